Background: an optimization exercise with open tools, aiming at small area. Do not read the settings as production practice. In this exercise RTL edits were held to simulation tests only and were not proved equivalent to the original. The runs stand in the order in which they began. Some may have run side by side, so a run need not build on the results above it, and the first need not be the original design. The series may have gaps, and a smaller design here may also do less where the tests do not look.

<file path="design/flow/run.sh">
#!/bin/bash
# synth_recipe.tcl (not shown) runs the flow's synth.tcl, then flattens the netlist and writes it again
# the make line also repeats each setting of config.mk as NAME=value (left out here)
make -C /OpenROAD-flow-scripts/flow DESIGN_CONFIG=/design/flow/config.mk WORK_HOME=/design/flow/orfs CLKGATE_MAP_FILE= SYNTH_SCRIPT=/design/flow/synth_recipe.tcl finish
</file>
<file path="design/flow/config.mk">
export PLATFORM = sky130hd
export DESIGN_NAME = sdm_channel
export DESIGN_NICKNAME = sdm_channel
export VERILOG_FILES = /design/flow/design.v
export SDC_FILE = /design/flow/constraint.sdc
export NUM_CORES = 4
export LEC_CHECK = 0
export CAP_MARGIN = 20
export CORE_MARGIN = 2
export CORE_UTILIZATION = 40
export PLACE_DENSITY = 0.6
export SLEW_MARGIN = 20
</file>
<file path="design/flow/constraint.sdc">
create_clock -name core_clock -period 12.0 [get_ports {clk}]
set_input_delay 2.4000 -clock core_clock [delete_from_list [all_inputs] [get_ports {clk}]]
set_output_delay 2.4000 -clock core_clock [all_outputs]
set_load 0.01 [all_outputs]
</file>
<file path="design/flow/design.v">
module sdm_channel (
    input  wire               clk,
    input  wire               rst,         
    input  wire               en,          
    input  wire               bit_stb,     
    input  wire               bit_in,      
    input  wire               catch_stb,   
    input  wire        [7:0]  tag_in,      
    input  wire        [8:0]  cfg_r,       
    input  wire        [1:0]  cfg_pord,    
    input  wire        [5:0]  cfg_m,       
    input  wire        [1:0]  cfg_deb,     
    input  wire signed [17:0] thr_hi,
    input  wire        [7:0]  hyst_hi,
    input  wire signed [17:0] thr_lo,
    input  wire        [7:0]  hyst_lo,
    input  wire signed [24:0] ofs,         
    output reg                res_stb,
    output wire signed [24:0] res_value,
    output reg                res_valid,
    output reg                res_err,
    output reg         [7:0]  res_tag,
    output reg                pout_stb,
    output wire signed [17:0] prot_p,
    output reg                prot_hi,
    output reg                prot_lo,
    output wire               stuck
);
    localparam HN = 258;    
    wire act       = en & ~rst;
    wire bit_now   = act & bit_stb;
    wire catch_now = act & catch_stb;
    function ge9;
        input [8:0] a, b;
        integer k;
        reg c;
        begin
            c = 1'b1;
            for (k = 0; k < 9; k = k + 1)
                c = (a[k] & ~b[k]) | (c & (a[k] | ~b[k]));
            ge9 = c;
        end
    endfunction
    wire [8:0] rp2 = cfg_r + 9'd2;
    function [8:0] div3;   
        input [8:0] v;
        integer k;
        reg [1:0] r;
        reg [2:0] t;
        reg ge;
        begin
            r = 2'd0;
            div3 = 9'd0;
            for (k = 8; k >= 0; k = k - 1) begin
                t  = {r, v[k]};
                ge = t[2] | (t[1] & t[0]);
                if (k < 7) div3[k] = ge;
                r  = ge ? {t[2] & t[0], t[2] & ~t[0]} : t[1:0];
            end
            div3[8:7] = r;
        end
    endfunction
    wire [8:0] dv   = div3(rp2);
    wire [6:0] len1 = dv[6:0];
    wire [1:0] e    = dv[8:7];
    function integer fmap;
        input integer i, lo, hi, nb;
        integer s, base, top;
        begin
            fmap = i;
            for (s = nb - 1; s >= 0; s = s - 1) begin
                base = (fmap >> s) << s;
                top  = base + (1 << s) - 1;
                if (top < lo || base > hi) fmap = fmap ^ (1 << s);
            end
        end
    endfunction
    reg [HN-1:0] h;
    always @(posedge clk)
        if (bit_now) h <= {h[HN-2:0], bit_in};
    reg [8:0] cnt;    
    always @(posedge clk)
        if (!act) cnt <= 9'd0;
        else if (bit_now && !(cnt[8] & cnt[1])) cnt <= cnt + 9'd1;
    wire [127:0] lA, lB, lC;
    wire [31:0]  lM, l2M, l3M;
    genvar gi;
    generate
        for (gi = 0; gi < 128; gi = gi + 1) begin : g_lc
            assign lA[gi] = h[1 * fmap(gi, 6, 86, 7) - 1];
            assign lB[gi] = h[2 * fmap(gi, 6, 86, 7) - 1];
            assign lC[gi] = h[3 * fmap(gi, 6, 86, 7) - 1];
        end
        for (gi = 0; gi < 32; gi = gi + 1) begin : g_lp
            assign lM[gi]  = h[1 * ((gi < 4) ? 32 : gi) - 1];
            assign l2M[gi] = h[2 * ((gi < 4) ? 32 : gi) - 1];
            assign l3M[gi] = h[3 * ((gi < 4) ? 32 : gi) - 1];
        end
    endgenerate
    wire [8:0] len1x3 = {1'b0, len1, 1'b0} + {2'd0, len1};
    wire [7:0] mx3    = {1'b0, cfg_m, 1'b0} + {2'd0, cfg_m};
    wire [1:0] tA0 = {ge9(cnt, {2'd0, len1}),        lA[len1]};
    wire [1:0] tB0 = {ge9(cnt, {1'b0, len1, 1'b0}),  lB[len1]};
    wire [1:0] tC0 = {ge9(cnt, len1x3),              lC[len1]};
    wire [1:0] tM0 = {ge9(cnt, {3'd0, cfg_m}),       lM[cfg_m[4:0]]};
    wire [1:0] tN0 = {ge9(cnt, {2'd0, cfg_m, 1'b0}), l2M[cfg_m[4:0]]};
    wire [1:0] tP0 = {ge9(cnt, {1'b0, mx3}),         l3M[cfg_m[4:0]]};
    wire [1:0] t1  = {cnt != 9'd0,          h[0]};
    wire [1:0] t2  = {cnt[8:1] != 8'd0,     h[1]};
    reg [1:0] tA1, tA2, tB1, tB2, tC1, tC2, tM1, tM2, tN1;
    always @(posedge clk)
        if (!act) begin
            tA1 <= 2'd0; tA2 <= 2'd0;
            tB1 <= 2'd0; tB2 <= 2'd0;
            tC1 <= 2'd0; tC2 <= 2'd0;
            tM1 <= 2'd0; tM2 <= 2'd0;
            tN1 <= 2'd0;
        end else if (bit_now) begin
            tA1 <= tA0; tA2 <= tA1;
            tB1 <= tB0; tB2 <= tB1;
            tC1 <= tC0; tC2 <= tC1;
            tM1 <= tM0; tM2 <= tM1;
            tN1 <= tN0;
        end
    wire [1:0] tAe = e[1] ? tA2 : e[0] ? tA1 : tA0;
    wire [1:0] tBe = e[1] ? tB2 : e[0] ? tB1 : tB0;
    wire [1:0] tCe = e[1] ? tC2 : e[0] ? tC1 : tC0;
    function signed [2:0] tv;    
        input [1:0] t;
        tv = t[1] ? (t[0] ? 3'sd1 : -3'sd1) : 3'sd0;
    endfunction
    wire signed [2:0] bnew = bit_in ? 3'sd1 : -3'sd1;
    wire signed [4:0] xc = bnew - 2 * tv(tA0) + tv(tB0) - tv(tAe)
                         + 2 * tv(tBe) - tv(tCe);
    reg  signed [9:0]  ca;     
    reg  signed [14:0] cb;     
    reg  signed [20:0] cs;     
    wire signed [9:0]  ca_n = ca + xc;
    wire signed [14:0] cb_n = cb + ca_n;
    wire signed [20:0] cs_n = cs + cb_n;
    always @(posedge clk)
        if (!act) begin
            ca <= 10'sd0; cb <= 15'sd0; cs <= 21'sd0;
        end else if (bit_now) begin
            ca <= ca_n; cb <= cb_n; cs <= cs_n;
        end
    wire p1 = cfg_pord == 2'd1;
    wire p2 = cfg_pord == 2'd2;
    wire p3 = cfg_pord == 2'd3;
    wire signed [4:0] xp =
          (p1 ? bnew - 2 * tv(t1) + tv(t2) - tv(tM0) + 2 * tv(tM1) - tv(tM2) : 5'sd0)
        + (p2 ? bnew - tv(t1) - 2 * tv(tM0) + 2 * tv(tM1) + tv(tN0) - tv(tN1) : 5'sd0)
        + (p3 ? bnew - 3 * tv(tM0) + 3 * tv(tN0) - tv(tP0) : 5'sd0);
    reg  signed [8:0]  q1;     
    reg  signed [12:0] q2;     
    reg  signed [16:0] q3;     
    wire signed [8:0]  q1_n = q1 + xp;
    wire signed [12:0] q2_n = q2 + q1_n;
    wire signed [16:0] q3_n = q3 + q2_n;
    always @(posedge clk)
        if (!act) begin
            q1 <= 9'sd0; q2 <= 13'sd0; q3 <= 17'sd0;
        end else if (bit_now) begin
            q1 <= q1_n; q2 <= q2_n; q3 <= q3_n;
        end
    assign prot_p = q3;
    wire signed [18:0] hi_lvl = thr_hi - (prot_hi ? $signed({1'b0, hyst_hi}) : 19'sd0);
    wire signed [18:0] lo_lvl = thr_lo + (prot_lo ? $signed({1'b0, hyst_lo}) : 19'sd0);
    function sge19;
        input [18:0] a, b;
        input c0;
        integer k;
        reg c;
        reg [18:0] aa, bb;
        begin
            aa = a ^ 19'h40000;
            bb = ~(b ^ 19'h40000);
            c  = ~c0;
            for (k = 0; k < 19; k = k + 1)
                c = (aa[k] & bb[k]) | (c & (aa[k] | bb[k]));
            sge19 = c;
        end
    endfunction
    wire [18:0] pe = {{2{q3_n[16]}}, q3_n};
    wire hi_ge = sge19(pe, hi_lvl, prot_hi);
    wire hi_cond = prot_hi ? ~hi_ge : hi_ge;
    wire lo_ge = sge19(lo_lvl, pe, prot_lo);
    wire lo_cond = prot_lo ? ~lo_ge : lo_ge;
    reg [1:0] hi_cnt, lo_cnt;    
    always @(posedge clk)
        if (!act) begin
            prot_hi <= 1'b0; prot_lo <= 1'b0;
            hi_cnt  <= 2'd0; lo_cnt  <= 2'd0;
        end else if (bit_now && cfg_pord != 2'd0) begin
            if (prot_hi) begin
                if (hi_cond) prot_hi <= 1'b0;
            end else if (!hi_cond) begin
                hi_cnt <= 2'd0;
            end else if (hi_cnt == cfg_deb) begin
                prot_hi <= 1'b1;
                hi_cnt  <= 2'd0;
            end else begin
                hi_cnt <= hi_cnt + 2'd1;
            end
            if (prot_lo) begin
                if (lo_cond) prot_lo <= 1'b0;
            end else if (!lo_cond) begin
                lo_cnt <= 2'd0;
            end else if (lo_cnt == cfg_deb) begin
                prot_lo <= 1'b1;
                lo_cnt  <= 2'd0;
            end else begin
                lo_cnt <= lo_cnt + 2'd1;
            end
        end
    reg  [6:0] run;
    wire [6:0] run_n = (cnt != 9'd0 && bit_in == h[0])
                       ? (run[6] ? run : run + 7'd1) : 7'd1;
    always @(posedge clk)
        if (!act) run <= 7'd0;
        else if (bit_now) run <= run_n;
    assign stuck = run[6];
    always @(posedge clk)
        if (!act) pout_stb <= 1'b0;
        else      pout_stb <= bit_now;
    reg  [3:0]  gs;
    reg  [19:0] z;
    wire [6:0]  len3 = len1 + {5'd0, e};
    wire [8:0]  dig  = (z[19] ? {len1, 1'b0} : 9'd0) + (z[18] ? {2'd0, len1} : 9'd0);
    always @(posedge clk)
        if (!act) begin
            gs <= 4'd0;
            z  <= {1'b0, len3, 12'd0};
        end else if (gs != 4'd14) begin
            gs <= gs + 4'd1;
            z  <= {z[17:0], 2'b00} + {11'd0, dig};
        end
    wire [19:0] gain = z;
    wire [6:0] run_c = bit_now ? run_n : run;
    wire       full  = ge9(cnt, cfg_r) | (bit_now & ge9(cnt + 9'd1, cfg_r));
    reg  signed [24:0] ofs_q;
    always @(posedge clk) begin
        if (!act) res_stb <= 1'b0;
        else      res_stb <= catch_now;
        if (catch_now) begin
            res_valid <= full;
            res_err   <= full & run_c[6];
            res_tag   <= tag_in;
            ofs_q     <= ofs;
        end
    end
    wire signed [25:0] raw = $signed({cs, 4'b0000}) - ofs_q;
    wire [21:0] rh = raw[25:4];
    wire        nz = raw[3:0] != 4'd0;
    function sge22;
        input [21:0] a, b;
        input c0;
        integer k;
        reg c;
        reg [21:0] aa, bb;
        begin
            aa = a ^ 22'h200000;
            bb = ~(b ^ 22'h200000);
            c  = c0;
            for (k = 0; k < 22; k = k + 1)
                c = (aa[k] & bb[k]) | (c & (aa[k] | bb[k]));
            sge22 = c;
        end
    endfunction
    wire        up  = sge22(rh, {2'b00, gain}, nz);
    wire        dn  = ~sge22(rh, ~{2'b00, gain}, 1'b0);    
    wire [19:0] ngain = ~gain + 20'd1;
    wire [24:0] sat = up ? {1'b0, gain, 4'b0000} :
                      dn ? {1'b1, ngain, 4'b0000} : raw[24:0];
    assign res_value = res_valid ? sat : 25'sd0;
endmodule
</file>
==> results of run 1 <==
-- path summary, 6_finish.rpt --
path | start | depth (start not counted) | end
setup / recovery | cfg_m[2] | 57 | hi_cnt[1]$_SDFFE_PN0P_
hold / removal | h[154]$_DFFE_PP_ | 0 | h[155]$_DFFE_PP_
setup reg to reg | h[59]$_DFFE_PP_ | 52 | hi_cnt[1]$_SDFFE_PN0P_
hold reg to reg | h[154]$_DFFE_PP_ | 0 | h[155]$_DFFE_PP_
-- Yosys cell counts (56+ instances only) --
| library cell | number |
|---|---|
| mux2i_1 | 110 |
| fa_1 | 67 |
| clkbuf_1 | 99 |
| edfxtp_1 | 300 |
| xor2_1 | 56 |
| inv_1 | 221 |
| xnor2_1 | 139 |
| a21oi_1 | 186 |
| o21ai_0 | 131 |
| ha_1 | 191 |
| nand3_1 | 118 |
| nor2_1 | 317 |
| nor3_1 | 70 |
| nand2_1 | 327 |
| dfxtp_1 | 144 |
-- per-stage QoR --
step | TNS (ns) | std cells | cell area [um2] | hold WS, ns
2_1_floorplan | -25.69 | 3305 | 31800 | 0.400
3_3_place_gp | -69.41 | 4761 | 37200 | 0.401
3_5_place_dp | -74.75 | 4761 | 37200 | 0.405
4_1_cts | -20.11 | 4905 | 39900 | 0.380
5_1_grt | -36.18 | 4920 | 40500 | 0.396
6_report | -22.39 | 4920 | 40500 | 0.403
-- what timing repair did --
| item | in CTS | in global routing |
|---|---|---|
| cloned | 1 | 0 |
| setup endpoints to repair | 41 | 39 |
| pin swaps | 105 | 72 |
| resized for setup | 161 | 87 |
| setup buffers | 55 | 24 |
-- layer usage --
layer	GRT usage	up-vias	part of all wire
met4	0.0447	0	0.020
met5	0	-	0
met2	0.348	701	0.47
li1	-	13100	-
met1	0.296	12800	0.46
met3	0.0285	129	0.053
-- cell usage in the layout (no fill, tap or decap), types with 36 or more instances in the layout --
cell / count
buf_4: 445
clkbuf_16: 52
a21oi_1: 137
o21ai_0: 105
mux2i_1: 109
xor2_1: 50
nand2_1: 323
nor3_1: 67
edfxtp_1: 300
a21o_1: 52
nand3_1: 115
clkdlybuf4s50_1: 155
fa_1: 65
inv_1: 214
dfxtp_1: 144
ha_1: 165
nor2_1: 310
xnor2_1: 118
a211oi_1: 36
a21oi_2: 43
-- logic make-up after synthesis --
| group | Yosys count | synth area share |
|---|---|---|
| multiplexers | 140 | 0.0547 |
| adder cells (fa/ha/maj) | 295 | 0.131 |
| flip-flops | 444 | 0.380 |
| AO/OA/AOI/OAI | 774 | 0.170 |
| buffers and inverters | 381 | 0.0482 |
| AND/OR/NAND/NOR | 1073 | 0.159 |
| XOR/XNOR | 198 | 0.0568 |
-- registers in the layout, indices dropped and copies added, names as in the netlist, 4 cells and up --
name     flops
res_tag      8
z           20
q3          17
cs          21
q2          13
ca          10
h          258
gs           4
cnt          9
run          7
q1           9
cb          15
ofs_q       25
-- worst max-delay path, delay by kind of cell --
| kind | cells | cell delay [ns] |
|---|---|---|
| adder cells (fa/ha/maj) | 15 | 5.45 |
| AND/OR/NAND/NOR | 4 | 0.50 |
| AO/OA/AOI/OAI | 16 | 2.54 |
| XOR/XNOR | 7 | 1.51 |
| buffers and inverters | 15 | 1.79 |
-- cell type report --
cell class	count	area, um2	share of cell area
clock buffers	61	1340	0.0330
clock inverters	30	320	0.00792
inverters	228	870	0.0215
multi-input cells	2480	19400	0.479
flip-flops and latches	444	11900	0.294
well taps	1040	1300	0.0322
repair buffers	637	5360	0.133
==> results.txt, run 1 <==
----------------------------------------------------
[Run status]
  Status ... failed layout checks
  Failed layout checks ..... setup timing

[Detailed routing]
  Number of DRC violations after detailed-routing iteration 0 ... roughly 2k
  Final routed DRC violation total ... 0
  Post-detailed-route via-to-cell ratio ... 5.44
  Number of antenna-violating nets in the routed design ... 0
  Via total after detailed routing ... 26.7k
  Wirelength per Cell ... 17.7 um
  Detailed Routing Iterations Pass 1 ... 5
  Post-detailed-routing wire length ... 87.3 mm

[Hold path]
  Path class of the lowest-slack min-delay path ... flop to flop

[Logic synthesis]
  Count of distinct cell types in the synthesized netlist ... 108
  Synthesized area per cell ... 9.46 um2
  Predominant post-synthesis flop cell ... edfxtp_1
  Post-synth net total ... 3,673
  Cells after Synth ... roughly 3.3k
  Number of warnings reported in the yosys synthesis log ... 1
  Area share of the leading cell type in the synthesized netlist ... 0.288
  Cell taking the most area after synthesis ... edfxtp_1
  Cell types with the largest area share after synthesis ... edfxtp_1 29%, dfxtp_1 9.2%, ha_1 7.6%
  #FFs+latches synth ... around 440
  Netlist area before placement ... 31,300 um2
  Async SR Flop Fraction ... 0
  Sequential share of the synthesized area ... 0.380
  Number of synthesized flops with an enable pin ... 300

[Clock tree]
  Number of sinks handled by clock tree synthesis ... 444
  Clock tree from TritonCTS ... done
  CTS max path bufs ... 3
  H-tree depth ... 2
  Clock insertion delay at the later pin of the skew report ... 0.62 ns
  Total of hold buffers inserted after clock tree synthesis ... 0
  TritonCTS buffer count ... 52
  CTS Root Cell ... clkbuf_16
  Clock transition at the registers of the reported paths ... around 0.060 ns

[Layout]
  Post-layout util ... 0.522
  Net count of the finished layout ... 4,211
  Number of filler instances in the final layout ... 7,049
  Ratio of cells with drive above 1 in the final layout ... 0.216
  Layout overhead on the synthesized area ... 29.3%
  Final antenna diode count ... 0

[Die]
  Die Outline Area ... 80,400 um2
  Rows ... 102
  Horizontal die dimension ... 284 um
  Die span in y ... 284 um
  Number of top-level pins ... between 150 and 200
  Floorplan core area ... about 77,000 um2
  Initial standard-cell utilization of the core ... 0.404

[Timing]
  Count of endpoints failing setup in the final report ... 25
  FMAX ... about 73 MHz
  Worst slew margin relative to its limit ... 0.292
  Fin Clk Skew ... 0.0344 ns
  Transition time at the pin with the least slew margin ... 1.05 ns
  Unrepaired setup endpoints after global routing ... yes
  Count of final max-slew check failures ... 0
  Post-route fraction of the period consumed by the critical path ... 1.14
  Final worst slack ... -1.67 ns
  Shortest clock period the worst path allows after layout ... 13.67 ns
  Final hold violation count ... 0

[Setup path]
  Worst stage delay on the critical path ... 0.54 ns
  Critical-path cell with the highest stage delay ... fa_1
  Arrival time of data at the critical path endpoint ... 14.19 ns
  Crit path required time ... 12.53 ns
  Crit end category ... flop
  Reg2reg setup slack ... 0.29 ns
  Crit start category ... primary input
  Critical-path maximum fanout ... 5
  Kind of critical path ... primary input to flop
  Cell with the most instances on the worst path ... buf_4

[Global route]
  Total congestion overflow ... 0
  First-pass GRT wire length ... approximately 140 mm
  Vias in the first global route ... 25.8k
  Largest net degree at the start of global routing ... 137
  Antenna violations before repair ... 0
  GR Util All Layers ... 0.211

[Placement]
  Detailed placement HPWL ... 61.2 mm
  RD Place Congestion ... 0.894
  Count of input and output buffers ... 167
  Setup Slack @ Placement ... -2.91 ns

[Run]
  Max-cap viol count ... 0

----------------------------------------------------
Power of run 1 is not shown: the default activity estimate is doubtful for this run.
==> inputs of run 2 (changes only) <==
--- a/design/flow/design.v
+++ b/design/flow/design.v
@@ -61,7 +61,8 @@
         end
     endfunction
-    wire [8:0] dv   = div3(rp2);
-    wire [6:0] len1 = dv[6:0];
-    wire [1:0] e    = dv[8:7];
+    reg  [6:0] len1;
+    reg  [1:0] e;
+    always @(posedge clk)
+        if (!act) {e, len1} <= div3(rp2);
     function integer fmap;
         input integer i, lo, hi, nb;
@@ -136,5 +137,5 @@
     reg  signed [14:0] cb;     
     reg  signed [20:0] cs;     
-    wire signed [9:0]  ca_n = ca + xc;
+    wire signed [9:0]  ca_n = ca + xc_q;
     wire signed [14:0] cb_n = cb + ca_n;
     wire signed [20:0] cs_n = cs + cb_n;
@@ -142,5 +143,5 @@
         if (!act) begin
             ca <= 10'sd0; cb <= 15'sd0; cs <= 21'sd0;
-        end else if (bit_now) begin
+        end else if (v2) begin
             ca <= ca_n; cb <= cb_n; cs <= cs_n;
         end
@@ -152,8 +153,20 @@
         + (p2 ? bnew - tv(t1) - 2 * tv(tM0) + 2 * tv(tM1) + tv(tN0) - tv(tN1) : 5'sd0)
         + (p3 ? bnew - 3 * tv(tM0) + 3 * tv(tN0) - tv(tP0) : 5'sd0);
+    reg               v2;       
+    reg  signed [4:0] xc_q, xp_q;
+    always @(posedge clk)
+        if (!act) begin
+            v2 <= 1'b0; xc_q <= 5'sd0; xp_q <= 5'sd0;
+        end else begin
+            v2 <= bit_now;
+            if (bit_now) begin
+                xc_q <= xc;
+                xp_q <= xp;
+            end
+        end
     reg  signed [8:0]  q1;     
     reg  signed [12:0] q2;     
     reg  signed [16:0] q3;     
-    wire signed [8:0]  q1_n = q1 + xp;
+    wire signed [8:0]  q1_n = q1 + xp_q;
     wire signed [12:0] q2_n = q2 + q1_n;
     wire signed [16:0] q3_n = q3 + q2_n;
@@ -161,5 +174,5 @@
         if (!act) begin
             q1 <= 9'sd0; q2 <= 13'sd0; q3 <= 17'sd0;
-        end else if (bit_now) begin
+        end else if (v2) begin
             q1 <= q1_n; q2 <= q2_n; q3 <= q3_n;
         end
@@ -192,5 +205,5 @@
             prot_hi <= 1'b0; prot_lo <= 1'b0;
             hi_cnt  <= 2'd0; lo_cnt  <= 2'd0;
-        end else if (bit_now && cfg_pord != 2'd0) begin
+        end else if (v2 && cfg_pord != 2'd0) begin
             if (prot_hi) begin
                 if (hi_cond) prot_hi <= 1'b0;
@@ -215,13 +228,13 @@
         end
     reg  [6:0] run;
-    wire [6:0] run_n = (cnt != 9'd0 && bit_in == h[0])
+    wire [6:0] run_n = (cnt[8:1] != 8'd0 && h[0] == h[1])
                        ? (run[6] ? run : run + 7'd1) : 7'd1;
     always @(posedge clk)
         if (!act) run <= 7'd0;
-        else if (bit_now) run <= run_n;
+        else if (v2) run <= run_n;
     assign stuck = run[6];
     always @(posedge clk)
         if (!act) pout_stb <= 1'b0;
-        else      pout_stb <= bit_now;
+        else      pout_stb <= v2;
     reg  [3:0]  gs;
     reg  [19:0] z;
@@ -237,18 +250,26 @@
         end
     wire [19:0] gain = z;
-    wire [6:0] run_c = bit_now ? run_n : run;
-    wire       full  = ge9(cnt, cfg_r) | (bit_now & ge9(cnt + 9'd1, cfg_r));
-    reg  signed [24:0] ofs_q;
+    reg        cat1, cat2;
+    reg [24:0] ofs_lo;
+    reg        ofs_hi;
+    wire signed [25:0] ofs_q = {ofs_hi, ofs_lo};
+    wire signed [25:0] raw_n = $signed({cs, 4'b0000}) - ofs_q;
     always @(posedge clk) begin
-        if (!act) res_stb <= 1'b0;
-        else      res_stb <= catch_now;
+        if (!act) begin
+            cat1 <= 1'b0; cat2 <= 1'b0; res_stb <= 1'b0;
+        end else begin
+            cat1 <= catch_now; cat2 <= cat1; res_stb <= cat2;
+        end
         if (catch_now) begin
-            res_valid <= full;
-            res_err   <= full & run_c[6];
-            res_tag   <= tag_in;
-            ofs_q     <= ofs;
+            res_tag <= tag_in;
+            {ofs_hi, ofs_lo} <= {ofs[24], ofs};
+        end
+        if (cat1) res_valid <= ge9(cnt, cfg_r);
+        if (cat2) begin
+            res_err <= res_valid & run[6];
+            {ofs_hi, ofs_lo} <= raw_n;
         end
     end
-    wire signed [25:0] raw = $signed({cs, 4'b0000}) - ofs_q;
+    wire signed [25:0] raw = ofs_q;
     wire [21:0] rh = raw[25:4];
     wire        nz = raw[3:0] != 4'd0;
--- a/design/flow/config.mk
+++ b/design/flow/config.mk
@@ -6,4 +6,5 @@
 export NUM_CORES = 4
 export LEC_CHECK = 0
+export ABC_AREA = 1
 export CAP_MARGIN = 20
 export CORE_MARGIN = 2
==> run 2 against run 1 <==
Against the previous run:
- the run now finishes clean
- sequential share of layout area up 6.3 points
- largest cell class unchanged
- cell count down 2.0%
- non-clock buffer count fell by 444
- area after synthesis decreased by 2.9%
==> results.txt, run 2 <==
----------------------------------------------------
[Clock tree]
  Number of sinks handled by clock tree synthesis ... 467
  Clock insertion delay at the later pin of the skew report ... 0.64 ns
  TritonCTS buffer count ... 53
  Clock tree from TritonCTS ... done
  Postcts setup bufs ... 0
  Gates resized, CTS repair ... 0
  H-tree depth ... 2
  Total of hold buffers inserted after clock tree synthesis ... 0
  Clock transition at the registers of the reported paths ... 0.06 ns
  CTS Root Cell ... clkbuf_16
  CTS max path bufs ... 3

[Global route]
  First-pass GRT wire length ... 124 mm
  GR Util All Layers ... 0.195
  Total congestion overflow ... 0
  Vias in the first global route ... 23.3k
  Largest net degree at the start of global routing ... 186
  Antenna violations before repair ... 4

[Die]
  Initial standard-cell utilization of the core ... 0.402
  Number of top-level pins ... 168
  Rows ... 101
  Floorplan core area ... 75,600 um2
  Die span in y ... 279 um
  Horizontal die dimension ... about 280 um
  Die Outline Area ... 78,100 um2

[Placement]
  Placed inst area ... 33,000 um2
  Dpl cells ... around 4.7k
  RD Place Congestion ... 0.881
  Detailed placement HPWL ... between 50 and 60 mm
  Count of input and output buffers ... between 150 and 200

[Logic synthesis]
  Async SR Flop Fraction ... 0
  Most common cell in the synthesized netlist ... nand2_1
  Netlist area before placement ... 30,400 um2
  Number of synthesized flops with an enable pin ... 310
  Predominant post-synthesis flop cell ... edfxtp_1
  Cells after Synth ... 3,687
  Sequential share of the synthesized area ... 0.410
  #FFs+latches synth ... 467
  Cell types with the largest area share after synthesis ... edfxtp_1 31%, dfxtp_1 10%, nand2_1 8.8%
  Area share of the leading cell type in the synthesized netlist ... 0.307
  Top post-synthesis cells by count ... 708 x nand2_1, 485 x inv_1, 310 x edfxtp_1
  Synthesized area per cell ... 8.23 um2
  Cell taking the most area after synthesis ... edfxtp_1
  Post-synth net total ... 4,052
  Number of warnings reported in the yosys synthesis log ... 1
  Count of distinct cell types in the synthesized netlist ... 62

[Detailed routing]
  Post-detailed-routing wire length ... 77.0 mm
  Wirelength per Cell ... 16.0 um
  Detailed Routing Iterations Pass 1 ... 5
  Number of antenna-violating nets in the routed design ... 0
  Final routed DRC violation total ... 0
  Post-detailed-route via-to-cell ratio ... 5.17
  Number of DRC violations after detailed-routing iteration 0 ... 1,814
  Via total after detailed routing ... between 20k and 25k

[Setup path]
  Reg2reg setup slack ... about 4.9 ns
  Crit end category ... flop
  Critical-path cell with the highest stage delay ... clkdlybuf4s50_1
  Critical-path maximum fanout ... 25
  Arrival time of data at the critical path endpoint ... roughly 11 ns
  Kind of critical path ... primary input to flop
  Crit path required time ... roughly 12 ns
  Crit start category ... primary input
  Worst stage delay on the critical path ... roughly 1.1 ns

[Timing]
  Shortest clock period the worst path allows after layout ... 10.02 ns
  Count of endpoints failing setup in the final report ... 0
  Final hold violation count ... 0
  FMAX ... between 90 and 100 MHz
  Sum of negative setup slack ... 0 ns
  Unrepaired setup endpoints after global routing ... no
  Fin Clk Skew ... 0.0527 ns
  Transition time at the pin with the least slew margin ... around 1.1 ns
  Worst slew margin relative to its limit ... 0.276
  Count of final max-slew check failures ... 0
  Post-route fraction of the period consumed by the critical path ... 0.835

[Layout]
  Most frequent cells in the layout ... 708 x nand2_1, 483 x inv_1, 310 x edfxtp_1
  Number of standard cells in the layout, taps in and fillers out ... 4,822
  Post-layout util ... 0.462
  Ratio of cells with drive above 1 in the final layout ... 0.0435
  Leading cell type in the layout, fill and taps excluded ... nand2_1
  Layout overhead on the synthesized area ... 14.9%
  Flip-flop count of the largest register, all copies and words added ... 258
  Post-route design area ... 34,900 um2
  Register with the most flip-flops ... h
  Net count of the finished layout ... 4,167

[Run]
  Max-cap viol count ... 0

[Run status]
  Status ... complete, no violations

[Hold path]
  Path class of the lowest-slack min-delay path ... flop to flop

----------------------------------------------------
## run 2: layer usage
metal | GRT usage | wire (um)
met5 | 0 | 31
met4 | 0.0494 | 1610
met2 | 0.314 | 34600
met1 | 0.278 | 36900
met3 | 0.0233 | 3870
## run 2: final timing paths
kind | start | to | cells after the start
worst max-delay path | cfg_m[1] | xp_q[4]$_SDFFE_PN0P_ | 35
worst min-delay path | h[244]$_DFFE_PP_ | h[245]$_DFFE_PP_ | 0
worst max register to register | cnt[1]$_SDFFE_PN0P_ | xp_q[4]$_SDFFE_PN0P_ | 32
worst min register to register | h[244]$_DFFE_PP_ | h[245]$_DFFE_PP_ | 0
## run 2: critical path: cells and delay by family
kind	cells	cell delay (ns)
AO/OA/AOI/OAI	6	0.75
adder cells (fa/ha/maj)	9	3.76
AND/OR/NAND/NOR	9	0.94
buffers and inverters	8	2.18
XOR/XNOR	3	0.45
## run 2: final cells by class
type                       count  area [um2]
timing repair buffer         193        1890
inverter                     501        1880
clock buffer                  65        1430
multi-input combinational   2586       15500
antenna                        1        2.50
tap                          978        1220
clock inverter                31         482
fill                        7349       40700
sequential                   467       12500
## run 2: kinds of logic after synthesis
family          share of synthesized area
buf+inv                            0.0788
xor+xnor                           0.0550
compound gates                      0.152
fa+ha+maj                           0.122
simple gates                        0.182
flops                               0.410
## run 2: per-stage QoR
| stage | worst slack (ns) | hold WS, ns |
|---|---|---|
| finish | 1.98 | 0.388 |
| global route | 1.38 | 0.413 |
| CTS | 1.96 | 0.393 |
| detailed placement | 1.35 | 0.405 |
| global placement | 1.40 | 0.401 |
| floorplan | 0.180 | 0.400 |
Power of run 2 is not shown: the default activity estimate is doubtful for this run.
==> inputs of run 3 (changes only) <==
--- a/design/flow/config.mk
+++ b/design/flow/config.mk
@@ -6,5 +6,4 @@
 export NUM_CORES = 4
 export LEC_CHECK = 0
-export ABC_AREA = 1
 export CAP_MARGIN = 20
 export CORE_MARGIN = 2
==> run 3 against run 2 <==
Against the previous run:
- still clean on timing, DRC and antenna
- core utilization is essentially flat
- synthesized cell count decreased by 22%
- cell count shrank 15%
- clock skew about the same
- routed wire length decreased by 1.2%
- via count is 9.4% lower
- sequential cell count stayed put
- non-clock buffer count fell by 7
- critical path type unchanged
==> results.txt, run 3 <==
----------------------------------------------------
[Logic synthesis]
  Top post-synthesis cells by count ... 310 x edfxtp_1, 285 x nor2_1, 191 x inv_1
  Cell types with the largest area share after synthesis ... edfxtp_1 30%, dfxtp_1 10%, ha_1 7.7%
  Most common cell in the synthesized netlist ... edfxtp_1
  Async SR Flop Fraction ... 0
  Cell taking the most area after synthesis ... edfxtp_1
  Cells after Synth ... approximately 2.9k
  Sequential share of the synthesized area ... 0.406
  Number of warnings reported in the yosys synthesis log ... 1
  Count of distinct cell types in the synthesized netlist ... between 100 and 150
  #FFs+latches synth ... between 400 and 500
  Number of synthesized flops with an enable pin ... 310
  Post-synth net total ... 3,256
  Predominant post-synthesis flop cell ... edfxtp_1
  Area share of the leading cell type in the synthesized netlist ... 0.303
  Synthesized area per cell ... 10.6 um2
  Netlist area before placement ... 30,700 um2

[Die]
  Rows ... approximately 100
  Die Outline Area ... around 79,000 um2
  Horizontal die dimension ... 281 um
  Die span in y ... 281 um
  Initial standard-cell utilization of the core ... 0.404
  Number of top-level pins ... 168
  Floorplan core area ... between 70,000 and 80,000 um2

[Setup path]
  Critical-path maximum fanout ... 7
  Worst stage delay on the critical path ... about 0.58 ns
  Kind of critical path ... primary input to flop
  Arrival time of data at the critical path endpoint ... 10.51 ns
  Crit path required time ... 12.51 ns
  Crit start category ... primary input
  Cell with the most instances on the worst path ... fa_1
  Crit end category ... flop
  Critical-path cell with the highest stage delay ... clkdlybuf4s50_1

[Clock tree]
  Clock transition at the registers of the reported paths ... approximately 0.060 ns
  Clock tree from TritonCTS ... done
  Total of hold buffers inserted after clock tree synthesis ... 0
  Gates resized, CTS repair ... 0
  Postcts setup bufs ... 0
  CTS Root Cell ... clkbuf_16
  TritonCTS buffer count ... 54
  H-tree depth ... 2
  Number of sinks handled by clock tree synthesis ... 467
  Clock insertion delay at the later pin of the skew report ... 0.63 ns
  CTS max path bufs ... 3

[Timing]
  Post-route fraction of the period consumed by the critical path ... 0.833
  Fin Clk Skew ... roughly 0.053 ns
  Shortest clock period the worst path allows after layout ... between 9 and 10 ns
  Count of final max-slew check failures ... 0
  Transition time at the pin with the least slew margin ... between 1 and 1.5 ns
  Final worst slack ... around 2.0 ns
  Sum of negative setup slack ... 0 ns
  Final hold violation count ... 0
  FMAX ... around 100 MHz
  Worst slew margin relative to its limit ... 0.253
  Unrepaired setup endpoints after global routing ... no
  Count of endpoints failing setup in the final report ... 0

[Global route]
  First-pass GRT wire length ... approximately 120 mm
  Largest net degree at the start of global routing ... 180
  Vias in the first global route ... between 20k and 25k
  Antenna violations before repair ... 3
  Global-route track usage on met1 ... 0.249
  Most utilized layer in the global route result ... met2
  Met2 Track Usage GR ... 0.322
  M3 GR Usage ... 0.0266
  Total congestion overflow ... 0
  GR Util All Layers ... 0.191

[Placement]
  RD Place Congestion ... 0.914
  Setup Slack @ Placement ... 1.39 ns
  Count of input and output buffers ... 167
  Dpl cells ... 3,985
  Detailed placement HPWL ... 55.3 mm

[Layout]
  Flip-flop count of the largest register, all copies and words added ... 258
  Leading cell type in the layout, fill and taps excluded ... edfxtp_1
  Layout overhead on the synthesized area ... 14.3%
  Most frequent cells in the layout ... 310 x edfxtp_1, 284 x nor2_1, 191 x inv_1
  Number of standard cells in the layout, taps in and fillers out ... 4,084
  Net count of the finished layout ... between 3k and 4k
  Ratio of cells with drive above 1 in the final layout ... 0.0917
  Register with the most flip-flops ... h
  Final antenna diode count ... 0

[Detailed routing]
  Number of DRC violations after detailed-routing iteration 0 ... 1,794
  Wirelength per Cell ... ~19 um
  Detailed Routing Iterations Pass 1 ... 6
  Post-detailed-route via-to-cell ratio ... 5.54
  Final routed DRC violation total ... 0
  Number of antenna-violating nets in the routed design ... 0
  Post-detailed-routing wire length ... 76.1 mm
  Via total after detailed routing ... 22.6k

[Hold path]
  Path class of the lowest-slack min-delay path ... flop to flop

[Run status]
  Status ... complete, no violations

[Run]
  Max-cap viol count ... 0

----------------------------------------------------
-- run 3: changes by cell type after synthesis, sizes merged, moves of 69 or more --
cell,before,now
mux4,0,96
mux2i,0,96
inv,493,195
a21oi,284,190
o21ai,309,96
xnor2,71,140
nand3,209,45
nand2,722,179
-- run 3: final timing paths --
check | start | end | cells after the start | slack (ns)
setup / recovery | cfg_m[0] | xp_q[4]$_SDFFE_PN0P_ | 30 | 2.00
hold / removal | h[229]$_DFFE_PP_ | h[230]$_DFFE_PP_ | 0 | 0.42
setup reg to reg | cnt[0]$_SDFFE_PN0P_ | xp_q[4]$_SDFFE_PN0P_ | 27 | 4.11
hold reg to reg | h[229]$_DFFE_PP_ | h[230]$_DFFE_PP_ | 0 | 0.42
-- run 3: worst max-delay path: cells and delay by family --
kind | cells | cell delay [ns]
and+or+nand+nor | 3 | 0.33
AOI/OAI and AO/OA | 7 | 0.98
xor gates and xnor gates | 3 | 0.52
buffers and inverters | 3 | 0.67
adders and majority gates | 14 | 5.61
-- run 3: kinds of logic after synthesis --
kind of cell	count (synthesis)	share of synthesized area
multiplexers	214	0.110
AO/OA/AOI/OAI	618	0.134
buffers and inverters	322	0.0401
AND/OR/NAND/NOR	773	0.118
XOR/XNOR	201	0.0580
flip-flops	467	0.406
adder cells (fa/ha/maj)	296	0.134
-- run 3: final cells by class --
type | instances | area (um2)
sequential | 467 | 12500
fill | 7010 | 40900
clock buffer | 73 | 1460
tap | 1030 | 1290
timing repair buffer | 186 | 1820
clock inverter | 26 | 265
multi-input combinational | 2102 | 17000
inverter | 200 | 756
-- run 3: per-stage QoR --
stage                     instance area (um2)  hold slack, ns  utilization
final                                   35100           0.417        0.462
after global routing                    35100           0.422        0.462
after CTS                               35100           0.413        0.462
after detailed placement                33400           0.405        0.439
after global placement                  33400           0.401        0.439
after floorplan                         30700           0.400            -
-- run 3: layer usage --
| metal | wire length [um] | share of wire |
|---|---|---|
| met2 | 36800 | 0.48 |
| met5 | 43 | 0.00056 |
| met1 | 32900 | 0.43 |
| met4 | 2490 | 0.033 |
| met3 | 3880 | 0.051 |
Power of run 3 is not shown: the default activity estimate is doubtful for this run.
==> inputs of run 4 (changes only) <==
--- a/design/flow/config.mk
+++ b/design/flow/config.mk
@@ -6,7 +6,9 @@
 export NUM_CORES = 4
 export LEC_CHECK = 0
+export ABC_AREA = 1
 export CAP_MARGIN = 20
 export CORE_MARGIN = 2
 export CORE_UTILIZATION = 40
+export CTS_BUF_LIST = sky130_fd_sc_hd__clkbuf_4
 export PLACE_DENSITY = 0.6
 export SLEW_MARGIN = 20
==> run 4 against run 3 <==
Against the previous run:
- still clean on timing, DRC and antenna
- clock-buffer cell count is 114 higher
- area after synthesis is 1.1% lower
- setup slack better by 0.35 ns
- critical path depth is 5 higher
==> results.txt, run 4 <==
----------------------------------------------------
[Die]
  Horizontal die dimension ... 279 um
  Number of top-level pins ... 168
  Initial standard-cell utilization of the core ... 0.402
  Rows ... 101
  Die Outline Area ... 78,100 um2
  Floorplan core area ... approximately 76,000 um2
  Die span in y ... 279 um

[Logic synthesis]
  Number of warnings reported in the yosys synthesis log ... 1
  Top post-synthesis cells by count ... 708 x nand2_1, 485 x inv_1, 310 x edfxtp_1
  Cell types with the largest area share after synthesis ... edfxtp_1 31%, dfxtp_1 10%, nand2_1 8.8%
  Number of synthesized flops with an enable pin ... 310
  Most common cell in the synthesized netlist ... nand2_1
  Sequential share of the synthesized area ... 0.410
  Area share of the leading cell type in the synthesized netlist ... 0.307
  Post-synth net total ... 4,052
  Async SR Flop Fraction ... 0
  Cell taking the most area after synthesis ... edfxtp_1
  #FFs+latches synth ... 467
  Netlist area before placement ... slightly above 30,000 um2
  Predominant post-synthesis flop cell ... edfxtp_1
  Cells after Synth ... 3,687
  Synthesized area per cell ... approximately 8.2 um2
  Count of distinct cell types in the synthesized netlist ... 62

[Layout]
  Leading cell type in the layout, fill and taps excluded ... nand2_1
  Ratio of cells with drive above 1 in the final layout ... 0.0725
  Post-layout util ... 0.459
  Register cell area after layout ... 12,500 um2
  Layout overhead on the synthesized area ... 14.3%
  Number of filler instances in the final layout ... between 7k and 8k
  Flip-flop count of the largest register, all copies and words added ... 258
  Register with the most flip-flops ... h
  Net count of the finished layout ... 4,249
  Most frequent cells in the layout ... 708 x nand2_1, 483 x inv_1, 310 x edfxtp_1
  Combined area of the multi-input logic cells ... 15,500 um2
  Number of standard cells in the layout, taps in and fillers out ... 4,968

[Clock tree]
  Clock insertion delay at the later pin of the skew report ... 0.97 ns
  Clock transition at the registers of the reported paths ... 0.07 ns
  CTS Root Cell ... clkbuf_4
  Clock tree from TritonCTS ... done
  Number of sinks handled by clock tree synthesis ... 467
  CTS max path bufs ... 3
  Total of hold buffers inserted after clock tree synthesis ... 0
  H-tree depth ... 4
  Gates resized, CTS repair ... 0
  TritonCTS buffer count ... about 140
  Postcts setup bufs ... 0

[Timing]
  FMAX ... approximately 100 MHz
  Final hold violation count ... 0
  Sum of negative setup slack ... 0 ns
  Final worst slack ... 2.35 ns
  Fin Clk Skew ... 0.0590 ns
  Shortest clock period the worst path allows after layout ... just under 10 ns
  Count of endpoints failing setup in the final report ... 0
  Transition time at the pin with the least slew margin ... 1.03 ns
  Count of final max-slew check failures ... 0
  Post-route fraction of the period consumed by the critical path ... 0.804
  Worst slew margin relative to its limit ... 0.309
  Unrepaired setup endpoints after global routing ... no

[Placement]
  Setup Slack @ Placement ... between 1 and 1.5 ns
  Dpl cells ... 4,724
  RD Place Congestion ... a little under 0.9
  Count of input and output buffers ... 167
  Detailed placement HPWL ... around 55 mm

[Hold path]
  Path class of the lowest-slack min-delay path ... flop to flop

[Detailed routing]
  Final routed DRC violation total ... 0
  Via total after detailed routing ... approximately 25k
  Post-detailed-routing wire length ... roughly 80 mm
  Detailed Routing Iterations Pass 1 ... 5
  Number of antenna-violating nets in the routed design ... 0
  Post-detailed-route via-to-cell ratio ... around 5.1
  Number of DRC violations after detailed-routing iteration 0 ... between 1.5k and 2k
  Wirelength per Cell ... between 15 and 20 um

[Global route]
  Antenna violations before repair ... 7
  Largest net degree at the start of global routing ... 186
  Total congestion overflow ... 0
  First-pass GRT wire length ... roughly 130 mm
  GR Util All Layers ... 0.201
  Vias in the first global route ... 24.0k

[Run]
  Max-cap viol count ... 0

[Setup path]
  Critical-path maximum fanout ... 25
  Crit start category ... primary input
  Top Family by Delay on Critical Path ... adder cells
  Critical-path cell with the highest stage delay ... clkdlybuf4s50_1
  Arrival time of data at the critical path endpoint ... 10.50 ns
  Crit end category ... flop
  Kind of critical path ... primary input to flop
  Crit path required time ... 12.85 ns
  Number of buffer and inverter instances along the worst setup path ... 8
  Worst stage delay on the critical path ... 1.07 ns

[Run status]
  Status ... complete, no violations

----------------------------------------------------
[run 4: cell count changes in the layout (fill, tap and decap cells not counted), sizes merged, moves of 39 or more]
cell,before,now
nand2,179,722
inv,199,496
o21ai,96,309
nand3,45,209
clkbuf,73,187
mux2i,96,0
mux4,96,0
a21oi,190,284
xnor2,140,71
xor2,60,118
nor2b,43,0
maj3,41,2
[run 4: cells by family after synthesis]
| family | share of synthesized area |
|---|---|
| XOR/XNOR | 0.0550 |
| adder cells (fa/ha/maj) | 0.122 |
| AO/OA/AOI/OAI | 0.152 |
| flip-flops | 0.410 |
| AND/OR/NAND/NOR | 0.182 |
| buffers and inverters | 0.0788 |
[run 4: final timing paths]
| path | start | to | slack, ns | cells after the start |
|---|---|---|---|---|
| worst max-delay path | cfg_m[1] | xp_q[4]$_SDFFE_PN0P_ | 2.35 | 35 |
| worst max register to register | cnt[1]$_SDFFE_PN0P_ | xp_q[4]$_SDFFE_PN0P_ | 4.93 | 32 |
| worst min register to register | h[162]$_DFFE_PP_ | h[163]$_DFFE_PP_ | 0.40 | 0 |
| worst min-delay path | h[162]$_DFFE_PP_ | h[163]$_DFFE_PP_ | 0.40 | 0 |
[run 4: metal layers]
metal / track usage / vias to the layer above / wire length [um]
met5: 0 / - / 29
met4: 0.0613 / 6 / 1540
met3: 0.0430 / 107 / 4570
met2: 0.315 / 639 / 35200
met1: 0.278 / 11700 / 37000
li1: - / 12900 / -
[run 4: metrics by stage]
stage	hold WS (ns)	cell area (um2)
finish	0.399	34700
global route	0.398	34700
CTS	0.381	34700
detailed placement	0.405	33000
global placement	0.401	33000
floorplan	0.400	30400
[run 4: cell type report]
| cell class | count | area share |
|---|---|---|
| sequential | 467 | 0.359 |
| antenna | 4 | 0.000289 |
| timing repair buffer | 193 | 0.0544 |
| multi-input combinational | 2586 | 0.448 |
| inverter | 501 | 0.0542 |
| clock buffer | 187 | 0.0405 |
| clock inverter | 52 | 0.00866 |
| tap | 978 | 0.0353 |
Power of run 4 is not shown: the default activity estimate is doubtful for this run.
==> inputs of run 5 (changes only) <==
==> design/flow/flow/run.sh (new file) <==
#!/bin/bash
# Own layout flow: the standard layout (standard.sh, all ORFS steps and
# settings unchanged) with three differences:
#  - synthesis maps the logic for area: ripple carry chains instead of the
#    Kogge-Stone map, no adder cells fixed ahead of ABC, and ABC's
#    area-recovering mapper instead of the delay-driven script (the
#    registers come out of the same Yosys steps, so they are unchanged);
#  - each port gets a sky130_fd_sc_hd__buf_1 as its buffer;
#  - clock tree synthesis uses small clock buffers and no dummy loads.
# Every tool writes its full log under orfs/logs; make's own output goes to
# flow_make.log here.
set -euo pipefail
W=$(pwd)
F=$W/flow
sed -e "s#SYNTH_SCRIPT=[^ ]*#SYNTH_SCRIPT=$F/area_synth.tcl#" standard.sh > area_standard.sh
grep -q "SYNTH_SCRIPT=$F/area_synth.tcl" area_standard.sh
bash area_standard.sh finish \
  "BUFFER_PORTS_ARGS=-buffer_cell sky130_fd_sc_hd__buf_1" \
  "CTS_ARGS=-sink_clustering_enable -repair_clock_nets -dont_use_dummy_load -buf_list sky130_fd_sc_hd__clkbuf_4" \
  > flow_make.log 2>&1
test -s out/final.def
==> design/flow/flow/area.abc (new file) <==
strash
&get -n
&fraig -x
&put
scorr
dc2
strash
&get -n
&dch -f
&nf -R 1000
&put
strash
&get -n
&dch -f
&nf -R 1000
&put
==> design/flow/flow/area_synth.tcl (new file) <==
# The standard flow's synthesis script (synth_recipe.tcl) with an area-oriented mapping.
proc synth {args} { yosys synth -nofsm -noshare {*}$args }
set area_dir [file dirname [file normalize [info script]]]
# Plain ripple $lcu mapping instead of the Kogge-Stone extra map.
set ::env(SYNTH_OPERATIONS_ARGS) -nofsm
# Leave adder cells to ABC.
proc extract_fa {args} {}
# ABC with an area-recovering script; the liberty, don't-use and constraint
# arguments pass through.
proc abc {args} {
  global area_dir
  set keep {}
  for {set i 0} {$i < [llength $args]} {incr i} {
    set a [lindex $args $i]
    if {$a eq "-script" || $a eq "-D"} { incr i; continue }
    lappend keep $a
  }
  yosys abc -script $area_dir/area.abc {*}$keep
}
source $::env(SCRIPTS_DIR)/synth.tcl
# left out here: clear keep_hierarchy, flatten, clean up, hide names made inside functions, write 1_2_yosys.v
==> design/flow/standard.sh (new file) <==
#!/bin/bash
# synth_recipe.tcl (not shown) runs the flow's synth.tcl, then flattens the netlist and writes it again
# the make line also repeats each setting of config.mk as NAME=value (left out here)
make -C /OpenROAD-flow-scripts/flow DESIGN_CONFIG=/design/flow/config.mk WORK_HOME=/design/flow/orfs CLKGATE_MAP_FILE= SYNTH_SCRIPT=/design/flow/synth_recipe.tcl "${@:-finish}"
--- a/design/flow/config.mk
+++ b/design/flow/config.mk
@@ -6,9 +6,7 @@
 export NUM_CORES = 4
 export LEC_CHECK = 0
-export ABC_AREA = 1
 export CAP_MARGIN = 20
 export CORE_MARGIN = 2
 export CORE_UTILIZATION = 40
-export CTS_BUF_LIST = sky130_fd_sc_hd__clkbuf_4
 export PLACE_DENSITY = 0.6
 export SLEW_MARGIN = 20
removed: design/flow/run.sh
==> run 5 against run 4 <==
Against the previous run:
- still clean on timing, DRC and antenna
- first-iteration DRC count rose by 11%
- sequential share of layout area grew 8.1 points
- area after synthesis down 17%
- core utilization is 0.88 points lower
- setup slack got worse by 1.2 ns
==> results.txt, run 5 <==
----------------------------------------------------
[Run status]
  Status ... complete, no violations

[Die]
  Die span in y ... 256 um
  Horizontal die dimension ... 256 um
  Initial standard-cell utilization of the core ... 0.403
  Rows ... 92
  Number of top-level pins ... 168
  Floorplan core area ... 62,900 um2
  Die Outline Area ... around 65,000 um2

[Logic synthesis]
  Synthesized area per cell ... 9.83 um2
  Area share of the leading cell type in the synthesized netlist ... 0.368
  Cell taking the most area after synthesis ... edfxtp_1
  #FFs+latches synth ... roughly 470
  Cell types with the largest area share after synthesis ... edfxtp_1 37%, dfxtp_1 12%, xnor2_1 9.0%
  Post-synth net total ... about 2.7k
  Count of distinct cell types in the synthesized netlist ... 58
  Sequential share of the synthesized area ... 0.492
  Predominant post-synthesis flop cell ... edfxtp_1
  Number of warnings reported in the yosys synthesis log ... 1
  Number of synthesized flops with an enable pin ... 310
  Async SR Flop Fraction ... 0
  Top post-synthesis cells by count ... 310 x a21oi_1, 310 x edfxtp_1, 260 x xnor2_1
  Netlist area before placement ... 25,300 um2
  Cells after Synth ... 2,577

[Layout]
  Ratio of cells with drive above 1 in the final layout ... 0.0605
  Number of filler instances in the final layout ... 6,092
  Register with the most flip-flops ... h
  Most frequent cells in the layout ... 310 x a21oi_1, 310 x edfxtp_1, 260 x xnor2_1
  Flip-flop count of the largest register, all copies and words added ... 258
  Layout overhead on the synthesized area ... 11.8%
  Net count of the finished layout ... 3,021
  Post-layout util ... 0.450

[Clock tree]
  CTS max path bufs ... 3
  CTS Root Cell ... clkbuf_4
  Total of hold buffers inserted after clock tree synthesis ... 0
  H-tree depth ... 4
  Clock insertion delay at the later pin of the skew report ... 0.96 ns
  Clock tree from TritonCTS ... done
  Clock transition at the registers of the reported paths ... 0.05 ns
  Postcts setup bufs ... 0
  Number of sinks handled by clock tree synthesis ... between 400 and 500
  Gates resized, CTS repair ... 0
  TritonCTS buffer count ... 131

[Detailed routing]
  Wirelength per Cell ... 18.1 um
  Detailed Routing Iterations Pass 1 ... 8
  Number of antenna-violating nets in the routed design ... 0
  Final routed DRC violation total ... 0
  Post-detailed-route via-to-cell ratio ... 5.70
  Number of DRC violations after detailed-routing iteration 0 ... 2,001
  Via total after detailed routing ... 21.4k
  Post-detailed-routing wire length ... roughly 70 mm

[Global route]
  First-pass GRT wire length ... 108 mm
  Vias in the first global route ... 20.5k
  Antenna violations before repair ... 5
  Largest net degree at the start of global routing ... 94
  GR Util All Layers ... 0.204
  Total congestion overflow ... 0

[Timing]
  Sum of negative setup slack ... 0 ns
  Transition time at the pin with the least slew margin ... around 1.0 ns
  Post-route fraction of the period consumed by the critical path ... 0.905
  FMAX ... ~90 MHz
  Fin Clk Skew ... 0.0854 ns
  Unrepaired setup endpoints after global routing ... no
  Count of final max-slew check failures ... 0
  Shortest clock period the worst path allows after layout ... 10.86 ns
  Final hold violation count ... 0
  Final hold slack ... 0.380 ns
  Count of endpoints failing setup in the final report ... 0
  Worst slew margin relative to its limit ... 0.305

[Setup path]
  Crit end category ... output pin
  Depth of the worst register-to-register path ... 28
  Critical-path maximum fanout ... 23
  Arrival time of data at the critical path endpoint ... 8.46 ns
  Crit start category ... flop
  Crit path required time ... about 9.6 ns
  Kind of critical path ... flop to output pin

[Placement]
  Detailed placement HPWL ... about 46 mm
  Count of input and output buffers ... 167
  RD Place Congestion ... approximately 0.92

[Hold path]
  Path class of the lowest-slack min-delay path ... flop to flop
  Hold depth ... 0

[Run]
  Max-cap viol count ... 0

----------------------------------------------------
==> run 5: worst paths after layout <==
check | from | end | slack, ns
worst max-delay path | ofs_lo[2]$_DFFE_PP_ | res_value[16] | 1.14
worst min-delay path | h[162]$_DFFE_PP_ | h[163]$_DFFE_PP_ | 0.38
worst max register to register | xp_q[0]$_SDFFE_PN0P_ | hi_cnt[0]$_SDFFE_PN0P_ | 3.29
worst min register to register | h[162]$_DFFE_PP_ | h[163]$_DFFE_PP_ | 0.38
==> run 5: cell families (layout without fill, tap and decap cells) <==
group                      after synthesis  count (layout)  share of synthesized area
and+or+nand+nor                        664             664                      0.117
AOI/OAI and AO/OA                      851             851                      0.200
buffers and inverters                  115             447                     0.0172
xor gates and xnor gates               344             344                      0.119
other                                    0               6                          0
muxes                                   27              27                     0.0119
adders and majority gates              109             109                     0.0431
DFF                                    467             467                      0.492
==> run 5: layer usage <==
metal / share of wire / track usage
met2: 0.46 / 0.319
met3: 0.078 / 0.0469
met5: 0.00050 / 0
met4: 0.029 / 0.0941
met1: 0.44 / 0.268
==> run 5: critical path, stage by stage, from the launching register on <==
cell,delay (ns)
edfxtp_1,0.41
or3_1,0.43
or2_0,0.30
nor2_1,0.16
a21oi_1,0.07
maj3_1,0.37
maj3_1,0.38
nor2_1,0.10
a21oi_1,0.05
maj3_1,0.39
nor2_1,0.11
a21oi_1,0.06
maj3_1,0.38
maj3_1,0.39
maj3_1,0.37
maj3_1,0.36
a21oi_1,0.16
o21ai_0,0.12
o221ai_1,0.09
a31oi_1,0.11
a221oi_1,0.22
a221oi_1,0.08
o22ai_1,0.17
a21o_1,0.75
nand2_1,0.87
o221ai_1,0.45
nor2_1,0.07
buf_1,0.13
==> run 5: cell type report <==
| type | instances | area (um2) | share of cell area |
|---|---|---|---|
| Sequential cell | 467 | 12500 | 0.440 |
| Multi-Input combinational cell | 1995 | 12500 | 0.440 |
| Tap cell | 846 | 1060 | 0.0374 |
| Clock buffer | 131 | 983 | 0.0348 |
| Timing Repair Buffer | 202 | 895 | 0.0316 |
| Inverter | 114 | 435 | 0.0154 |
| Antenna cell | 6 | 15.0 | 0.000531 |
==> run 5: through the flow <==
| step | std cells | worst slack, ns | instance area, um2 |
|---|---|---|---|
| detailed placement | 3624 | 2.16 | 27300 |
| finish | 3761 | 1.14 | 28300 |
| CTS | 3755 | 1.09 | 28300 |
| global route | 3757 | 0.592 | 28300 |
| floorplan | 2577 | 1.34 | 25300 |
| global placement | 3624 | 2.32 | 27300 |
Power of run 5 is not shown: the default activity estimate is doubtful for this run.
==> inputs of run 6 (changes only) <==
--- a/design/flow/design.v
+++ b/design/flow/design.v
@@ -61,8 +61,7 @@
         end
     endfunction
-    reg  [6:0] len1;
-    reg  [1:0] e;
-    always @(posedge clk)
-        if (!act) {e, len1} <= div3(rp2);
+    wire [8:0] dv   = div3(rp2);
+    wire [6:0] len1 = dv[6:0];
+    wire [1:0] e    = dv[8:7];
     function integer fmap;
         input integer i, lo, hi, nb;
@@ -80,8 +79,8 @@
     always @(posedge clk)
         if (bit_now) h <= {h[HN-2:0], bit_in};
-    reg [8:0] cnt;    
-    always @(posedge clk)
-        if (!act) cnt <= 9'd0;
-        else if (bit_now && !(cnt[8] & cnt[1])) cnt <= cnt + 9'd1;
+    reg  [8:0] cnt;    
+    wire [8:0] cnt_n = !act ? 9'd0 :
+                       (bit_now && !(cnt[8] & cnt[1])) ? cnt + 9'd1 : cnt;
+    always @(posedge clk) cnt <= cnt_n;
     wire [127:0] lA, lB, lC;
     wire [31:0]  lM, l2M, l3M;
@@ -101,13 +100,17 @@
     wire [8:0] len1x3 = {1'b0, len1, 1'b0} + {2'd0, len1};
     wire [7:0] mx3    = {1'b0, cfg_m, 1'b0} + {2'd0, cfg_m};
-    wire [1:0] tA0 = {ge9(cnt, {2'd0, len1}),        lA[len1]};
-    wire [1:0] tB0 = {ge9(cnt, {1'b0, len1, 1'b0}),  lB[len1]};
-    wire [1:0] tC0 = {ge9(cnt, len1x3),              lC[len1]};
+    reg vA, vB, vC;
+    always @(posedge clk) begin
+        vA <= ge9(cnt_n, {2'd0, len1});
+        vB <= ge9(cnt_n, {1'b0, len1, 1'b0});
+        vC <= ge9(cnt_n, len1x3);
+    end
+    wire [1:0] tA0 = {vA, lA[len1]};
+    wire [1:0] tB0 = {vB, lB[len1]};
+    wire [1:0] tC0 = {vC, lC[len1]};
     wire [1:0] tM0 = {ge9(cnt, {3'd0, cfg_m}),       lM[cfg_m[4:0]]};
     wire [1:0] tN0 = {ge9(cnt, {2'd0, cfg_m, 1'b0}), l2M[cfg_m[4:0]]};
     wire [1:0] tP0 = {ge9(cnt, {1'b0, mx3}),         l3M[cfg_m[4:0]]};
-    wire [1:0] t1  = {cnt != 9'd0,          h[0]};
-    wire [1:0] t2  = {cnt[8:1] != 8'd0,     h[1]};
-    reg [1:0] tA1, tA2, tB1, tB2, tC1, tC2, tM1, tM2, tN1;
+    reg [1:0] tA1, tA2, tB1, tB2, tC1, tC2;
     always @(posedge clk)
         if (!act) begin
@@ -115,12 +118,8 @@
             tB1 <= 2'd0; tB2 <= 2'd0;
             tC1 <= 2'd0; tC2 <= 2'd0;
-            tM1 <= 2'd0; tM2 <= 2'd0;
-            tN1 <= 2'd0;
         end else if (bit_now) begin
             tA1 <= tA0; tA2 <= tA1;
             tB1 <= tB0; tB2 <= tB1;
             tC1 <= tC0; tC2 <= tC1;
-            tM1 <= tM0; tM2 <= tM1;
-            tN1 <= tN0;
         end
     wire [1:0] tAe = e[1] ? tA2 : e[0] ? tA1 : tA0;
@@ -138,19 +137,19 @@
     reg  signed [20:0] cs;     
     wire signed [9:0]  ca_n = ca + xc_q;
-    wire signed [14:0] cb_n = cb + ca_n;
-    wire signed [20:0] cs_n = cs + cb_n;
+    wire signed [14:0] cb_n = cb + (v2 ? ca_n : 10'sd0);
+    wire signed [20:0] cs_n = cs + (v2 ? cb_n : 15'sd0);
     always @(posedge clk)
         if (!act) begin
             ca <= 10'sd0; cb <= 15'sd0; cs <= 21'sd0;
-        end else if (v2) begin
+        end else begin
             ca <= ca_n; cb <= cb_n; cs <= cs_n;
         end
-    wire p1 = cfg_pord == 2'd1;
+    wire p3 = cfg_pord == 2'd3;
     wire p2 = cfg_pord == 2'd2;
-    wire p3 = cfg_pord == 2'd3;
     wire signed [4:0] xp =
-          (p1 ? bnew - 2 * tv(t1) + tv(t2) - tv(tM0) + 2 * tv(tM1) - tv(tM2) : 5'sd0)
-        + (p2 ? bnew - tv(t1) - 2 * tv(tM0) + 2 * tv(tM1) + tv(tN0) - tv(tN1) : 5'sd0)
-        + (p3 ? bnew - 3 * tv(tM0) + 3 * tv(tN0) - tv(tP0) : 5'sd0);
+          (cfg_pord == 2'd0) ? 5'sd0 :
+          p3 ? bnew - 3 * tv(tM0) + 3 * tv(tN0) - tv(tP0) :
+          p2 ? bnew - 2 * tv(tM0) + tv(tN0) :
+               bnew - tv(tM0);
     reg               v2;       
     reg  signed [4:0] xc_q, xp_q;
@@ -159,20 +158,18 @@
             v2 <= 1'b0; xc_q <= 5'sd0; xp_q <= 5'sd0;
         end else begin
-            v2 <= bit_now;
-            if (bit_now) begin
-                xc_q <= xc;
-                xp_q <= xp;
-            end
+            v2   <= bit_now;
+            xc_q <= bit_now ? xc : 5'sd0;
+            xp_q <= bit_now ? xp : 5'sd0;
         end
     reg  signed [8:0]  q1;     
     reg  signed [12:0] q2;     
     reg  signed [16:0] q3;     
-    wire signed [8:0]  q1_n = q1 + xp_q;
-    wire signed [12:0] q2_n = q2 + q1_n;
-    wire signed [16:0] q3_n = q3 + q2_n;
+    wire signed [8:0]  q1_n = (p3 ? q1 : 9'sd0) + xp_q;
+    wire signed [12:0] q2_n = (cfg_pord[1] ? q2 : 13'sd0) + (v2 ? q1_n : 9'sd0);
+    wire signed [16:0] q3_n = q3 + (v2 ? q2_n : 13'sd0);
     always @(posedge clk)
         if (!act) begin
             q1 <= 9'sd0; q2 <= 13'sd0; q3 <= 17'sd0;
-        end else if (v2) begin
+        end else begin
             q1 <= q1_n; q2 <= q2_n; q3 <= q3_n;
         end
@@ -237,16 +234,12 @@
         if (!act) pout_stb <= 1'b0;
         else      pout_stb <= v2;
-    reg  [3:0]  gs;
     reg  [19:0] z;
     wire [6:0]  len3 = len1 + {5'd0, e};
     wire [8:0]  dig  = (z[19] ? {len1, 1'b0} : 9'd0) + (z[18] ? {2'd0, len1} : 9'd0);
     always @(posedge clk)
-        if (!act) begin
-            gs <= 4'd0;
-            z  <= {1'b0, len3, 12'd0};
-        end else if (gs != 4'd14) begin
-            gs <= gs + 4'd1;
-            z  <= {z[17:0], 2'b00} + {11'd0, dig};
-        end
+        if (!act)
+            z <= {1'b0, len3, 12'd0};
+        else if (bit_now && cnt[8:4] == 5'd0 && cnt[3:1] != 3'd7)
+            z <= {z[17:0], 2'b00} + {11'd0, dig};
     wire [19:0] gain = z;
     reg        cat1, cat2;
==> design/flow/flow/run.sh (replaced) <==
#!/bin/bash
# Own layout flow: the standard layout (standard.sh, all ORFS steps and
# settings unchanged) with three differences:
#  - synthesis maps the logic for area: ripple carry chains instead of the
#    Kogge-Stone map, no adder cells fixed ahead of ABC, and ABC's
#    area-recovering mapper (after a deepsyn pass) instead of the
#    delay-driven script (the registers come out of the same Yosys steps,
#    so they are unchanged);
#  - each port gets a sky130_fd_sc_hd__buf_1 as its buffer;
#  - clock tree synthesis clusters up to 15 sinks per clkbuf_8 and adds
#    no dummy loads.
# Every tool writes its full log under orfs/logs; make's own output goes to
# flow_make.log here.
set -euo pipefail
W=$(pwd)
F=$W/flow
sed -e "s#SYNTH_SCRIPT=[^ ]*#SYNTH_SCRIPT=$F/area_synth.tcl#" standard.sh > area_standard.sh
grep -q "SYNTH_SCRIPT=$F/area_synth.tcl" area_standard.sh
bash area_standard.sh finish \
  "BUFFER_PORTS_ARGS=-buffer_cell sky130_fd_sc_hd__buf_1" \
  "CTS_ARGS=-sink_clustering_enable -repair_clock_nets -dont_use_dummy_load -buf_list sky130_fd_sc_hd__clkbuf_8 -sink_clustering_size 15 -sink_clustering_max_diameter 100" \
  > flow_make.log 2>&1
test -s out/final.def
==> design/flow/flow/area.abc (replaced) <==
strash
&get -n
&fraig -x
&put
scorr
dc2
strash
&get -n
&deepsyn -T 200
&put
strash
&get -n
&dch -f
&nf -R 1000
&put
--- a/design/flow/config.mk
+++ b/design/flow/config.mk
@@ -8,5 +8,5 @@
 export CAP_MARGIN = 20
 export CORE_MARGIN = 2
-export CORE_UTILIZATION = 40
-export PLACE_DENSITY = 0.6
+export CORE_UTILIZATION = 65
+export PLACE_DENSITY = 0.8
 export SLEW_MARGIN = 20
==> run 6 against run 5 <==
Against the previous run:
- cell area shrank 12%
- core utilization grew 27 points
- via count shrank 8.4%
- routed wire length shrank 10%
- setup slack lost 0.24 ns
- die area shrank 43%
- still clean on timing, DRC and antenna
==> results.txt, run 6 <==
----------------------------------------------------
[Layout]
  Number of filler instances in the final layout ... around 2.6k
  Most frequent cells in the layout ... 301 x edfxtp_1, 238 x nor2_1, 234 x nand2_1
  Layout overhead on the synthesized area ... 8.31%
  Net count of the finished layout ... 2,649
  Ratio of cells with drive above 1 in the final layout ... 0.0268
  Register with the most flip-flops ... h
  Post-route design area ... 24,900 um2
  Flip-flop count of the largest register, all copies and words added ... 258
  Number of standard cells in the layout, taps in and fillers out ... 2,995
  Leading cell type in the layout, fill and taps excluded ... edfxtp_1

[Global route]
  GR Util All Layers ... 0.328
  Largest net degree at the start of global routing ... roughly 130
  Antenna violations before repair ... 4
  Vias in the first global route ... 18.1k
  First-pass GRT wire length ... 95.0 mm
  Total congestion overflow ... 0

[Clock tree]
  Postcts setup bufs ... 0
  CTS max path bufs ... 3
  TritonCTS buffer count ... 36
  Clock insertion delay at the later pin of the skew report ... 0.56 ns
  Number of sinks handled by clock tree synthesis ... roughly 450
  H-tree depth ... 2
  Gates resized, CTS repair ... 0
  Total of hold buffers inserted after clock tree synthesis ... 0
  Clock tree from TritonCTS ... done
  CTS Root Cell ... clkbuf_8
  Clock transition at the registers of the reported paths ... 0.10 ns

[Setup path]
  Kind of critical path ... primary input to flop
  RR Startpoint ... q1[0]$_SDFF_PN0_
  Crit path required time ... 12.51 ns
  Reg2reg setup slack ... 2.89 ns
  Startpoint of the most critical setup path ... cfg_pord[0]
  Crit end category ... flop
  Capturing element of the worst setup path ... hi_cnt[1]$_SDFFE_PN0P_
  Worst stage delay on the critical path ... 0.53 ns
  Critical-path cell with the highest stage delay ... or4_1
  Critical-path maximum fanout ... 8
  Crit start category ... primary input
  Arrival time of data at the critical path endpoint ... 11.61 ns
  Cell with the most instances on the worst path ... maj3_1
  Worst flop-to-flop path endpoint ... hi_cnt[1]$_SDFFE_PN0P_
  Depth of the worst register-to-register path ... 38

[Logic synthesis]
  Async SR Flop Fraction ... 0
  Fraction of synthesized cell area in xor and xnor cells ... 0.0788
  Post-synth net total ... 2,418
  Predominant post-synthesis flop cell ... edfxtp_1
  Top post-synthesis cells by count ... 301 x edfxtp_1, 238 x nor2_1, 234 x nand2_1
  Number of synthesized flops with an enable pin ... approximately 300
  Dominant combinational cell family by area after synthesis ... compound AO/OA/AOI/OAI gates
  Post-synthesis mux area share ... 0.00636
  Adder and majority cell fraction of the synthesized area ... 0.0244
  Area share of the leading cell type in the synthesized netlist ... 0.393
  Sequential share of the synthesized area ... 0.523
  Netlist area before placement ... 23,000 um2
  Cell types with the largest area share after synthesis ... edfxtp_1 39%, dfxtp_1 13%, xnor2_1 4.6%
  Cells after Synth ... 2,308
  Count of distinct cell types in the synthesized netlist ... 63
  Fraction of the mapped netlist area in compound gates ... 0.193
  Most common cell in the synthesized netlist ... edfxtp_1
  #FFs+latches synth ... 451
  Cell taking the most area after synthesis ... edfxtp_1
  Simple-Gate Fraction of Synth Area ... 0.156
  Number of warnings reported in the yosys synthesis log ... 1
  Synthesized area per cell ... 9.97 um2

[Placement]
  Count of input and output buffers ... 167
  Detailed placement HPWL ... 43.6 mm
  Dpl cells ... 2,956
  Placed inst area ... 24,400 um2
  RD Place Congestion ... 0.928

[Detailed routing]
  Post-detailed-route via-to-cell ratio ... 6.55
  Number of antenna-violating nets in the routed design ... 0
  Detailed Routing Iterations Pass 1 ... 7
  Final routed DRC violation total ... 0
  Number of DRC violations after detailed-routing iteration 0 ... 2,132
  Post-detailed-routing wire length ... 61.2 mm
  Via total after detailed routing ... 19.6k
  Wirelength per Cell ... 20.4 um

[Die]
  Rows ... just under 70
  Horizontal die dimension ... 192 um
  Die span in y ... 192 um
  Number of top-level pins ... 168
  Die Outline Area ... around 37,000 um2
  Initial standard-cell utilization of the core ... 0.663
  Floorplan core area ... ~35,000 um2

[Run status]
  Status ... complete, no violations

[Timing]
  Count of endpoints failing setup in the final report ... 0
  Fin Clk Skew ... 0.0525 ns
  Count of final max-slew check failures ... 0
  Transition time at the pin with the least slew margin ... 1.10 ns
  Sum of negative setup slack ... 0 ns
  Final hold violation count ... 0
  Worst slew margin relative to its limit ... 0.264
  Shortest clock period the worst path allows after layout ... 11.11 ns
  Unrepaired setup endpoints after global routing ... no
  Post-route fraction of the period consumed by the critical path ... 0.926
  FMAX ... 90.0 MHz

[Run]
  Max-cap viol count ... 0

[Hold path]
  Path class of the lowest-slack min-delay path ... flop to flop

----------------------------------------------------
==> run 6: cell count changes in the layout (fill, tap and decap cells not counted), sizes merged, moves of 11 or more <==
cell,previous run,this run
a21oi,310,184
a221o,0,11
a221oi,19,30
and2,32,66
clkbuf,132,36
maj3,109,56
mux2i,21,9
nand3,34,54
nor2,214,238
nor3,29,45
o21ai,254,176
xnor2,260,120
==> run 6: kinds of logic after synthesis <==
logic type | Yosys count
xor gates and xnor gates | 207
muxes | 14
buffers and inverters | 110
and+or+nand+nor | 777
AOI/OAI and AO/OA | 693
adders and majority gates | 56
DFF | 451
==> run 6: metrics by stage <==
stage | util | hold WS [ns] | setup slack, ns
floorplan | - | 0.400 | 0.862
global placement | 0.703 | 0.400 | 0.738
detailed placement | 0.703 | 0.405 | 0.343
CTS | 0.718 | 0.363 | 0.931
global route | 0.718 | 0.359 | 0.138
finish | 0.718 | 0.363 | 0.894
==> run 6: area by class of cell <==
| cell class | instances | area [um2] | area share |
|---|---|---|---|
| Timing Repair Buffer | 194 | 830 | 0.0333 |
| Sequential cell | 451 | 12000 | 0.483 |
| Multi-Input combinational cell | 1747 | 10600 | 0.424 |
| Inverter | 109 | 417 | 0.0167 |
| Antenna cell | 3 | 7.51 | 0.000301 |
| Clock buffer | 36 | 495 | 0.0199 |
| Tap cell | 455 | 569 | 0.0228 |
==> run 6: worst min-delay path by stage <==
stage	cells after the start	start	slack, ns	to
6_report	0	h[207]$_DFFE_PP_	0.36	h[208]$_DFFE_PP_
5_1_grt	0	h[199]$_DFFE_PP_	0.36	h[200]$_DFFE_PP_
4_1_cts	0	h[199]$_DFFE_PP_	0.36	h[200]$_DFFE_PP_
3_5_place_dp	0	h[100]$_DFFE_PP_	0.40	h[101]$_DFFE_PP_
3_3_place_gp	0	h[198]$_DFFE_PP_	0.40	h[199]$_DFFE_PP_
2_1_floorplan	0	h[100]$_DFFE_PP_	0.40	h[101]$_DFFE_PP_
==> run 6: per-layer routing <==
metal | vias up | part of all wire | track usage
met5 | - | 0.00015 | 0
met4 | 2 | 0.027 | 0.102
met3 | 146 | 0.11 | 0.0694
met2 | 1079 | 0.46 | 0.519
met1 | 9299 | 0.40 | 0.454
li1 | 9104 | - | -
==> run 6: worst max-delay path, delay by kind of cell <==
kind | cells | cell delay, ns
xor+xnor | 5 | 1.16
mux | 1 | 0.15
simple gates | 14 | 2.49
buf+inv | 1 | 0.30
compound gates | 10 | 1.78
fa+ha+maj | 9 | 3.35
Power of run 6 is not shown: the default activity estimate is doubtful for this run.
==> inputs of run 7 (changes only) <==
--- a/design/flow/config.mk
+++ b/design/flow/config.mk
@@ -8,5 +8,5 @@
 export CAP_MARGIN = 20
 export CORE_MARGIN = 2
-export CORE_UTILIZATION = 65
-export PLACE_DENSITY = 0.8
+export CORE_UTILIZATION = 75
+export PLACE_DENSITY = 0.85
 export SLEW_MARGIN = 20
==> run 7 against run 6 <==
Against the previous run:
- still clean
- clock skew is 0.0019 ns higher
- fmax shrank 1.3%
- cell count is 1.9% lower
- sequential cell count unchanged
- sequential share of layout area is 0.11 points higher
- critical path depth is the same
- die area fell by 13%
- routed wire length rose by 4.2%
- synthesized cell count stayed put
- cell area decreased by 0.23%
==> results.txt, run 7 <==
----------------------------------------------------
[Detailed routing]
  Via total after detailed routing ... 20.4k
  Top sig layer ... met4
  Wire length on met3 ... approximately 9.2 mm
  Final routed DRC violation total ... 0
  Routed length on met1 ... 22.8 mm
  Post-detailed-route via-to-cell ratio ... 6.93
  Post-detailed-routing wire length ... 63.8 mm
  Wirelength per Cell ... about 22 um
  Number of antenna-violating nets in the routed design ... 0
  Detailed Routing Iterations Pass 1 ... 9
  Wire length on met2 ... 28.7 mm
  Number of DRC violations after detailed-routing iteration 0 ... roughly 3.1k

[Hold path]
  Path class of the lowest-slack min-delay path ... flop to flop

[Timing]
  FMAX ... 88.9 MHz
  Transition time at the pin with the least slew margin ... 1.11 ns
  Shortest clock period the worst path allows after layout ... roughly 11 ns
  Unrepaired setup endpoints after global routing ... no
  Final hold violation count ... 0
  Count of endpoints failing setup in the final report ... 0
  Worst slew margin relative to its limit ... 0.260
  Fin Clk Skew ... 0.0544 ns
  Sum of negative setup slack ... 0 ns
  Count of final max-slew check failures ... 0
  Post-route fraction of the period consumed by the critical path ... 0.937

[Setup path]
  Kind of critical path ... primary input to flop
  Critical-path cell with the highest stage delay ... or4_1
  Crit path required time ... 12.49 ns
  Cell with the most instances on the worst path ... maj3_1
  Crit end category ... flop
  Reg2reg setup slack ... between 2 and 3 ns
  Arrival time of data at the critical path endpoint ... 11.74 ns
  Critical-path maximum fanout ... 8
  Crit start category ... primary input
  Worst stage delay on the critical path ... 0.52 ns

[Logic synthesis]
  Most common cell in the synthesized netlist ... edfxtp_1
  Async SR Flop Fraction ... 0
  Synthesized area per cell ... 9.97 um2
  Count of distinct cell types in the synthesized netlist ... between 60 and 70
  Cells after Synth ... approximately 2.3k
  Sequential share of the synthesized area ... 0.523
  Number of synthesized flops with an enable pin ... ~300
  #FFs+latches synth ... 451
  Predominant post-synthesis flop cell ... edfxtp_1
  Top post-synthesis cells by count ... 301 x edfxtp_1, 238 x nor2_1, 234 x nand2_1
  Post-synth net total ... ~2.4k
  Area share of the leading cell type in the synthesized netlist ... 0.393
  Cell taking the most area after synthesis ... edfxtp_1
  Cell types with the largest area share after synthesis ... edfxtp_1 39%, dfxtp_1 13%, xnor2_1 4.6%
  Netlist area before placement ... 23,000 um2
  Number of warnings reported in the yosys synthesis log ... 1

[Layout]
  Number of standard cells in the layout, taps in and fillers out ... around 3k
  Layout overhead on the synthesized area ... 8.07%
  Register with the most flip-flops ... h
  Most frequent cells in the layout ... 301 x edfxtp_1, 238 x nor2_1, 234 x nand2_1
  Flip-flop count of the largest register, all copies and words added ... 258
  Ratio of cells with drive above 1 in the final layout ... 0.0276
  Leading cell type in the layout, fill and taps excluded ... edfxtp_1
  Net count of the finished layout ... around 2.7k

[Die]
  Number of top-level pins ... 168
  Floorplan core area ... 30,400 um2
  Die span in y ... 179 um
  Rows ... 64
  Horizontal die dimension ... 179 um
  Die Outline Area ... 32,100 um2
  Initial standard-cell utilization of the core ... 0.756

[Placement]
  Count of input and output buffers ... about 170
  Detailed placement HPWL ... around 45 mm
  Dpl cells ... between 2k and 3k
  RD Place Congestion ... approximately 0.96

[Clock tree]
  CTS Root Cell ... clkbuf_8
  CTS max path bufs ... 3
  Clock insertion delay at the later pin of the skew report ... 0.60 ns
  Postcts setup bufs ... 0
  Clock tree from TritonCTS ... done
  Number of sinks handled by clock tree synthesis ... 451
  H-tree depth ... 2
  Clock transition at the registers of the reported paths ... ~0.1 ns
  TritonCTS buffer count ... 36

[Global route]
  GR Util All Layers ... 0.390
  First-pass GRT wire length ... 97.2 mm
  Largest net degree at the start of global routing ... 128
  Vias in the first global route ... 19.0k
  Antenna violations before repair ... 4
  Total congestion overflow ... 0

[Run status]
  Status ... complete, no violations

[Run]
  Max-cap viol count ... 0

----------------------------------------------------
[run 7: cell counts after synthesis]
Identical to the previous run, type by type.
[run 7: kinds of logic (layout without fill, tap and decap cells)]
kind of cell | Yosys count | after routing | share of synthesized area
xor gates and xnor gates | 207 | 207 | 0.0788
and+or+nand+nor | 777 | 777 | 0.156
muxes | 14 | 14 | 0.00636
DFF | 451 | 451 | 0.523
adders and majority gates | 56 | 56 | 0.0244
other | 0 | 4 | 0
buffers and inverters | 110 | 340 | 0.0181
AOI/OAI and AO/OA | 693 | 693 | 0.193
[run 7: area by class of cell]
type | count | area, um2
timing repair buffer | 195 | 837
fill | 1874 | 5560
tap | 396 | 495
multi-input combinational | 1747 | 10600
clock buffer | 36 | 495
antenna | 4 | 10.0
inverter | 109 | 417
sequential | 451 | 12000
[run 7: metal layers]
layer	vias to the layer above	track usage
met3	373	0.123
met1	9358	0.498
met2	1573	0.611
met4	0	0.175
met5	-	0.00321
li1	9067	-
[run 7: path summary, 6_finish.rpt]
check	start	to	cells past startpoint
max reg2reg	xp_q[0]$_SDFF_PP0_	hi_cnt[1]$_SDFFE_PN0P_	37
max	cfg_pord[0]	hi_cnt[1]$_SDFFE_PN0P_	40
min	h[226]$_DFFE_PP_	h[227]$_DFFE_PP_	0
min reg2reg	h[226]$_DFFE_PP_	h[227]$_DFFE_PP_	0
[run 7: what timing repair did]
action,CTS,global route
gates resized for setup,0,1
endpoints found under the setup margin,0,2
hold buffers,0,0
[run 7: per-stage QoR]
stage / instance area, um2 / utilization / hold WS (ns) / worst slack [ns]
5_1_grt: 24900 / 0.817 / 0.354 / 0.106
6_report: 24900 / 0.817 / 0.358 / 0.751
3_5_place_dp: 24400 / 0.800 / 0.405 / 0.138
3_3_place_gp: 24400 / 0.800 / 0.401 / 0.531
2_1_floorplan: 23000 / - / 0.400 / 0.862
4_1_cts: 24800 / 0.817 / 0.357 / 0.711
[run 7: worst max-delay path: cells and delay by family]
| kind | cells | cell delay (ns) |
|---|---|---|
| fa+ha+maj | 9 | 3.38 |
| simple gates | 14 | 2.66 |
| compound gates | 10 | 1.80 |
| xor+xnor | 5 | 1.08 |
| buf+inv | 1 | 0.28 |
| mux | 1 | 0.14 |
Power of run 7 is not shown: the default activity estimate is doubtful for this run.

## static timing again, ports no longer ideal
In the flow no input, the clock included, has a driving cell. The finished layouts below were timed again as built, in two steps.
Step 1, drivers: a clkbuf_16 drives clk and a buf_2 each remaining input, both assumed.
Step 2 also shifts input and output timing later by t, the mid clock arrival at the registers, as if the neighbouring blocks saw the same clock.
Three values: no drivers, after step 1, after step 2; two values: the first two.
run	t, ns	setup WS [ns]	worst setup path at the end	latest minus earliest clock arrival (ns)	cell pins on the clock port's net
run 1	0.671	-1.667 / -1.635 / -2.307	input to register	0.037 / 0.037	1
run 2	0.680	1.976 / 2.020 / 1.340	input to register	0.055 / 0.054	1
run 3	0.667	2.003 / 2.042 / 1.374	input to register	0.055 / 0.055	1
run 4	1.002	2.350 / 2.391 / 1.390	input to register	0.067 / 0.067	1
run 5	0.974	1.136 / 1.081 / 2.054	register to output	0.085 / 0.085	1
run 6	0.608	0.894 / 0.921 / 0.313	input to register	0.086 / 0.086	1
run 7	0.619	0.751 / 0.777 / 0.157	input to register	0.063 / 0.063	1
For run 4, which loses most, drivers alone change the setup slack by +0.041 ns; drivers and shift together by -0.960 ns.
